Background: an optimization exercise with open tools, aiming at small area, a short achievable clock period and few clock cycles per item. Do not read the settings as production practice.
The RTL was checked by simulation tests, not by an equivalence proof against the original design.
The runs stand in the order in which they began. Some may have run side by side, so a run need not build on the results above it, and the first need not be the original design.
The series may have gaps, and a smaller design here may also do less where the tests do not look.

--- flow/constraint.sdc ---
create_clock -name core_clock -period 10.0 [get_ports {clk}]
set_input_delay 2.0000 -clock core_clock [delete_from_list [all_inputs] [get_ports {clk}]]
set_output_delay 2.0000 -clock core_clock [all_outputs]
set_load 0.01 [all_outputs]
--- flow/run.sh ---
#!/bin/bash
# synth_recipe.tcl (not shown) runs the flow's synth.tcl, then flattens the netlist and writes it again
# the make line also repeats each setting of config.mk as NAME=value (left out here)
make -C /OpenROAD-flow-scripts/flow DESIGN_CONFIG=/design/flow/config.mk WORK_HOME=/design/flow/orfs CLKGATE_MAP_FILE= SYNTH_SCRIPT=/design/flow/synth_recipe.tcl finish
--- flow/design.v ---
module wm_rx (
    input  wire         clk,
    input  wire         rst,
    input  wire         in_valid,
    output wire         in_ready,
    input  wire [247:0] in_bits,
    output wire         out_valid,
    output wire [95:0]  out_msg,
    output wire         out_crc_ok,
    output wire [7:0]   out_errs
);
    localparam S   = 2;               
    localparam MW  = 5;               
    localparam D   = 32;              
    localparam NEX = 118 - D;         
    localparam CL0 = 124 / S - 1;     
    localparam [247:0] VSEQ =
        248'h8ec52faa16f3959836ba322049a7b87f1d8a5f542de72b306d746440934f70;
    localparam [2:0] ST_IDLE = 3'd0, ST_DONE = 3'd1, ST_RUN = 3'd2,
                     ST_FORCE = 3'd3, ST_LOAD = 3'd4;
    reg  [2:0]        state;
    reg               ready_q;
    reg  [5:0]        c;              
    reg  [2:0]        pass;           
    reg  [1:0]        f;              
    reg               need_fb;
    reg  [247:0]      rx;             
    reg  [2*S-1:0]    rq;             
    reg  [64*MW-1:0]  pm;
    reg  [64*D-1:0]   sv;             
    reg  [MW-1:0]     pm0_prev;
    reg  [7:0]        acc;            
    reg  [111:0]      dec;            
    reg               out_valid_q;
    reg               crc_q;
    reg  [7:0]        errs_q;
    assign in_ready   = ready_q;
    assign out_valid  = out_valid_q;
    assign out_crc_ok = crc_q;
    assign out_errs   = errs_q;
    genvar g, l;
    generate
        for (g = 0; g < 96; g = g + 1) begin : om
            assign out_msg[95-g] = dec[g];
        end
    endgenerate
    wire running = (state == ST_RUN) || (state == ST_FORCE);
    wire pass0   = (pass == 3'd0);
    reg  [5:0] cend;
    reg  [5:0] sp;                    
    always @(*) begin
        case (pass)
            3'd1:    begin cend = 6'd54; sp = dec[109:104]; end
            3'd2:    begin cend = 6'd41; sp = dec[83:78];   end
            3'd3:    begin cend = 6'd28; sp = dec[57:52];   end
            3'd4:    begin cend = 6'd15; sp = dec[31:26];   end
            default: begin cend = CL0[5:0]; sp = 6'd0;      end
        endcase
    end
    reg [S-1:0] frc_en, frc_val;
    always @(*) begin
        if (state == ST_FORCE) begin
            frc_en = {S{1'b1}};
            case (f)
                2'd0:    frc_val = sp[1:0];
                2'd1:    frc_val = sp[3:2];
                default: frc_val = sp[5:4];
            endcase
        end else begin
            frc_en  = (c < 6'd3) ? {S{1'b1}} : {S{1'b0}};
            frc_val = {S{1'b0}};
        end
    end
    wire [(S+1)*64*MW-1:0] pmc;
    wire [(S+1)*64*D-1:0]  svc;
    assign pmc[0 +: 64*MW] = pm;
    assign svc[0 +: 64*D]  = sv;
    generate
        for (l = 0; l < S; l = l + 1) begin : lay
            wire ra = rq[2*l];
            wire rb = rq[2*l+1];
            for (g = 0; g < 64; g = g + 1) begin : acs
                wire [5:0]    ns  = g;
                wire [6:0]    sr0 = {ns, 1'b0};
                wire          a0  = ^(sr0 & 7'o171);
                wire          b0  = ^(sr0 & 7'o133);
                wire [1:0]    bm0 = {1'b0, a0 ^ ra} + {1'b0, b0 ^ rb};
                wire [1:0]    bm1 = 2'd2 - bm0;
                wire [MW-1:0] q0  = pmc[l*64*MW + {ns[4:0], 1'b0}*MW +: MW];
                wire [MW-1:0] q1  = pmc[l*64*MW + {ns[4:0], 1'b1}*MW +: MW];
                wire [MW-1:0] m0  = q0 + bm0;
                wire [MW-1:0] m1  = q1 + bm1;
                wire [MW-1:0] df  = m1 - m0;
                wire          sel = frc_en[l] ? frc_val[l] : df[MW-1];
                wire [D-1:0]  v0  = svc[l*64*D + {ns[4:0], 1'b0}*D +: D];
                wire [D-1:0]  v1  = svc[l*64*D + {ns[4:0], 1'b1}*D +: D];
                assign pmc[(l+1)*64*MW + g*MW +: MW] = sel ? m1 : m0;
                assign svc[(l+1)*64*D + g*D +: D] =
                    {(sel ? v1[D-2:0] : v0[D-2:0]), sel};
            end
        end
    endgenerate
    reg [63:0] col1, col2;            
    integer s;
    always @(*) begin
        for (s = 0; s < 64; s = s + 1) begin
            col1[s] = sv[s*D + D-1];
            col2[s] = sv[s*D + D-2];
        end
    end
    wire unmerged = ~((&col1) | ~(|col1)) | ~((&col2) | ~(|col2));
    localparam [6:0] GA = 7'b1001111;    
    localparam [6:0] GB = 7'b1101101;
    localparam [4:0] HA = 5'b11111;
    localparam [4:0] HB = 5'b10100;
    reg [129:0] syn;
    reg [111:0] inv;
    integer t, k;
    always @(*) begin
        for (t = 0; t < 130; t = t + 1) begin
            syn[t] = 1'b0;
            for (k = 0; k < 7; k = k + 1)
                if (t - k >= 0 && t - k < 124)
                    syn[t] = syn[t] ^ (GB[k] & rx[2*(t-k)]) ^ (GA[k] & rx[2*(t-k)+1]);
        end
        for (t = 0; t < 112; t = t + 1) begin
            inv[t] = 1'b0;
            for (k = 0; k < 5; k = k + 1)
                if (t - k >= 0)
                    inv[t] = inv[t] ^ (HA[k] & rx[2*(t-k)]) ^ (HB[k] & rx[2*(t-k)+1]);
        end
    end
    wire clean = ~(|syn);
    function crc_ok;
        input [111:0] bits;           
        integer n;
        reg [15:0] cc;
        reg        fb;
        begin
            cc = 16'hFFFF;
            for (n = 0; n < 96; n = n + 1) begin
                fb = cc[15] ^ bits[n];
                cc = {cc[14:0], 1'b0} ^ (fb ? 16'h1021 : 16'h0000);
            end
            for (n = 0; n < 16; n = n + 1)
                cc[15-n] = cc[15-n] ^ bits[96+n];
            crc_ok = (cc == 16'h0000);
        end
    endfunction
    reg [2*S-1:0] rnext;
    integer j;
    always @(*) begin
        rnext = rx[2*S-1:0];
        for (j = 0; j < 124 / S; j = j + 1)
            if (c == j)
                rnext = (j + 1 < 124 / S) ? rx[2*S*(j+1) +: 2*S] : rx[2*S-1:0];
    end
    wire accept = ready_q && in_valid;
    wire [MW-1:0] dpm0 = pm[MW-1:0] - pm0_prev;
    always @(posedge clk) begin
        sv <= svc[S*64*D +: 64*D];
        pm[64*MW-1:MW] <= pmc[S*64*MW + MW +: 63*MW];
        pm[MW-1:0] <= running ? pmc[S*64*MW +: MW] : {MW{1'b0}};
        pm0_prev <= pm[MW-1:0];
        crc_q <= crc_ok(dec);
        errs_q <= acc;
        if (ready_q) begin
            rx <= in_bits ^ VSEQ;
            rq <= in_bits[2*S-1:0] ^ VSEQ[2*S-1:0];
        end else if (state == ST_LOAD) begin
            rq <= rx[2*S-1:0];
        end else begin
            rq <= rnext;
        end
        if (accept)
            acc <= 8'd0;
        else if (pass0 && ((state == ST_RUN && c != 6'd0) || state == ST_LOAD))
            acc <= acc + {{(8-MW){dpm0[MW-1]}}, dpm0};
        if (state == ST_RUN && pass0) begin
            if (c == 6'd0)
                dec <= inv;
            else
                dec[NEX-1:0] <= {sv[D-2], sv[D-1], dec[NEX-1:2]};
        end else if (state == ST_LOAD) begin
            if (pass0) begin
                for (k = NEX; k < 112; k = k + 1)
                    dec[k] <= sv[117-k];
            end else begin
                for (k = 0; k < NEX; k = k + 1) begin
                    if (pass == 3'd1 && k >= 78)            dec[k] <= sv[109-k];
                    if (pass == 3'd2 && k >= 52 && k < 78)  dec[k] <= sv[83-k];
                    if (pass == 3'd3 && k >= 26 && k < 52)  dec[k] <= sv[57-k];
                    if (pass == 3'd4 && k < 26)             dec[k] <= sv[31-k];
                end
            end
        end
    end
    always @(posedge clk) begin
        if (rst) begin
            state       <= ST_IDLE;
            ready_q     <= 1'b1;
            out_valid_q <= 1'b0;
        end else begin
            out_valid_q <= (state == ST_DONE);
            case (state)
                ST_IDLE, ST_DONE: begin
                    if (in_valid) begin
                        state   <= ST_RUN;
                        ready_q <= 1'b0;
                        pass    <= 3'd0;
                        c       <= 6'd0;
                        need_fb <= 1'b0;
                    end else begin
                        state   <= ST_IDLE;
                    end
                end
                ST_RUN: begin
                    if (pass0 && c >= (6 + D) / S && unmerged)
                        need_fb <= 1'b1;
                    if (pass0 && c == 6'd0 && clean) begin
                        state   <= ST_DONE;
                        ready_q <= 1'b1;
                    end else if (c == cend) begin
                        state <= pass0 ? ST_LOAD : ST_FORCE;
                        f     <= 2'd0;
                    end else begin
                        c <= c + 6'd1;
                    end
                end
                ST_FORCE: begin
                    if (f == 2'd2)
                        state <= ST_LOAD;
                    else
                        f <= f + 2'd1;
                end
                default: begin  
                    if ((pass0 && !need_fb) || pass == 3'd4) begin
                        state   <= ST_DONE;
                        ready_q <= 1'b1;
                    end else begin
                        state <= ST_RUN;
                        pass  <= pass + 3'd1;
                        c     <= 6'd0;
                    end
                end
            endcase
        end
    end
endmodule
--- flow/config.mk ---
export PLATFORM = sky130hd
export DESIGN_NAME = wm_rx
export DESIGN_NICKNAME = wm_rx
export VERILOG_FILES = /design/flow/design.v
export SDC_FILE = /design/flow/constraint.sdc
export NUM_CORES = 4
export LEC_CHECK = 0
export CAP_MARGIN = 20
export CORE_MARGIN = 2
export CORE_UTILIZATION = 35
export SLEW_MARGIN = 20
export SYNTH_MEMORY_MAX_BITS = 16384
==> results of run 1 <==
==> layer usage <==
layer / up-vias / routed length, microns / global-route usage
li1: 52500 / - / -
met1: 58600 / 287000 / 0.371
met2: 5516 / 300000 / 0.446
met3: 1754 / 56400 / 0.0642
met4: 22 / 50000 / 0.175
met5: - / 149 / 0
==> final cells by class <==
| type | instances | area, sq um | area share |
|---|---|---|---|
| repair buffers | 710 | 6870 | 0.0374 |
| flip-flops and latches | 2771 | 59200 | 0.322 |
| inverters | 485 | 1820 | 0.00990 |
| well taps | 6000 | 7510 | 0.0408 |
| multi-input cells | 10900 | 97600 | 0.531 |
| clock inverters | 153 | 1730 | 0.00942 |
| diodes | 17 | 42.5 | 0.000231 |
| clock buffers | 428 | 9080 | 0.0494 |
==> cell usage in the layout (no fill, tap or decap), drive strengths merged, types with 25 or more instances in the layout <==
cell type / count
nor4: 61
dfxtp: 2399
ha: 803
fa: 258
a21oi: 681
o21ai: 335
clkbuf: 428
buf: 353
mux2i: 4040
mux2: 193
bufinv: 26
nor2: 516
clkdlybuf4s50: 357
inv: 506
and2: 73
nand2b: 78
nor3: 32
edfxtp: 372
and3: 25
xor2: 681
a21o: 459
nand4: 61
clkinv: 88
nor2b: 79
xnor2: 1571
nand2: 570
nand3: 118
==> path summary, 6_finish.rpt <==
kind                             to  slack, ps                   from  depth (start not counted)
setup / recovery   sv[1713]$_DFF_P_       1660  pass[0]$_SDFFCE_PN0P_                         25
hold / removal    errs_q[7]$_DFF_P_        370    acc[7]$_SDFFE_PP0P_                          0
setup reg to reg   sv[1713]$_DFF_P_       1660  pass[0]$_SDFFCE_PN0P_                         25
hold reg to reg   errs_q[7]$_DFF_P_        370    acc[7]$_SDFFE_PP0P_                          0
==> through the flow <==
stage	cells	hold WS, ps
after floorplan	14900	339
after global placement	20800	351
after detailed placement	20800	355
after CTS	21400	366
after global routing	21400	382
final	21400	365
==> worst max-delay path: stages, from the launching register on <==
cell and delay, ps:
edfxtp_1 420, inv_1 90, ha_1 310, and2_1 370
a22oi_1 430, nand2_1 100, a22o_1 180, o21ai_0 760
nand2_4 380, buf_12 370, buf_4 320, o21ai_4 90
buf_4 410, mux2_2 400, ha_1 250, fa_1 550
inv_1 60, ha_1 270, a21o_1 150, a21o_1 160
a21oi_1 210, xnor2_1 170, xnor2_1 130, o21ai_4 510
buf_4 390, mux2i_1 610
==> sequential cells by signal, summed over array words and instances (netlist names), 2 cells and up <==
name and flops:
errs_q 8, sv 2048, f 2, pm 320, rx 248, state 3, pm0_prev 5, rq 4
acc 8, c 6, dec 112, pass 3
==> kinds of logic after synthesis <==
logic type      Yosys count  synth area share
mux                    4233             0.266
flops                  2771             0.370
xor+xnor               2278             0.129
simple gates           1651            0.0466
compound gates         1643            0.0616
buf+inv                1261            0.0318
fa+ha+maj              1061            0.0950
==> impl_metrics.toml, run 1 <==
[timing]
slew_violations = 0
fin_ws_ps = 1660
maxSlewHeadroom = 0.124
hold_viol_final = 0
rsz0062_at_grt = "no"
min_period_ps = 8340
clock.fmax_ghz = 0.120
skew_ps = 110
fin_crit_sh = 0.834
worst_pin_slew_ps = 1280
setup-tns-final_ps = 0
setup_viol = 0

[clock_network]
cts-root-buf = "clkbuf_16"
cts_tree = "built"
ctsLongestPathBuffers = 4
clk_pin_slew_ps = 70
post_cts_buffers = 0
hold_buffers = 0
cts_max_level = 5
cts_resized = 0
cts_buffers = 317
clk_latency_ps = 1020
cts_sinks = 2771

[drt]
first_pass_iters = 6
drc = 0
drtIter0Drc = 13100
vias_per_cell = 5.53
drtAntennaViolNets = 0
num_vias = 118000
routed_wirelength_microns = 694000
wire_per_inst_microns = 32.4

[worst_setup_path]
arrival_ps = 9170
worstPathMaxFanout = 33
worstPathRequired_ps = 10830
startpoint_type = "flip-flop"
endpoint_kind = "flip-flop"
criticalPathCategory = "flip-flop to flip-flop"

[synth]
ys.flop_type = "dfxtp_1"
ys_warn_count = 85
syn_area_per_cell_sq_um = 10.8
synth_area_sq_mm = 0.160
syn-num-nets = 16200
ys_ff_latch = 2771
synthCells = 14900
yosysTopAreaCellShare = 0.300
synth-async-reset-ratio = 0
synth_top_cell_by_area = "dfxtp_1"
seq_area_frac_synth = 0.370
synth.area.top_cells = "dfxtp_1 (30%), mux2i_1 (25%), xnor2_1 (8.4%)"
yosysMostFrequentCell = "mux2i_1"
ys_types = 78
synth_edf_count = 372
synth_commonest_cells = "mux2i_1 (4040), dfxtp_1 (2399), xnor2_1 (1539)"

[global_routing]
grtUsageTotal = 0.290
antenna_found_initial = 36
grt_pass1_wl_microns = 944000
grt_pass1_vias = 117000
grt_max_degree = 90
grt-ovfl-total = 0

[die]
core_area_sq_mm = 0.456
num_rows = 248
die_h_microns = 680
die_area_sq_mm = 0.463
io_pins = 358
start_util = 0.351
die_x_microns = 680

[place]
portBuffers = 357
dpl-instance-area_sq_mm = 0.173
gp_congestion = 1.05
place_ws_ps = 1770
place.detailed.hpwl_microns = 518000

[final_layout]
synthToLayoutAreaGrowth_pct = 14.8
drive_gt1_frac = 0.0847
layout.filler_cells = 43800
postLayoutCoreUtil = 0.403
nets = 16500
design_area_sq_mm = 0.184

[run_status]
status = "no timing/DRC/antenna violations"

[min_path]
hp-class = "flip-flop to flip-flop"

[job]
drv_cap = 0
Testbench counts, summed over its fixed seeds: cycles 3,000, items 96.
Power of run 1 is left out: the tool's default activity adds up to more than one toggle a clock period on the data nets, which glitch-free logic cannot reach.
==> run 2: changes to the inputs <==
==> flow/design.v (replaced) <==
module wm_rx (
    input  wire         clk,
    input  wire         rst,
    input  wire         in_valid,
    output wire         in_ready,
    input  wire [247:0] in_bits,
    output wire         out_valid,
    output wire [95:0]  out_msg,
    output wire         out_crc_ok,
    output wire [7:0]   out_errs
);
    localparam S   = 2;               
    localparam MW  = 5;               
    localparam D   = 32;              
    localparam NEX = 117 - D;         
    localparam CL0 = 124 / S - 1;     
    localparam [247:0] VSEQ =
        248'h8ec52faa16f3959836ba322049a7b87f1d8a5f542de72b306d746440934f70;
    localparam [6:0] GA = 7'b1001111;    
    localparam [6:0] GB = 7'b1101101;    
    localparam [2:0] ST_IDLE = 3'd0, ST_DONE = 3'd1, ST_RUN = 3'd2,
                     ST_FORCE = 3'd3, ST_LOAD = 3'd4;
    reg  [2:0]        state;
    reg               ready_q;
    reg  [5:0]        c;              
    reg  [2:0]        pass;           
    reg  [1:0]        f;              
    reg               need_fb;
    reg  [2:0]        p_first;        
    reg  [2:0]        p_last;         
    reg  [247:0]      rx;             
    reg  [129:0]      syn_q;          
    reg  [12*S-1:0]   bmh;            
    reg  [64*MW-1:0]  pm;
    reg  [64*D-1:0]   sv;             
    reg  [63:0]       s2q;            
    reg  [MW-1:0]     pm0_prev;
    reg  [7:0]        acc;            
    reg  [111:0]      dec;            
    reg               out_valid_q;
    reg               crc_q;
    reg  [7:0]        errs_q;
    reg               fin_q;          
    assign in_ready   = ready_q;
    assign out_valid  = out_valid_q;
    assign out_crc_ok = crc_q;
    assign out_errs   = errs_q;
    genvar g, l, h;
    generate
        for (g = 0; g < 96; g = g + 1) begin : om
            assign out_msg[95-g] = dec[g];
        end
    endgenerate
    wire running = (state == ST_RUN) || (state == ST_FORCE);
    wire pass0   = (pass == 3'd0);
    wire [129:0] syn_in;              
    wire [111:0] inv;                 
    wire [15:0]  crc_res;             
    reg  [123:0] ma, mb;              
    reg  [247:0] rc;                  
    assign syn_in[0] = ^{in_bits[0], in_bits[1]};
    assign syn_in[1] = ^{in_bits[2], in_bits[3], in_bits[1]};
    assign syn_in[2] = ^{in_bits[4], in_bits[5], in_bits[3], in_bits[0], in_bits[1]};
    assign syn_in[3] = ^{in_bits[6], in_bits[7], in_bits[5], in_bits[2], in_bits[3], in_bits[0], in_bits[1]};
    assign syn_in[4] = ^{in_bits[8], in_bits[9], in_bits[7], in_bits[4], in_bits[5], in_bits[2], in_bits[3]};
    assign syn_in[5] = ^{in_bits[10], in_bits[11], in_bits[9], in_bits[6], in_bits[7], in_bits[4], in_bits[5], in_bits[0]};
    assign syn_in[6] = ^{in_bits[12], in_bits[13], in_bits[11], in_bits[8], in_bits[9], in_bits[6], in_bits[7], in_bits[2], in_bits[0], in_bits[1]};
    assign syn_in[7] = ^{in_bits[14], in_bits[15], in_bits[13], in_bits[10], in_bits[11], in_bits[8], in_bits[9], in_bits[4], in_bits[2], in_bits[3]};
    assign syn_in[8] = ~^{in_bits[16], in_bits[17], in_bits[15], in_bits[12], in_bits[13], in_bits[10], in_bits[11], in_bits[6], in_bits[4], in_bits[5]};
    assign syn_in[9] = ^{in_bits[18], in_bits[19], in_bits[17], in_bits[14], in_bits[15], in_bits[12], in_bits[13], in_bits[8], in_bits[6], in_bits[7]};
    assign syn_in[10] = ~^{in_bits[20], in_bits[21], in_bits[19], in_bits[16], in_bits[17], in_bits[14], in_bits[15], in_bits[10], in_bits[8], in_bits[9]};
    assign syn_in[11] = ~^{in_bits[22], in_bits[23], in_bits[21], in_bits[18], in_bits[19], in_bits[16], in_bits[17], in_bits[12], in_bits[10], in_bits[11]};
    assign syn_in[12] = ~^{in_bits[24], in_bits[25], in_bits[23], in_bits[20], in_bits[21], in_bits[18], in_bits[19], in_bits[14], in_bits[12], in_bits[13]};
    assign syn_in[13] = ^{in_bits[26], in_bits[27], in_bits[25], in_bits[22], in_bits[23], in_bits[20], in_bits[21], in_bits[16], in_bits[14], in_bits[15]};
    assign syn_in[14] = ~^{in_bits[28], in_bits[29], in_bits[27], in_bits[24], in_bits[25], in_bits[22], in_bits[23], in_bits[18], in_bits[16], in_bits[17]};
    assign syn_in[15] = ^{in_bits[30], in_bits[31], in_bits[29], in_bits[26], in_bits[27], in_bits[24], in_bits[25], in_bits[20], in_bits[18], in_bits[19]};
    assign syn_in[16] = ~^{in_bits[32], in_bits[33], in_bits[31], in_bits[28], in_bits[29], in_bits[26], in_bits[27], in_bits[22], in_bits[20], in_bits[21]};
    assign syn_in[17] = ~^{in_bits[34], in_bits[35], in_bits[33], in_bits[30], in_bits[31], in_bits[28], in_bits[29], in_bits[24], in_bits[22], in_bits[23]};
    assign syn_in[18] = ^{in_bits[36], in_bits[37], in_bits[35], in_bits[32], in_bits[33], in_bits[30], in_bits[31], in_bits[26], in_bits[24], in_bits[25]};
    assign syn_in[19] = ~^{in_bits[38], in_bits[39], in_bits[37], in_bits[34], in_bits[35], in_bits[32], in_bits[33], in_bits[28], in_bits[26], in_bits[27]};
    assign syn_in[20] = ~^{in_bits[40], in_bits[41], in_bits[39], in_bits[36], in_bits[37], in_bits[34], in_bits[35], in_bits[30], in_bits[28], in_bits[29]};
    assign syn_in[21] = ^{in_bits[42], in_bits[43], in_bits[41], in_bits[38], in_bits[39], in_bits[36], in_bits[37], in_bits[32], in_bits[30], in_bits[31]};
    assign syn_in[22] = ^{in_bits[44], in_bits[45], in_bits[43], in_bits[40], in_bits[41], in_bits[38], in_bits[39], in_bits[34], in_bits[32], in_bits[33]};
    assign syn_in[23] = ^{in_bits[46], in_bits[47], in_bits[45], in_bits[42], in_bits[43], in_bits[40], in_bits[41], in_bits[36], in_bits[34], in_bits[35]};
    assign syn_in[24] = ^{in_bits[48], in_bits[49], in_bits[47], in_bits[44], in_bits[45], in_bits[42], in_bits[43], in_bits[38], in_bits[36], in_bits[37]};
    assign syn_in[25] = ^{in_bits[50], in_bits[51], in_bits[49], in_bits[46], in_bits[47], in_bits[44], in_bits[45], in_bits[40], in_bits[38], in_bits[39]};
    assign syn_in[26] = ~^{in_bits[52], in_bits[53], in_bits[51], in_bits[48], in_bits[49], in_bits[46], in_bits[47], in_bits[42], in_bits[40], in_bits[41]};
    assign syn_in[27] = ~^{in_bits[54], in_bits[55], in_bits[53], in_bits[50], in_bits[51], in_bits[48], in_bits[49], in_bits[44], in_bits[42], in_bits[43]};
    assign syn_in[28] = ^{in_bits[56], in_bits[57], in_bits[55], in_bits[52], in_bits[53], in_bits[50], in_bits[51], in_bits[46], in_bits[44], in_bits[45]};
    assign syn_in[29] = ^{in_bits[58], in_bits[59], in_bits[57], in_bits[54], in_bits[55], in_bits[52], in_bits[53], in_bits[48], in_bits[46], in_bits[47]};
    assign syn_in[30] = ~^{in_bits[60], in_bits[61], in_bits[59], in_bits[56], in_bits[57], in_bits[54], in_bits[55], in_bits[50], in_bits[48], in_bits[49]};
    assign syn_in[31] = ~^{in_bits[62], in_bits[63], in_bits[61], in_bits[58], in_bits[59], in_bits[56], in_bits[57], in_bits[52], in_bits[50], in_bits[51]};
    assign syn_in[32] = ^{in_bits[64], in_bits[65], in_bits[63], in_bits[60], in_bits[61], in_bits[58], in_bits[59], in_bits[54], in_bits[52], in_bits[53]};
    assign syn_in[33] = ~^{in_bits[66], in_bits[67], in_bits[65], in_bits[62], in_bits[63], in_bits[60], in_bits[61], in_bits[56], in_bits[54], in_bits[55]};
    assign syn_in[34] = ^{in_bits[68], in_bits[69], in_bits[67], in_bits[64], in_bits[65], in_bits[62], in_bits[63], in_bits[58], in_bits[56], in_bits[57]};
    assign syn_in[35] = ~^{in_bits[70], in_bits[71], in_bits[69], in_bits[66], in_bits[67], in_bits[64], in_bits[65], in_bits[60], in_bits[58], in_bits[59]};
    assign syn_in[36] = ^{in_bits[72], in_bits[73], in_bits[71], in_bits[68], in_bits[69], in_bits[66], in_bits[67], in_bits[62], in_bits[60], in_bits[61]};
    assign syn_in[37] = ^{in_bits[74], in_bits[75], in_bits[73], in_bits[70], in_bits[71], in_bits[68], in_bits[69], in_bits[64], in_bits[62], in_bits[63]};
    assign syn_in[38] = ~^{in_bits[76], in_bits[77], in_bits[75], in_bits[72], in_bits[73], in_bits[70], in_bits[71], in_bits[66], in_bits[64], in_bits[65]};
    assign syn_in[39] = ~^{in_bits[78], in_bits[79], in_bits[77], in_bits[74], in_bits[75], in_bits[72], in_bits[73], in_bits[68], in_bits[66], in_bits[67]};
    assign syn_in[40] = ~^{in_bits[80], in_bits[81], in_bits[79], in_bits[76], in_bits[77], in_bits[74], in_bits[75], in_bits[70], in_bits[68], in_bits[69]};
    assign syn_in[41] = ^{in_bits[82], in_bits[83], in_bits[81], in_bits[78], in_bits[79], in_bits[76], in_bits[77], in_bits[72], in_bits[70], in_bits[71]};
    assign syn_in[42] = ^{in_bits[84], in_bits[85], in_bits[83], in_bits[80], in_bits[81], in_bits[78], in_bits[79], in_bits[74], in_bits[72], in_bits[73]};
    assign syn_in[43] = ~^{in_bits[86], in_bits[87], in_bits[85], in_bits[82], in_bits[83], in_bits[80], in_bits[81], in_bits[76], in_bits[74], in_bits[75]};
    assign syn_in[44] = ~^{in_bits[88], in_bits[89], in_bits[87], in_bits[84], in_bits[85], in_bits[82], in_bits[83], in_bits[78], in_bits[76], in_bits[77]};
    assign syn_in[45] = ~^{in_bits[90], in_bits[91], in_bits[89], in_bits[86], in_bits[87], in_bits[84], in_bits[85], in_bits[80], in_bits[78], in_bits[79]};
    assign syn_in[46] = ~^{in_bits[92], in_bits[93], in_bits[91], in_bits[88], in_bits[89], in_bits[86], in_bits[87], in_bits[82], in_bits[80], in_bits[81]};
    assign syn_in[47] = ^{in_bits[94], in_bits[95], in_bits[93], in_bits[90], in_bits[91], in_bits[88], in_bits[89], in_bits[84], in_bits[82], in_bits[83]};
    assign syn_in[48] = ~^{in_bits[96], in_bits[97], in_bits[95], in_bits[92], in_bits[93], in_bits[90], in_bits[91], in_bits[86], in_bits[84], in_bits[85]};
    assign syn_in[49] = ~^{in_bits[98], in_bits[99], in_bits[97], in_bits[94], in_bits[95], in_bits[92], in_bits[93], in_bits[88], in_bits[86], in_bits[87]};
    assign syn_in[50] = ^{in_bits[100], in_bits[101], in_bits[99], in_bits[96], in_bits[97], in_bits[94], in_bits[95], in_bits[90], in_bits[88], in_bits[89]};
    assign syn_in[51] = ~^{in_bits[102], in_bits[103], in_bits[101], in_bits[98], in_bits[99], in_bits[96], in_bits[97], in_bits[92], in_bits[90], in_bits[91]};
    assign syn_in[52] = ^{in_bits[104], in_bits[105], in_bits[103], in_bits[100], in_bits[101], in_bits[98], in_bits[99], in_bits[94], in_bits[92], in_bits[93]};
    assign syn_in[53] = ^{in_bits[106], in_bits[107], in_bits[105], in_bits[102], in_bits[103], in_bits[100], in_bits[101], in_bits[96], in_bits[94], in_bits[95]};
    assign syn_in[54] = ^{in_bits[108], in_bits[109], in_bits[107], in_bits[104], in_bits[105], in_bits[102], in_bits[103], in_bits[98], in_bits[96], in_bits[97]};
    assign syn_in[55] = ^{in_bits[110], in_bits[111], in_bits[109], in_bits[106], in_bits[107], in_bits[104], in_bits[105], in_bits[100], in_bits[98], in_bits[99]};
    assign syn_in[56] = ~^{in_bits[112], in_bits[113], in_bits[111], in_bits[108], in_bits[109], in_bits[106], in_bits[107], in_bits[102], in_bits[100], in_bits[101]};
    assign syn_in[57] = ^{in_bits[114], in_bits[115], in_bits[113], in_bits[110], in_bits[111], in_bits[108], in_bits[109], in_bits[104], in_bits[102], in_bits[103]};
    assign syn_in[58] = ~^{in_bits[116], in_bits[117], in_bits[115], in_bits[112], in_bits[113], in_bits[110], in_bits[111], in_bits[106], in_bits[104], in_bits[105]};
    assign syn_in[59] = ^{in_bits[118], in_bits[119], in_bits[117], in_bits[114], in_bits[115], in_bits[112], in_bits[113], in_bits[108], in_bits[106], in_bits[107]};
    assign syn_in[60] = ~^{in_bits[120], in_bits[121], in_bits[119], in_bits[116], in_bits[117], in_bits[114], in_bits[115], in_bits[110], in_bits[108], in_bits[109]};
    assign syn_in[61] = ^{in_bits[122], in_bits[123], in_bits[121], in_bits[118], in_bits[119], in_bits[116], in_bits[117], in_bits[112], in_bits[110], in_bits[111]};
    assign syn_in[62] = ~^{in_bits[124], in_bits[125], in_bits[123], in_bits[120], in_bits[121], in_bits[118], in_bits[119], in_bits[114], in_bits[112], in_bits[113]};
    assign syn_in[63] = ~^{in_bits[126], in_bits[127], in_bits[125], in_bits[122], in_bits[123], in_bits[120], in_bits[121], in_bits[116], in_bits[114], in_bits[115]};
    assign syn_in[64] = ~^{in_bits[128], in_bits[129], in_bits[127], in_bits[124], in_bits[125], in_bits[122], in_bits[123], in_bits[118], in_bits[116], in_bits[117]};
    assign syn_in[65] = ~^{in_bits[130], in_bits[131], in_bits[129], in_bits[126], in_bits[127], in_bits[124], in_bits[125], in_bits[120], in_bits[118], in_bits[119]};
    assign syn_in[66] = ~^{in_bits[132], in_bits[133], in_bits[131], in_bits[128], in_bits[129], in_bits[126], in_bits[127], in_bits[122], in_bits[120], in_bits[121]};
    assign syn_in[67] = ^{in_bits[134], in_bits[135], in_bits[133], in_bits[130], in_bits[131], in_bits[128], in_bits[129], in_bits[124], in_bits[122], in_bits[123]};
    assign syn_in[68] = ~^{in_bits[136], in_bits[137], in_bits[135], in_bits[132], in_bits[133], in_bits[130], in_bits[131], in_bits[126], in_bits[124], in_bits[125]};
    assign syn_in[69] = ^{in_bits[138], in_bits[139], in_bits[137], in_bits[134], in_bits[135], in_bits[132], in_bits[133], in_bits[128], in_bits[126], in_bits[127]};
    assign syn_in[70] = ^{in_bits[140], in_bits[141], in_bits[139], in_bits[136], in_bits[137], in_bits[134], in_bits[135], in_bits[130], in_bits[128], in_bits[129]};
    assign syn_in[71] = ~^{in_bits[142], in_bits[143], in_bits[141], in_bits[138], in_bits[139], in_bits[136], in_bits[137], in_bits[132], in_bits[130], in_bits[131]};
    assign syn_in[72] = ^{in_bits[144], in_bits[145], in_bits[143], in_bits[140], in_bits[141], in_bits[138], in_bits[139], in_bits[134], in_bits[132], in_bits[133]};
    assign syn_in[73] = ~^{in_bits[146], in_bits[147], in_bits[145], in_bits[142], in_bits[143], in_bits[140], in_bits[141], in_bits[136], in_bits[134], in_bits[135]};
    assign syn_in[74] = ^{in_bits[148], in_bits[149], in_bits[147], in_bits[144], in_bits[145], in_bits[142], in_bits[143], in_bits[138], in_bits[136], in_bits[137]};
    assign syn_in[75] = ^{in_bits[150], in_bits[151], in_bits[149], in_bits[146], in_bits[147], in_bits[144], in_bits[145], in_bits[140], in_bits[138], in_bits[139]};
    assign syn_in[76] = ^{in_bits[152], in_bits[153], in_bits[151], in_bits[148], in_bits[149], in_bits[146], in_bits[147], in_bits[142], in_bits[140], in_bits[141]};
    assign syn_in[77] = ~^{in_bits[154], in_bits[155], in_bits[153], in_bits[150], in_bits[151], in_bits[148], in_bits[149], in_bits[144], in_bits[142], in_bits[143]};
    assign syn_in[78] = ~^{in_bits[156], in_bits[157], in_bits[155], in_bits[152], in_bits[153], in_bits[150], in_bits[151], in_bits[146], in_bits[144], in_bits[145]};
    assign syn_in[79] = ^{in_bits[158], in_bits[159], in_bits[157], in_bits[154], in_bits[155], in_bits[152], in_bits[153], in_bits[148], in_bits[146], in_bits[147]};
    assign syn_in[80] = ~^{in_bits[160], in_bits[161], in_bits[159], in_bits[156], in_bits[157], in_bits[154], in_bits[155], in_bits[150], in_bits[148], in_bits[149]};
    assign syn_in[81] = ~^{in_bits[162], in_bits[163], in_bits[161], in_bits[158], in_bits[159], in_bits[156], in_bits[157], in_bits[152], in_bits[150], in_bits[151]};
    assign syn_in[82] = ~^{in_bits[164], in_bits[165], in_bits[163], in_bits[160], in_bits[161], in_bits[158], in_bits[159], in_bits[154], in_bits[152], in_bits[153]};
    assign syn_in[83] = ^{in_bits[166], in_bits[167], in_bits[165], in_bits[162], in_bits[163], in_bits[160], in_bits[161], in_bits[156], in_bits[154], in_bits[155]};
    assign syn_in[84] = ^{in_bits[168], in_bits[169], in_bits[167], in_bits[164], in_bits[165], in_bits[162], in_bits[163], in_bits[158], in_bits[156], in_bits[157]};
    assign syn_in[85] = ^{in_bits[170], in_bits[171], in_bits[169], in_bits[166], in_bits[167], in_bits[164], in_bits[165], in_bits[160], in_bits[158], in_bits[159]};
    assign syn_in[86] = ~^{in_bits[172], in_bits[173], in_bits[171], in_bits[168], in_bits[169], in_bits[166], in_bits[167], in_bits[162], in_bits[160], in_bits[161]};
    assign syn_in[87] = ~^{in_bits[174], in_bits[175], in_bits[173], in_bits[170], in_bits[171], in_bits[168], in_bits[169], in_bits[164], in_bits[162], in_bits[163]};
    assign syn_in[88] = ~^{in_bits[176], in_bits[177], in_bits[175], in_bits[172], in_bits[173], in_bits[170], in_bits[171], in_bits[166], in_bits[164], in_bits[165]};
    assign syn_in[89] = ~^{in_bits[178], in_bits[179], in_bits[177], in_bits[174], in_bits[175], in_bits[172], in_bits[173], in_bits[168], in_bits[166], in_bits[167]};
    assign syn_in[90] = ~^{in_bits[180], in_bits[181], in_bits[179], in_bits[176], in_bits[177], in_bits[174], in_bits[175], in_bits[170], in_bits[168], in_bits[169]};
    assign syn_in[91] = ~^{in_bits[182], in_bits[183], in_bits[181], in_bits[178], in_bits[179], in_bits[176], in_bits[177], in_bits[172], in_bits[170], in_bits[171]};
    assign syn_in[92] = ~^{in_bits[184], in_bits[185], in_bits[183], in_bits[180], in_bits[181], in_bits[178], in_bits[179], in_bits[174], in_bits[172], in_bits[173]};
    assign syn_in[93] = ^{in_bits[186], in_bits[187], in_bits[185], in_bits[182], in_bits[183], in_bits[180], in_bits[181], in_bits[176], in_bits[174], in_bits[175]};
    assign syn_in[94] = ^{in_bits[188], in_bits[189], in_bits[187], in_bits[184], in_bits[185], in_bits[182], in_bits[183], in_bits[178], in_bits[176], in_bits[177]};
    assign syn_in[95] = ^{in_bits[190], in_bits[191], in_bits[189], in_bits[186], in_bits[187], in_bits[184], in_bits[185], in_bits[180], in_bits[178], in_bits[179]};
    assign syn_in[96] = ^{in_bits[192], in_bits[193], in_bits[191], in_bits[188], in_bits[189], in_bits[186], in_bits[187], in_bits[182], in_bits[180], in_bits[181]};
    assign syn_in[97] = ~^{in_bits[194], in_bits[195], in_bits[193], in_bits[190], in_bits[191], in_bits[188], in_bits[189], in_bits[184], in_bits[182], in_bits[183]};
    assign syn_in[98] = ~^{in_bits[196], in_bits[197], in_bits[195], in_bits[192], in_bits[193], in_bits[190], in_bits[191], in_bits[186], in_bits[184], in_bits[185]};
    assign syn_in[99] = ~^{in_bits[198], in_bits[199], in_bits[197], in_bits[194], in_bits[195], in_bits[192], in_bits[193], in_bits[188], in_bits[186], in_bits[187]};
    assign syn_in[100] = ^{in_bits[200], in_bits[201], in_bits[199], in_bits[196], in_bits[197], in_bits[194], in_bits[195], in_bits[190], in_bits[188], in_bits[189]};
    assign syn_in[101] = ~^{in_bits[202], in_bits[203], in_bits[201], in_bits[198], in_bits[199], in_bits[196], in_bits[197], in_bits[192], in_bits[190], in_bits[191]};
    assign syn_in[102] = ~^{in_bits[204], in_bits[205], in_bits[203], in_bits[200], in_bits[201], in_bits[198], in_bits[199], in_bits[194], in_bits[192], in_bits[193]};
    assign syn_in[103] = ~^{in_bits[206], in_bits[207], in_bits[205], in_bits[202], in_bits[203], in_bits[200], in_bits[201], in_bits[196], in_bits[194], in_bits[195]};
    assign syn_in[104] = ~^{in_bits[208], in_bits[209], in_bits[207], in_bits[204], in_bits[205], in_bits[202], in_bits[203], in_bits[198], in_bits[196], in_bits[197]};
    assign syn_in[105] = ^{in_bits[210], in_bits[211], in_bits[209], in_bits[206], in_bits[207], in_bits[204], in_bits[205], in_bits[200], in_bits[198], in_bits[199]};
    assign syn_in[106] = ^{in_bits[212], in_bits[213], in_bits[211], in_bits[208], in_bits[209], in_bits[206], in_bits[207], in_bits[202], in_bits[200], in_bits[201]};
    assign syn_in[107] = ~^{in_bits[214], in_bits[215], in_bits[213], in_bits[210], in_bits[211], in_bits[208], in_bits[209], in_bits[204], in_bits[202], in_bits[203]};
    assign syn_in[108] = ^{in_bits[216], in_bits[217], in_bits[215], in_bits[212], in_bits[213], in_bits[210], in_bits[211], in_bits[206], in_bits[204], in_bits[205]};
    assign syn_in[109] = ~^{in_bits[218], in_bits[219], in_bits[217], in_bits[214], in_bits[215], in_bits[212], in_bits[213], in_bits[208], in_bits[206], in_bits[207]};
    assign syn_in[110] = ~^{in_bits[220], in_bits[221], in_bits[219], in_bits[216], in_bits[217], in_bits[214], in_bits[215], in_bits[210], in_bits[208], in_bits[209]};
    assign syn_in[111] = ^{in_bits[222], in_bits[223], in_bits[221], in_bits[218], in_bits[219], in_bits[216], in_bits[217], in_bits[212], in_bits[210], in_bits[211]};
    assign syn_in[112] = ^{in_bits[224], in_bits[225], in_bits[223], in_bits[220], in_bits[221], in_bits[218], in_bits[219], in_bits[214], in_bits[212], in_bits[213]};
    assign syn_in[113] = ~^{in_bits[226], in_bits[227], in_bits[225], in_bits[222], in_bits[223], in_bits[220], in_bits[221], in_bits[216], in_bits[214], in_bits[215]};
    assign syn_in[114] = ^{in_bits[228], in_bits[229], in_bits[227], in_bits[224], in_bits[225], in_bits[222], in_bits[223], in_bits[218], in_bits[216], in_bits[217]};
    assign syn_in[115] = ^{in_bits[230], in_bits[231], in_bits[229], in_bits[226], in_bits[227], in_bits[224], in_bits[225], in_bits[220], in_bits[218], in_bits[219]};
    assign syn_in[116] = ~^{in_bits[232], in_bits[233], in_bits[231], in_bits[228], in_bits[229], in_bits[226], in_bits[227], in_bits[222], in_bits[220], in_bits[221]};
    assign syn_in[117] = ^{in_bits[234], in_bits[235], in_bits[233], in_bits[230], in_bits[231], in_bits[228], in_bits[229], in_bits[224], in_bits[222], in_bits[223]};
    assign syn_in[118] = ^{in_bits[236], in_bits[237], in_bits[235], in_bits[232], in_bits[233], in_bits[230], in_bits[231], in_bits[226], in_bits[224], in_bits[225]};
    assign syn_in[119] = ^{in_bits[238], in_bits[239], in_bits[237], in_bits[234], in_bits[235], in_bits[232], in_bits[233], in_bits[228], in_bits[226], in_bits[227]};
    assign syn_in[120] = ^{in_bits[240], in_bits[241], in_bits[239], in_bits[236], in_bits[237], in_bits[234], in_bits[235], in_bits[230], in_bits[228], in_bits[229]};
    assign syn_in[121] = ^{in_bits[242], in_bits[243], in_bits[241], in_bits[238], in_bits[239], in_bits[236], in_bits[237], in_bits[232], in_bits[230], in_bits[231]};
    assign syn_in[122] = ^{in_bits[244], in_bits[245], in_bits[243], in_bits[240], in_bits[241], in_bits[238], in_bits[239], in_bits[234], in_bits[232], in_bits[233]};
    assign syn_in[123] = ~^{in_bits[246], in_bits[247], in_bits[245], in_bits[242], in_bits[243], in_bits[240], in_bits[241], in_bits[236], in_bits[234], in_bits[235]};
    assign syn_in[124] = ^{in_bits[247], in_bits[244], in_bits[245], in_bits[242], in_bits[243], in_bits[238], in_bits[236], in_bits[237]};
    assign syn_in[125] = ~^{in_bits[246], in_bits[247], in_bits[244], in_bits[245], in_bits[240], in_bits[238], in_bits[239]};
    assign syn_in[126] = ~^{in_bits[246], in_bits[247], in_bits[242], in_bits[240], in_bits[241]};
    assign syn_in[127] = ^{in_bits[244], in_bits[242], in_bits[243]};
    assign syn_in[128] = ^{in_bits[246], in_bits[244], in_bits[245]};
    assign syn_in[129] = ~^{in_bits[246], in_bits[247]};
    assign inv[0] = rc[0];
    assign inv[1] = ^{rc[2], rc[0]};
    assign inv[2] = ^{rc[4], rc[2], rc[0], rc[1]};
    assign inv[3] = ^{rc[6], rc[4], rc[2], rc[3], rc[0]};
    assign inv[4] = ^{rc[8], rc[6], rc[4], rc[5], rc[2], rc[0], rc[1]};
    assign inv[5] = ^{rc[10], rc[8], rc[6], rc[7], rc[4], rc[2], rc[3]};
    assign inv[6] = ^{rc[12], rc[10], rc[8], rc[9], rc[6], rc[4], rc[5]};
    assign inv[7] = ^{rc[14], rc[12], rc[10], rc[11], rc[8], rc[6], rc[7]};
    assign inv[8] = ^{rc[16], rc[14], rc[12], rc[13], rc[10], rc[8], rc[9]};
    assign inv[9] = ^{rc[18], rc[16], rc[14], rc[15], rc[12], rc[10], rc[11]};
    assign inv[10] = ^{rc[20], rc[18], rc[16], rc[17], rc[14], rc[12], rc[13]};
    assign inv[11] = ^{rc[22], rc[20], rc[18], rc[19], rc[16], rc[14], rc[15]};
    assign inv[12] = ^{rc[24], rc[22], rc[20], rc[21], rc[18], rc[16], rc[17]};
    assign inv[13] = ^{rc[26], rc[24], rc[22], rc[23], rc[20], rc[18], rc[19]};
    assign inv[14] = ^{rc[28], rc[26], rc[24], rc[25], rc[22], rc[20], rc[21]};
    assign inv[15] = ^{rc[30], rc[28], rc[26], rc[27], rc[24], rc[22], rc[23]};
    assign inv[16] = ^{rc[32], rc[30], rc[28], rc[29], rc[26], rc[24], rc[25]};
    assign inv[17] = ^{rc[34], rc[32], rc[30], rc[31], rc[28], rc[26], rc[27]};
    assign inv[18] = ^{rc[36], rc[34], rc[32], rc[33], rc[30], rc[28], rc[29]};
    assign inv[19] = ^{rc[38], rc[36], rc[34], rc[35], rc[32], rc[30], rc[31]};
    assign inv[20] = ^{rc[40], rc[38], rc[36], rc[37], rc[34], rc[32], rc[33]};
    assign inv[21] = ^{rc[42], rc[40], rc[38], rc[39], rc[36], rc[34], rc[35]};
    assign inv[22] = ^{rc[44], rc[42], rc[40], rc[41], rc[38], rc[36], rc[37]};
    assign inv[23] = ^{rc[46], rc[44], rc[42], rc[43], rc[40], rc[38], rc[39]};
    assign inv[24] = ^{rc[48], rc[46], rc[44], rc[45], rc[42], rc[40], rc[41]};
    assign inv[25] = ^{rc[50], rc[48], rc[46], rc[47], rc[44], rc[42], rc[43]};
    assign inv[26] = ^{rc[52], rc[50], rc[48], rc[49], rc[46], rc[44], rc[45]};
    assign inv[27] = ^{rc[54], rc[52], rc[50], rc[51], rc[48], rc[46], rc[47]};
    assign inv[28] = ^{rc[56], rc[54], rc[52], rc[53], rc[50], rc[48], rc[49]};
    assign inv[29] = ^{rc[58], rc[56], rc[54], rc[55], rc[52], rc[50], rc[51]};
    assign inv[30] = ^{rc[60], rc[58], rc[56], rc[57], rc[54], rc[52], rc[53]};
    assign inv[31] = ^{rc[62], rc[60], rc[58], rc[59], rc[56], rc[54], rc[55]};
    assign inv[32] = ^{rc[64], rc[62], rc[60], rc[61], rc[58], rc[56], rc[57]};
    assign inv[33] = ^{rc[66], rc[64], rc[62], rc[63], rc[60], rc[58], rc[59]};
    assign inv[34] = ^{rc[68], rc[66], rc[64], rc[65], rc[62], rc[60], rc[61]};
    assign inv[35] = ^{rc[70], rc[68], rc[66], rc[67], rc[64], rc[62], rc[63]};
    assign inv[36] = ^{rc[72], rc[70], rc[68], rc[69], rc[66], rc[64], rc[65]};
    assign inv[37] = ^{rc[74], rc[72], rc[70], rc[71], rc[68], rc[66], rc[67]};
    assign inv[38] = ^{rc[76], rc[74], rc[72], rc[73], rc[70], rc[68], rc[69]};
    assign inv[39] = ^{rc[78], rc[76], rc[74], rc[75], rc[72], rc[70], rc[71]};
    assign inv[40] = ^{rc[80], rc[78], rc[76], rc[77], rc[74], rc[72], rc[73]};
    assign inv[41] = ^{rc[82], rc[80], rc[78], rc[79], rc[76], rc[74], rc[75]};
    assign inv[42] = ^{rc[84], rc[82], rc[80], rc[81], rc[78], rc[76], rc[77]};
    assign inv[43] = ^{rc[86], rc[84], rc[82], rc[83], rc[80], rc[78], rc[79]};
    assign inv[44] = ^{rc[88], rc[86], rc[84], rc[85], rc[82], rc[80], rc[81]};
    assign inv[45] = ^{rc[90], rc[88], rc[86], rc[87], rc[84], rc[82], rc[83]};
    assign inv[46] = ^{rc[92], rc[90], rc[88], rc[89], rc[86], rc[84], rc[85]};
    assign inv[47] = ^{rc[94], rc[92], rc[90], rc[91], rc[88], rc[86], rc[87]};
    assign inv[48] = ^{rc[96], rc[94], rc[92], rc[93], rc[90], rc[88], rc[89]};
    assign inv[49] = ^{rc[98], rc[96], rc[94], rc[95], rc[92], rc[90], rc[91]};
    assign inv[50] = ^{rc[100], rc[98], rc[96], rc[97], rc[94], rc[92], rc[93]};
    assign inv[51] = ^{rc[102], rc[100], rc[98], rc[99], rc[96], rc[94], rc[95]};
    assign inv[52] = ^{rc[104], rc[102], rc[100], rc[101], rc[98], rc[96], rc[97]};
    assign inv[53] = ^{rc[106], rc[104], rc[102], rc[103], rc[100], rc[98], rc[99]};
    assign inv[54] = ^{rc[108], rc[106], rc[104], rc[105], rc[102], rc[100], rc[101]};
    assign inv[55] = ^{rc[110], rc[108], rc[106], rc[107], rc[104], rc[102], rc[103]};
    assign inv[56] = ^{rc[112], rc[110], rc[108], rc[109], rc[106], rc[104], rc[105]};
    assign inv[57] = ^{rc[114], rc[112], rc[110], rc[111], rc[108], rc[106], rc[107]};
    assign inv[58] = ^{rc[116], rc[114], rc[112], rc[113], rc[110], rc[108], rc[109]};
    assign inv[59] = ^{rc[118], rc[116], rc[114], rc[115], rc[112], rc[110], rc[111]};
    assign inv[60] = ^{rc[120], rc[118], rc[116], rc[117], rc[114], rc[112], rc[113]};
    assign inv[61] = ^{rc[122], rc[120], rc[118], rc[119], rc[116], rc[114], rc[115]};
    assign inv[62] = ^{rc[124], rc[122], rc[120], rc[121], rc[118], rc[116], rc[117]};
    assign inv[63] = ^{rc[126], rc[124], rc[122], rc[123], rc[120], rc[118], rc[119]};
    assign inv[64] = ^{rc[128], rc[126], rc[124], rc[125], rc[122], rc[120], rc[121]};
    assign inv[65] = ^{rc[130], rc[128], rc[126], rc[127], rc[124], rc[122], rc[123]};
    assign inv[66] = ^{rc[132], rc[130], rc[128], rc[129], rc[126], rc[124], rc[125]};
    assign inv[67] = ^{rc[134], rc[132], rc[130], rc[131], rc[128], rc[126], rc[127]};
    assign inv[68] = ^{rc[136], rc[134], rc[132], rc[133], rc[130], rc[128], rc[129]};
    assign inv[69] = ^{rc[138], rc[136], rc[134], rc[135], rc[132], rc[130], rc[131]};
    assign inv[70] = ^{rc[140], rc[138], rc[136], rc[137], rc[134], rc[132], rc[133]};
    assign inv[71] = ^{rc[142], rc[140], rc[138], rc[139], rc[136], rc[134], rc[135]};
    assign inv[72] = ^{rc[144], rc[142], rc[140], rc[141], rc[138], rc[136], rc[137]};
    assign inv[73] = ^{rc[146], rc[144], rc[142], rc[143], rc[140], rc[138], rc[139]};
    assign inv[74] = ^{rc[148], rc[146], rc[144], rc[145], rc[142], rc[140], rc[141]};
    assign inv[75] = ^{rc[150], rc[148], rc[146], rc[147], rc[144], rc[142], rc[143]};
    assign inv[76] = ^{rc[152], rc[150], rc[148], rc[149], rc[146], rc[144], rc[145]};
    assign inv[77] = ^{rc[154], rc[152], rc[150], rc[151], rc[148], rc[146], rc[147]};
    assign inv[78] = ^{rc[156], rc[154], rc[152], rc[153], rc[150], rc[148], rc[149]};
    assign inv[79] = ^{rc[158], rc[156], rc[154], rc[155], rc[152], rc[150], rc[151]};
    assign inv[80] = ^{rc[160], rc[158], rc[156], rc[157], rc[154], rc[152], rc[153]};
    assign inv[81] = ^{rc[162], rc[160], rc[158], rc[159], rc[156], rc[154], rc[155]};
    assign inv[82] = ^{rc[164], rc[162], rc[160], rc[161], rc[158], rc[156], rc[157]};
    assign inv[83] = ^{rc[166], rc[164], rc[162], rc[163], rc[160], rc[158], rc[159]};
    assign inv[84] = ^{rc[168], rc[166], rc[164], rc[165], rc[162], rc[160], rc[161]};
    assign inv[85] = ^{rc[170], rc[168], rc[166], rc[167], rc[164], rc[162], rc[163]};
    assign inv[86] = ^{rc[172], rc[170], rc[168], rc[169], rc[166], rc[164], rc[165]};
    assign inv[87] = ^{rc[174], rc[172], rc[170], rc[171], rc[168], rc[166], rc[167]};
    assign inv[88] = ^{rc[176], rc[174], rc[172], rc[173], rc[170], rc[168], rc[169]};
    assign inv[89] = ^{rc[178], rc[176], rc[174], rc[175], rc[172], rc[170], rc[171]};
    assign inv[90] = ^{rc[180], rc[178], rc[176], rc[177], rc[174], rc[172], rc[173]};
    assign inv[91] = ^{rc[182], rc[180], rc[178], rc[179], rc[176], rc[174], rc[175]};
    assign inv[92] = ^{rc[184], rc[182], rc[180], rc[181], rc[178], rc[176], rc[177]};
    assign inv[93] = ^{rc[186], rc[184], rc[182], rc[183], rc[180], rc[178], rc[179]};
    assign inv[94] = ^{rc[188], rc[186], rc[184], rc[185], rc[182], rc[180], rc[181]};
    assign inv[95] = ^{rc[190], rc[188], rc[186], rc[187], rc[184], rc[182], rc[183]};
    assign inv[96] = ^{rc[192], rc[190], rc[188], rc[189], rc[186], rc[184], rc[185]};
    assign inv[97] = ^{rc[194], rc[192], rc[190], rc[191], rc[188], rc[186], rc[187]};
    assign inv[98] = ^{rc[196], rc[194], rc[192], rc[193], rc[190], rc[188], rc[189]};
    assign inv[99] = ^{rc[198], rc[196], rc[194], rc[195], rc[192], rc[190], rc[191]};
    assign inv[100] = ^{rc[200], rc[198], rc[196], rc[197], rc[194], rc[192], rc[193]};
    assign inv[101] = ^{rc[202], rc[200], rc[198], rc[199], rc[196], rc[194], rc[195]};
    assign inv[102] = ^{rc[204], rc[202], rc[200], rc[201], rc[198], rc[196], rc[197]};
    assign inv[103] = ^{rc[206], rc[204], rc[202], rc[203], rc[200], rc[198], rc[199]};
    assign inv[104] = ^{rc[208], rc[206], rc[204], rc[205], rc[202], rc[200], rc[201]};
    assign inv[105] = ^{rc[210], rc[208], rc[206], rc[207], rc[204], rc[202], rc[203]};
    assign inv[106] = ^{rc[212], rc[210], rc[208], rc[209], rc[206], rc[204], rc[205]};
    assign inv[107] = ^{rc[214], rc[212], rc[210], rc[211], rc[208], rc[206], rc[207]};
    assign inv[108] = ^{rc[216], rc[214], rc[212], rc[213], rc[210], rc[208], rc[209]};
    assign inv[109] = ^{rc[218], rc[216], rc[214], rc[215], rc[212], rc[210], rc[211]};
    assign inv[110] = ^{rc[220], rc[218], rc[216], rc[217], rc[214], rc[212], rc[213]};
    assign inv[111] = ^{rc[222], rc[220], rc[218], rc[219], rc[216], rc[214], rc[215]};
    assign crc_res[0] = ~^{dec[0], dec[7], dec[9], dec[11], dec[13], dec[14], dec[15], dec[18], dec[20], dec[21], dec[23], dec[25], dec[28], dec[29], dec[30], dec[31], dec[32], dec[37], dec[39], dec[40], dec[43], dec[44], dec[46], dec[47], dec[53], dec[60], dec[62], dec[63], dec[67], dec[68], dec[69], dec[73], dec[75], dec[76], dec[83], dec[84], dec[87], dec[91], dec[95], dec[111]};
    assign crc_res[1] = ^{dec[6], dec[8], dec[10], dec[12], dec[13], dec[14], dec[17], dec[19], dec[20], dec[22], dec[24], dec[27], dec[28], dec[29], dec[30], dec[31], dec[36], dec[38], dec[39], dec[42], dec[43], dec[45], dec[46], dec[52], dec[59], dec[61], dec[62], dec[66], dec[67], dec[68], dec[72], dec[74], dec[75], dec[82], dec[83], dec[86], dec[90], dec[94], dec[110]};
    assign crc_res[2] = ^{dec[5], dec[7], dec[9], dec[11], dec[12], dec[13], dec[16], dec[18], dec[19], dec[21], dec[23], dec[26], dec[27], dec[28], dec[29], dec[30], dec[35], dec[37], dec[38], dec[41], dec[42], dec[44], dec[45], dec[51], dec[58], dec[60], dec[61], dec[65], dec[66], dec[67], dec[71], dec[73], dec[74], dec[81], dec[82], dec[85], dec[89], dec[93], dec[109]};
    assign crc_res[3] = ~^{dec[4], dec[6], dec[8], dec[10], dec[11], dec[12], dec[15], dec[17], dec[18], dec[20], dec[22], dec[25], dec[26], dec[27], dec[28], dec[29], dec[34], dec[36], dec[37], dec[40], dec[41], dec[43], dec[44], dec[50], dec[57], dec[59], dec[60], dec[64], dec[65], dec[66], dec[70], dec[72], dec[73], dec[80], dec[81], dec[84], dec[88], dec[92], dec[108]};
    assign crc_res[4] = ~^{dec[3], dec[5], dec[7], dec[9], dec[10], dec[11], dec[14], dec[16], dec[17], dec[19], dec[21], dec[24], dec[25], dec[26], dec[27], dec[28], dec[33], dec[35], dec[36], dec[39], dec[40], dec[42], dec[43], dec[49], dec[56], dec[58], dec[59], dec[63], dec[64], dec[65], dec[69], dec[71], dec[72], dec[79], dec[80], dec[83], dec[87], dec[91], dec[107]};
    assign crc_res[5] = ~^{dec[0], dec[2], dec[4], dec[6], dec[7], dec[8], dec[10], dec[11], dec[14], dec[16], dec[21], dec[24], dec[26], dec[27], dec[28], dec[29], dec[30], dec[31], dec[34], dec[35], dec[37], dec[38], dec[40], dec[41], dec[42], dec[43], dec[44], dec[46], dec[47], dec[48], dec[53], dec[55], dec[57], dec[58], dec[60], dec[64], dec[67], dec[69], dec[70], dec[71], dec[73], dec[75], dec[76], dec[78], dec[79], dec[82], dec[83], dec[84], dec[86], dec[87], dec[90], dec[91], dec[95], dec[106]};
    assign crc_res[6] = ~^{dec[1], dec[3], dec[5], dec[6], dec[7], dec[9], dec[10], dec[13], dec[15], dec[20], dec[23], dec[25], dec[26], dec[27], dec[28], dec[29], dec[30], dec[33], dec[34], dec[36], dec[37], dec[39], dec[40], dec[41], dec[42], dec[43], dec[45], dec[46], dec[47], dec[52], dec[54], dec[56], dec[57], dec[59], dec[63], dec[66], dec[68], dec[69], dec[70], dec[72], dec[74], dec[75], dec[77], dec[78], dec[81], dec[82], dec[83], dec[85], dec[86], dec[89], dec[90], dec[94], dec[105]};
    assign crc_res[7] = ~^{dec[0], dec[2], dec[4], dec[5], dec[6], dec[8], dec[9], dec[12], dec[14], dec[19], dec[22], dec[24], dec[25], dec[26], dec[27], dec[28], dec[29], dec[32], dec[33], dec[35], dec[36], dec[38], dec[39], dec[40], dec[41], dec[42], dec[44], dec[45], dec[46], dec[51], dec[53], dec[55], dec[56], dec[58], dec[62], dec[65], dec[67], dec[68], dec[69], dec[71], dec[73], dec[74], dec[76], dec[77], dec[80], dec[81], dec[82], dec[84], dec[85], dec[88], dec[89], dec[93], dec[104]};
    assign crc_res[8] = ^{dec[1], dec[3], dec[4], dec[5], dec[7], dec[8], dec[11], dec[13], dec[18], dec[21], dec[23], dec[24], dec[25], dec[26], dec[27], dec[28], dec[31], dec[32], dec[34], dec[35], dec[37], dec[38], dec[39], dec[40], dec[41], dec[43], dec[44], dec[45], dec[50], dec[52], dec[54], dec[55], dec[57], dec[61], dec[64], dec[66], dec[67], dec[68], dec[70], dec[72], dec[73], dec[75], dec[76], dec[79], dec[80], dec[81], dec[83], dec[84], dec[87], dec[88], dec[92], dec[103]};
    assign crc_res[9] = ^{dec[0], dec[2], dec[3], dec[4], dec[6], dec[7], dec[10], dec[12], dec[17], dec[20], dec[22], dec[23], dec[24], dec[25], dec[26], dec[27], dec[30], dec[31], dec[33], dec[34], dec[36], dec[37], dec[38], dec[39], dec[40], dec[42], dec[43], dec[44], dec[49], dec[51], dec[53], dec[54], dec[56], dec[60], dec[63], dec[65], dec[66], dec[67], dec[69], dec[71], dec[72], dec[74], dec[75], dec[78], dec[79], dec[80], dec[82], dec[83], dec[86], dec[87], dec[91], dec[102]};
    assign crc_res[10] = ~^{dec[1], dec[2], dec[3], dec[5], dec[6], dec[9], dec[11], dec[16], dec[19], dec[21], dec[22], dec[23], dec[24], dec[25], dec[26], dec[29], dec[30], dec[32], dec[33], dec[35], dec[36], dec[37], dec[38], dec[39], dec[41], dec[42], dec[43], dec[48], dec[50], dec[52], dec[53], dec[55], dec[59], dec[62], dec[64], dec[65], dec[66], dec[68], dec[70], dec[71], dec[73], dec[74], dec[77], dec[78], dec[79], dec[81], dec[82], dec[85], dec[86], dec[90], dec[101]};
    assign crc_res[11] = ^{dec[0], dec[1], dec[2], dec[4], dec[5], dec[8], dec[10], dec[15], dec[18], dec[20], dec[21], dec[22], dec[23], dec[24], dec[25], dec[28], dec[29], dec[31], dec[32], dec[34], dec[35], dec[36], dec[37], dec[38], dec[40], dec[41], dec[42], dec[47], dec[49], dec[51], dec[52], dec[54], dec[58], dec[61], dec[63], dec[64], dec[65], dec[67], dec[69], dec[70], dec[72], dec[73], dec[76], dec[77], dec[78], dec[80], dec[81], dec[84], dec[85], dec[89], dec[100]};
    assign crc_res[12] = ^{dec[1], dec[3], dec[4], dec[11], dec[13], dec[15], dec[17], dec[18], dec[19], dec[22], dec[24], dec[25], dec[27], dec[29], dec[32], dec[33], dec[34], dec[35], dec[36], dec[41], dec[43], dec[44], dec[47], dec[48], dec[50], dec[51], dec[57], dec[64], dec[66], dec[67], dec[71], dec[72], dec[73], dec[77], dec[79], dec[80], dec[87], dec[88], dec[91], dec[95], dec[99]};
    assign crc_res[13] = ^{dec[0], dec[2], dec[3], dec[10], dec[12], dec[14], dec[16], dec[17], dec[18], dec[21], dec[23], dec[24], dec[26], dec[28], dec[31], dec[32], dec[33], dec[34], dec[35], dec[40], dec[42], dec[43], dec[46], dec[47], dec[49], dec[50], dec[56], dec[63], dec[65], dec[66], dec[70], dec[71], dec[72], dec[76], dec[78], dec[79], dec[86], dec[87], dec[90], dec[94], dec[98]};
    assign crc_res[14] = ^{dec[1], dec[2], dec[9], dec[11], dec[13], dec[15], dec[16], dec[17], dec[20], dec[22], dec[23], dec[25], dec[27], dec[30], dec[31], dec[32], dec[33], dec[34], dec[39], dec[41], dec[42], dec[45], dec[46], dec[48], dec[49], dec[55], dec[62], dec[64], dec[65], dec[69], dec[70], dec[71], dec[75], dec[77], dec[78], dec[85], dec[86], dec[89], dec[93], dec[97]};
    assign crc_res[15] = ~^{dec[0], dec[1], dec[8], dec[10], dec[12], dec[14], dec[15], dec[16], dec[19], dec[21], dec[22], dec[24], dec[26], dec[29], dec[30], dec[31], dec[32], dec[33], dec[38], dec[40], dec[41], dec[44], dec[45], dec[47], dec[48], dec[54], dec[61], dec[63], dec[64], dec[68], dec[69], dec[70], dec[74], dec[76], dec[77], dec[84], dec[85], dec[88], dec[92], dec[96]};
    reg  [5:0] cend;
    reg  [5:0] sp;                    
    always @(*) begin
        case (pass)
            3'd1:    begin cend = 6'd54; sp = dec[109:104]; end
            3'd2:    begin cend = 6'd41; sp = dec[83:78]; end
            3'd3:    begin cend = 6'd28; sp = dec[57:52]; end
            3'd4:    begin cend = 6'd15; sp = dec[31:26]; end
            default: begin cend = CL0[5:0]; sp = 6'd0;      end
        endcase
    end
    reg         frc_q;
    reg [S-1:0] frc_val;
    wire [S-1:0] frc_en = {S{frc_q}};
    function [11:0] bm_onehot;
        input [1:0] r;                
        integer q;
        reg a0, b0, ea, eb;
        begin
            for (q = 0; q < 4; q = q + 1) begin
                a0 = q[1]; b0 = q[0];
                ea = a0 ^ r[0]; eb = b0 ^ r[1];
                bm_onehot[3*q +: 3] = {ea & eb, ea ^ eb, ~ea & ~eb};
            end
        end
    endfunction
    function [12*S-1:0] bm_all;
        input [2*S-1:0] r;
        integer q;
        begin
            for (q = 0; q < S; q = q + 1)
                bm_all[12*q +: 12] = bm_onehot(r[2*q +: 2]);
        end
    endfunction
    wire [(S+1)*64*MW-1:0] pmc;
    wire [S*64-1:0]        selv;      
    assign pmc[0 +: 64*MW] = pm;
    generate
        for (l = 0; l < S; l = l + 1) begin : lay
            for (g = 0; g < 64; g = g + 1) begin : acs
                wire [5:0]    ns  = g;
                wire [6:0]    sr0 = {ns, 1'b0};
                wire          a0  = ^(sr0 & 7'o171);
                wire          b0  = ^(sr0 & 7'o133);
                wire [2:0]    oh  = bmh[12*l + 3*{a0, b0} +: 3];
                wire [MW-1:0] q0  = pmc[l*64*MW + {ns[4:0], 1'b0}*MW +: MW];
                wire [MW-1:0] q1  = pmc[l*64*MW + {ns[4:0], 1'b1}*MW +: MW];
                wire [MW-1:0] d   = q1 - q0;
                wire          dn  = d[MW-1];
                wire          lt0 = dn & (d[MW-2:1] != {(MW-2){1'b1}});   
                wire          lt2 = dn | (d[MW-1:1] == {(MW-1){1'b0}});   
                wire          cmp = (oh[0] & lt0) | (oh[1] & dn) | (oh[2] & lt2);
                wire [MW-1:0] m0  = oh[0] ? q0 : oh[1] ? q0 + 1'b1 : q0 + 2'd2;
                wire [MW-1:0] m1  = oh[2] ? q1 : oh[1] ? q1 + 1'b1 : q1 + 2'd2;
                wire          sel = frc_en[l] ? frc_val[l] : cmp;
                assign selv[l*64 + g] = sel;
                assign pmc[(l+1)*64*MW + g*MW +: MW] = sel ? m1 : m0;
            end
        end
    endgenerate
    wire [64*D-1:0] sva, svb;
    generate
        for (g = 0; g < 64; g = g + 1) begin : rex
            wire [5:0]   ns = g;
            wire [D-1:0] u0 = sv[{ns[4:0], 1'b0}*D +: D];
            wire [D-1:0] u1 = sv[{ns[4:0], 1'b1}*D +: D];
            wire [D-1:0] w0 = sva[{ns[4:0], 1'b0}*D +: D];
            wire [D-1:0] w1 = sva[{ns[4:0], 1'b1}*D +: D];
            assign sva[g*D +: D] = {(s2q[g] ? u1[D-2:0] : u0[D-2:0]), s2q[g]};
            assign svb[g*D +: D] = {(selv[g] ? w1[D-2:0] : w0[D-2:0]), selv[g]};
        end
    endgenerate
    wire [D-1:0] fin_c = selv[64] ? svb[D +: D] : svb[0 +: D];
    wire [D-1:0] fin_r = s2q[0] ? sv[D +: D] : sv[0 +: D];
    reg [63:0] col1, col2;
    integer s;
    always @(*) begin
        for (s = 0; s < 64; s = s + 1) begin
            col1[s] = sv[s*D + D-1];
            col2[s] = sva[s*D + D-1];
        end
    end
    wire um_lo = ~((&col1) | ~(|col1)) && (c >= (7 + D + 1) / 2);
    wire um_hi = ~((&col2) | ~(|col2)) && (c >= (6 + D) / 2);
    wire unmerged = um_lo | um_hi;
    integer t;
    always @(*) begin
        for (t = 0; t < 124; t = t + 1) begin
            ma[t] = (syn_q[t +: 7] == GB);
            mb[t] = (syn_q[t +: 7] == GA);
            rc[2*t]   = rx[2*t]   ^ ma[t];
            rc[2*t+1] = rx[2*t+1] ^ mb[t];
        end
    end
    function [4:0] thadd;
        input [4:0] x, y;
        reg   [5:0] xa, ya;
        integer i, k;
        begin
            xa = {x, 1'b1}; ya = {y, 1'b1};
            for (k = 1; k <= 5; k = k + 1) begin
                thadd[k-1] = 1'b0;
                for (i = 0; i <= k; i = i + 1)
                    thadd[k-1] = thadd[k-1] | (xa[i] & ya[k-i]);
            end
        end
    endfunction
    wire [127:0] mstep = {4'd0, ma | mb};
    wire [5*128-1:0] tt;              
    generate
        for (h = 0; h < 64; h = h + 1) begin : th_leaf
            assign tt[5*(64+h) +: 5] = {3'd0, mstep[2*h] & mstep[2*h+1],
                                        mstep[2*h] | mstep[2*h+1]};
        end
        for (h = 1; h < 64; h = h + 1) begin : th_node
            assign tt[5*h +: 5] = thadd(tt[5*(2*h) +: 5], tt[5*(2*h+1) +: 5]);
        end
    endgenerate
    wire [4:0] wth = tt[5 +: 5];
    wire [2:0] wgt = wth[3] ? 3'd4 : wth[2] ? 3'd3 : wth[1] ? 3'd2 :
                     wth[0] ? 3'd1 : 3'd0;
    reg [129:0] cov;
    reg [123:0] ovl;
    integer q2;
    always @(*) begin
        for (t = 0; t < 130; t = t + 1) begin
            cov[t] = 1'b0;
            for (q2 = 0; q2 < 7; q2 = q2 + 1)
                if (t - q2 >= 0 && t - q2 < 124)
                    cov[t] = cov[t] | mstep[t-q2];
        end
        for (t = 0; t < 124; t = t + 1) begin
            ovl[t] = 1'b0;
            for (q2 = 1; q2 < 7; q2 = q2 + 1)
                if (t + q2 < 124)
                    ovl[t] = ovl[t] | mstep[t+q2];
            ovl[t] = ovl[t] & mstep[t];
        end
    end
    wire clean = ~(|(syn_q & ~cov)) & ~(|ovl) & ~wth[4];
    wire [2*S-1:0] rgrp [0:63];
    generate
        for (h = 0; h < 64; h = h + 1) begin : rg
            if (h < 124 / S)
                assign rgrp[h] = rx[2*S*h +: 2*S];
            else
                assign rgrp[h] = rx[2*S-1:0];
        end
    endgenerate
    wire [2*S-1:0] rnext = rgrp[c + 6'd1];
    wire accept = ready_q && in_valid;
    wire [2:0] pcl = (c <= 6'd32) ? 3'd4 : (c <= 6'd45) ? 3'd3 : (c <= 6'd58) ? 3'd2 : 3'd1;
    wire [2:0] pch = (c <= 6'd31) ? 3'd4 : (c <= 6'd44) ? 3'd3 : (c <= 6'd57) ? 3'd2 : 3'd1;
    wire [MW-1:0] dpm0 = pm[MW-1:0] - pm0_prev;
    integer k;
    always @(posedge clk) begin
        sv  <= svb;
        s2q <= selv[64 +: 64];
        pm[64*MW-1:MW] <= pmc[S*64*MW + MW +: 63*MW];
        pm[MW-1:0] <= running ? pmc[S*64*MW +: MW] : {MW{1'b0}};
        pm0_prev <= pm[MW-1:0];
        crc_q <= ~(|crc_res);
        errs_q <= acc + (fin_q ? {{(8-MW){dpm0[MW-1]}}, dpm0} : 8'd0);
        fin_q  <= (state == ST_RUN) && pass0 && (c == CL0);
        if (ready_q) begin
            rx    <= in_bits ^ VSEQ;
            syn_q <= syn_in;
            bmh   <= bm_all(in_bits[2*S-1:0] ^ VSEQ[2*S-1:0]);
        end else if (state == ST_LOAD) begin
            bmh   <= bm_all(rx[2*S-1:0]);
        end else begin
            bmh   <= bm_all(rnext);
        end
        if (accept)
            acc <= 8'd0;
        else if (state == ST_RUN && pass0 && c == 6'd0)
            acc <= clean ? {5'd0, wgt} : 8'd0;
        else if ((pass0 && state == ST_RUN) || fin_q)
            acc <= acc + {{(8-MW){dpm0[MW-1]}}, dpm0};
        if (state == ST_RUN && pass0) begin
            if (c == 6'd0)
                dec <= inv;
            else
                dec[NEX-1:0] <= {sva[D-1], sv[D-1], dec[NEX-1:2]};
            if (c == CL0)
                for (k = NEX; k < 112; k = k + 1)
                    dec[k] <= fin_c[116 - k];
        end else if (state == ST_LOAD) begin
            for (k = 0; k < NEX; k = k + 1) begin
                if (pass == 3'd1 && k >= 78 && k <= 84) dec[k] <= fin_r[108-k];
                if (pass == 3'd2 && k >= 52 && k <= 77) dec[k] <= fin_r[82-k];
                if (pass == 3'd3 && k >= 26 && k <= 51) dec[k] <= fin_r[56-k];
                if (pass == 3'd4 && k >= 0 && k <= 25) dec[k] <= fin_r[30-k];
            end
        end
    end
    always @(posedge clk) begin
        if (rst) begin
            state       <= ST_IDLE;
            ready_q     <= 1'b1;
            out_valid_q <= 1'b0;
        end else begin
            out_valid_q <= (state == ST_DONE);
            case (state)
                ST_IDLE, ST_DONE: begin
                    frc_q   <= 1'b1;
                    frc_val <= {S{1'b0}};
                    if (in_valid) begin
                        state   <= ST_RUN;
                        ready_q <= 1'b0;
                        pass    <= 3'd0;
                        c       <= 6'd0;
                        need_fb <= 1'b0;
                    end else begin
                        state   <= ST_IDLE;
                    end
                end
                ST_RUN: begin
                    if (pass0 && unmerged) begin
                        need_fb <= 1'b1;
                        p_first <= um_hi ? pch : pcl;
                        if (!need_fb)
                            p_last <= um_lo ? pcl : pch;
                    end
                    if (pass0 && c == 6'd0 && clean) begin
                        state   <= ST_DONE;
                        ready_q <= 1'b1;
                    end else if (c == cend && pass0) begin
                        frc_q   <= 1'b1;
                        frc_val <= {S{1'b0}};
                        c       <= 6'd0;
                        if (!need_fb && !unmerged) begin
                            state   <= ST_DONE;
                            ready_q <= 1'b1;
                        end else begin
                            pass    <= unmerged ? 3'd1 : p_first;
                        end
                    end else if (c == cend) begin
                        state   <= ST_FORCE;
                        f       <= 2'd0;
                        frc_q   <= 1'b1;
                        frc_val <= sp[1:0];
                    end else begin
                        c       <= c + 6'd1;
                        frc_q   <= (c < 6'd2);
                    end
                end
                ST_FORCE: begin
                    frc_val <= (f == 2'd0) ? sp[3:2] : sp[5:4];
                    if (f == 2'd2)
                        state <= ST_LOAD;
                    else
                        f <= f + 2'd1;
                end
                default: begin  
                    frc_q   <= 1'b1;
                    frc_val <= {S{1'b0}};
                    if (pass == p_last) begin
                        state   <= ST_DONE;
                        ready_q <= 1'b1;
                    end else begin
                        state <= ST_RUN;
                        pass  <= pass + 3'd1;
                        c     <= 6'd0;
                    end
                end
            endcase
        end
    end
endmodule
--- a/flow/config.mk
+++ b/flow/config.mk
@@ -7,6 +7,8 @@
 export LEC_CHECK = 0
-export CAP_MARGIN = 20
+export CAP_MARGIN = 30
 export CORE_MARGIN = 2
 export CORE_UTILIZATION = 35
-export SLEW_MARGIN = 20
+export PLACE_DENSITY = 0.45
+export SETUP_SLACK_MARGIN = 5
+export SLEW_MARGIN = 45
 export SYNTH_MEMORY_MAX_BITS = 16384
==> impl_metrics.toml, run 2 <==
[global_routing]
grtUsageTotal = 0.378
grt_pass1_wl_microns = 1420000
antenna_found_initial = 115
grt_max_degree = 143
grt_pass1_vias = 159000
grt-ovfl-total = 0

[die]
num_rows = 269
core_area_sq_mm = 0.537
die_area_sq_mm = 0.545
start_util = 0.352
die_h_microns = 738
io_pins = 358
die_x_microns = 738

[synth]
synth_edf_count = 511
yosysTopAreaCellShare = 0.262
ys_types = 144
ys_ff_latch = 2983
ys_warn_count = 238
synth_area_sq_mm = 0.189
synth_commonest_cells = "mux2i_1 (4249), dfxtp_1 (2472), xnor2_1 (2092)"
seq_area_frac_synth = 0.343
syn_area_per_cell_sq_um = 9.51
synth_top_cell_by_area = "dfxtp_1"
syn-num-nets = 20700
synth.area.top_cells = "dfxtp_1 (26%), mux2i_1 (23%), xnor2_1 (9.7%)"
yosysMostFrequentCell = "mux2i_1"
ys.flop_type = "dfxtp_1"
synthCells = 19800
synth-async-reset-ratio = 0

[timing]
clock.fmax_ghz = 0.187
skew_ps = 94.2
maxSlewHeadroom = 0.319
fin_crit_sh = 0.533
min_period_ps = 5330
fin_ws_ps = 4670
hold_viol_final = 0
worst_pin_slew_ps = 1020
setup_viol = 0
setup-tns-final_ps = 0
rsz0062_at_grt = "yes"
slew_violations = 0

[drt]
wire_per_inst_microns = 38.4
drtIter0Drc = 19300
num_vias = 167000
vias_per_cell = 5.91
first_pass_iters = 7
routed_wirelength_microns = 1080000
drc = 0
drtAntennaViolNets = 0

[final_layout]
postLayoutCoreUtil = 0.430
nets = 21500
synthToLayoutAreaGrowth_pct = 22.4
ff_latch_area_sq_mm = 0.0655
drive_gt1_frac = 0.178
top_register = "sv"
largestRegisters = "sv x2048, pm x320, rx x248"
layout.filler_cells = 52500
design_area_sq_mm = 0.231
multi_input_area_sq_mm = 0.125
final_common_cell = "mux2i_1"
final_cell_mix = "mux2i_1 (4122), dfxtp_1 (2221), xnor2_1 (2012)"
largest_reg_flops = 2048

[worst_setup_path]
worstPathRequired_ps = 10860
startpoint = "bmh[11]$_DFF_P_"
criticalPathCategory = "flip-flop to flip-flop"
worstPathMaxFanout = 42
crit_end = "pm[75]$_DFF_P_"
r2r-start = "bmh[11]$_DFF_P_"
startpoint_type = "flip-flop"
endpoint_kind = "flip-flop"
worstReg2RegEnd = "pm[75]$_DFF_P_"
arrival_ps = 6200
worst-r2r-cell-count = 17
r2r_slack_ps = 4670

[place]
portBuffers = 357
dpl-instance-area_sq_mm = 0.202
gp_congestion = 1.07
place_ws_ps = 3210
place.detailed.hpwl_microns = 792000

[clock_network]
ctsLongestPathBuffers = 4
clk_pin_slew_ps = 60
hold_buffers = 0
cts_sinks = 2983
clk_latency_ps = 1090
cts-root-buf = "clkbuf_16"
cts_max_level = 5
cts_buffers = 354
cts_tree = "built"

[min_path]
hp-class = "flip-flop to flip-flop"
min_from = "pm[3]$_SDFF_PP0_"

[job]
drv_cap = 0

[run_status]
status = "no timing/DRC/antenna violations"
==> run 2: cell count changes after synthesis, moves of 171 or more <==
| cell | delta |
|---|---|
| nand2_1 | +314 |
| ha_1 | -300 |
| a21o_1 | -295 |
| fa_1 | -191 |
| clkbuf_1 | +415 |
| o21ai_0 | +469 |
| nor2_1 | +1102 |
| a21oi_1 | +171 |
| xnor2_1 | +553 |
| mux2i_1 | +209 |
| nand3_1 | +217 |
==> run 2: stage by stage <==
stage	hold WS, ps	instances
floorplan	390	19800
global placement	449	26500
detailed placement	450	26500
CTS	463	27800
global route	473	28200
finish	459	28200
==> run 2: layer usage <==
| metal | vias to the layer above | track usage | part of all wire | wire [microns] |
|---|---|---|---|---|
| met3 | 2357 | 0.0691 | 0.077 | 83100 |
| li1 | 72600 | - | - | - |
| met1 | 83700 | 0.483 | 0.41 | 443000 |
| met4 | 50 | 0.264 | 0.089 | 97100 |
| met5 | - | 0 | 0.00032 | 345 |
| met2 | 8064 | 0.576 | 0.43 | 461000 |
==> run 2: cell families (layout without fill, tap and decap cells) <==
| kind of cell | count (synthesis) | count (layout) | synth area share |
|---|---|---|---|
| XOR/XNOR | 2749 | 2749 | 0.128 |
| AO/OA/AOI/OAI | 3133 | 3141 | 0.107 |
| multiplexers | 4400 | 4400 | 0.235 |
| adder cells (fa/ha/maj) | 586 | 586 | 0.0413 |
| AND/OR/NAND/NOR | 4129 | 4134 | 0.105 |
| buffers and inverters | 1862 | 2997 | 0.0407 |
| flip-flops | 2983 | 2983 | 0.343 |
| other | 0 | 73 | 0 |
==> run 2: final cells by class <==
| type | instances | share of cell area |
|---|---|---|
| diodes | 73 | 0.000791 |
| flip-flops and latches | 2983 | 0.284 |
| clock buffers | 502 | 0.0444 |
| repair buffers | 1823 | 0.0756 |
| multi-input cells | 15000 | 0.540 |
| well taps | 7181 | 0.0389 |
| clock inverters | 136 | 0.00711 |
| inverters | 536 | 0.00912 |
==> run 2: critical path: stages, from the launching register on <==
cell	delay (ps)
dfxtp_4	580
buf_6	420
buf_6	440
buf_6	410
nor2_1	90
a21oi_1	210
a21oi_1	100
buf_4	150
fa_2	390
a21o_1	180
a21oi_2	170
xor2_2	100
xnor2_2	280
o22ai_1	130
a221oi_1	310
buf_4	170
mux4_2	520
a311oi_4	370
==> run 2: worst min-delay path by stage <==
| stage | endpoint | cells past startpoint |
|---|---|---|
| after floorplan | pm0_prev[3]$_DFF_P_ | 0 |
| after global placement | pm0_prev[3]$_DFF_P_ | 0 |
| after detailed placement | pm0_prev[3]$_DFF_P_ | 0 |
| after CTS | pm0_prev[3]$_DFF_P_ | 0 |
| after global routing | pm0_prev[0]$_DFF_P_ | 0 |
| final | pm0_prev[3]$_DFF_P_ | 0 |
==> run 2: timing repair <==
action	4_1_cts	5_1_grt
hold endpoints to repair	0	0
gates resized for setup	1135	714
setup buffers	543	394
cloned	41	10
endpoints found under the setup margin	444	419
pin swaps	230	317
Testbench counts for the RTL of run 2, summed over its fixed seeds: cycles 1,793, items 96.
Power of run 2 is left out for the same reason.
==> run 3: changes to the inputs <==
--- a/flow/config.mk
+++ b/flow/config.mk
@@ -9,3 +9,5 @@
 export CORE_MARGIN = 2
-export CORE_UTILIZATION = 35
+export CORE_UTILIZATION = 40
+export CTS_CLUSTER_DIAMETER = 60
+export CTS_CLUSTER_SIZE = 20
 export PLACE_DENSITY = 0.45
==> impl_metrics.toml, run 3 <==
[timing]
worst_pin_slew_ps = 906
skew_ps = 125
min_period_ps = 5350
rsz0062_at_grt = "yes"
hold_viol_final = 0
setup_viol = 0
clock.fmax_ghz = 0.187
slew_violations = 0
setup-tns-final_ps = 0
maxSlewHeadroom = 0.379
fin_crit_sh = 0.535

[synth]
synth-simple-area-share = 0.105
synthAdderAreaFrac = 0.0413
ys_types = 144
synth_compound_area_frac = 0.107
synth_comb_area_leader = "multiplexers"
synth-async-reset-ratio = 0
seq_area_frac_synth = 0.343
synthCells = 19800
synth_commonest_cells = "mux2i_1 (4249), dfxtp_1 (2472), xnor2_1 (2092)"
synth_edf_count = 511
ys.flop_type = "dfxtp_1"
synth_mux_area_frac = 0.235
yosysMostFrequentCell = "mux2i_1"
ys_ff_latch = 2983
synth_top_cell_by_area = "dfxtp_1"
ys_warn_count = 238
syn-num-nets = 20700
synth.area.top_cells = "dfxtp_1 (26%), mux2i_1 (23%), xnor2_1 (9.7%)"
synth_xor_area_frac = 0.128
yosysTopAreaCellShare = 0.262
syn_area_per_cell_sq_um = 9.51
synth_area_sq_mm = 0.189

[worst_setup_path]
arrival_ps = 6230
worstPathMaxFanout = 12
endpoint_kind = "flip-flop"
startpoint_type = "flip-flop"
crit_slowest_cell = "nor4_4"
criticalPathCategory = "flip-flop to flip-flop"
crit_chain = "buf_4 -> buf_4 -> xnor2_4 -> buf_6 -> and3_1 -> buf_6 -> buf_6 -> a32o_2 -> nor4_4 -> nand2_2 -> nor4_4 -> buf_4 -> nand4_1 -> mux2_4 -> ha_4 -> mux2i_2 -> o21ai_2 -> inv_1"
r2r_slack_ps = 4650
worstPathRequired_ps = 10880
critical_path.max_stage_delay_ps = 700

[drt]
num_vias = 169000
drtAntennaViolNets = 0
drc = 0
first_pass_iters = 9
vias_per_cell = 6.14
wire_per_inst_microns = 39.9
drtIter0Drc = 20000
routed_wirelength_microns = 1100000

[place]
place.detailed.hpwl_microns = 798000
portBuffers = 357
gp_congestion = 1.11

[die]
io_pins = 358
core_area_sq_mm = 0.470
start_util = 0.401
die_h_microns = 691
num_rows = 252
die_x_microns = 691
die_area_sq_mm = 0.477

[job]
drv_cap = 0

[final_layout]
top_register = "sv"
nets = 21700
largestRegisters = "sv x2048, pm x320, rx x248"
layout.filler_cells = 44500
largest_reg_flops = 2048
final_common_cell = "mux2i_1"
final_cell_mix = "mux2i_1 (4116), dfxtp_1 (2222), xnor2_1 (2012)"
ff_latch_area_sq_mm = 0.0655
drive_gt1_frac = 0.193
multi_input_area_sq_mm = 0.125
synthToLayoutAreaGrowth_pct = 23.1

[clock_network]
clk_latency_ps = 1080
cts_buffers = 350
cts_tree = "built"
cts_sinks = 2983
clk_pin_slew_ps = 60
ctsLongestPathBuffers = 4
cts_max_level = 5
cts-root-buf = "clkbuf_16"

[global_routing]
grt_max_degree = 144
grt-ovfl-total = 0
grtUsageTotal = 0.437
antenna_found_initial = 145
grt_pass1_vias = 159000
grt_pass1_wl_microns = 1430000

[min_path]
hp-class = "flip-flop to flip-flop"

[run_status]
status = "no timing/DRC/antenna violations"
==> run 3: cell counts after synthesis <==
No cell type changed its count.
==> run 3: final timing paths <==
check	end	from	cells past startpoint
worst max register to register	bmh[19]$_DFF_P_	c[2]$_SDFFCE_PN0P_	18
worst min register to register	pm0_prev[1]$_DFF_P_	pm[1]$_SDFF_PP0_	0
worst min-delay path	pm0_prev[1]$_DFF_P_	pm[1]$_SDFF_PP0_	0
worst max-delay path	bmh[19]$_DFF_P_	c[2]$_SDFFCE_PN0P_	18
==> run 3: area by class of cell <==
class / instances / area share
multi-input combinational: 15000 / 0.540
sequential: 2983 / 0.282
timing repair buffer: 2010 / 0.0811
clock buffer: 383 / 0.0392
tap: 6223 / 0.0335
clock inverter: 274 / 0.0149
inverter: 536 / 0.00903
antenna: 85 / 0.000915
==> run 3: what timing repair did <==
action                                 in CTS  in global routing
pin swaps                                 222                345
gates cloned                               31                 17
endpoints found under the hold margin       0                  0
setup endpoints to repair                 454                412
setup buffers                             552                512
gates resized for setup                  1166                770
hold buffers                                0                  0
==> run 3: kinds of logic after synthesis <==
group | Yosys count
simple gates | 4129
flops | 2983
xor+xnor | 2749
compound gates | 3133
mux | 4400
fa+ha+maj | 586
buf+inv | 1862
==> run 3: worst max-delay path: cells and delay by family (launching register included) <==
| family | cells | cell delay, ps |
|---|---|---|
| adder cells (fa/ha/maj) | 1 | 270 |
| AO/OA/AOI/OAI | 2 | 590 |
| multiplexers | 2 | 580 |
| flip-flops | 1 | 470 |
| AND/OR/NAND/NOR | 5 | 1770 |
| buffers and inverters | 7 | 1270 |
| XOR/XNOR | 1 | 180 |
==> run 3: metal layers <==
metal  GRT usage  share of wire  vias to the layer above  routed length, microns
met5           0        0.00038                        -                     422
met4       0.362           0.10                       60                  112000
met3       0.111          0.090                     2727                   99100
met2       0.652           0.42                     9027                  461000
met1       0.530           0.39                    84100                  424000
li1            -              -                    73000                       -
==> run 3: metrics by stage <==
step	hold slack, ps	utilization	instances	setup WS, ps	cell area [sq um]
6_report	437	0.494	27500	4650	232000
5_1_grt	444	0.494	27500	4600	232000
4_1_cts	436	0.476	26900	4830	224000
3_5_place_dp	457	0.428	25600	3160	201000
3_3_place_gp	451	0.424	25600	2600	200000
2_1_floorplan	390	-	19800	5010	189000
Power of run 3 is left out for the same reason.

==> re-timing with driven ports <==
In the flow no input, the clock included, has a driving cell. The finished layouts below were timed again as built, in two steps.
Step 1 (the two cells are an assumption about what drives the block):
set clk [get_ports {clk}]
set_driving_cell -lib_cell sky130_fd_sc_hd__clkbuf_16 $clk
set_driving_cell -lib_cell sky130_fd_sc_hd__buf_2 [delete_from_list [all_inputs] $clk]
Step 2 moves the port delays by t, midway between the first and last clock arrival at a register: inputs arrive t later, outputs are due t later. That takes back most of the time a late clock gives input paths.
Three values: ideal ports, drivers, drivers and shift; two values: the first two.
run | t (ns) | slack for setup (ns) | worst hold slack (ns) | latest minus earliest clock arrival (ns)
run 1 | 1.082 | 1.655 / 1.655 / 1.655 | 0.365 / 0.365 / 0.365 | 0.115 / 0.115
run 2 | 1.173 | 4.667 / 4.667 / 4.667 | 0.459 / 0.459 / 0.459 | 0.100 / 0.100
run 3 | 1.160 | 4.648 / 4.648 / 4.648 | 0.437 / 0.437 / 0.437 | 0.131 / 0.130
After both steps every run listed still meets setup and hold.
